Source: an optimization exercise on an open RTL-to-GDS flow (aim: small area and a short achievable clock period). Production flows keep margins and buffers that such runs may drop.
RTL that was checked went through simulation tests only; none was proved equivalent to the original.
Order is by start time. A run may have started before the one above it ended, and the first run may already hold edits.
Some runs may be left out. An edit can pass the tests and still lose a function that they never use.
For runs 2 and 3, only the layout was checked, not whether the RTL still works.
Power is estimated from default activity; no workload was simulated.

$ cat design/flow/config.mk
export PLATFORM = sky130hd
export DESIGN_NAME = map_gauntlet
export DESIGN_NICKNAME = map_gauntlet
export VERILOG_FILES = /design/flow/design.v
export SDC_FILE = /design/flow/constraint.sdc
export NUM_CORES = 4
export LEC_CHECK = 0
export CAP_MARGIN = 20
export CORE_MARGIN = 2
export CORE_UTILIZATION = 40
export SETUP_SLACK_MARGIN = 0.3
export SLEW_MARGIN = 20
$ cat design/flow/constraint.sdc
create_clock -name core_clock -period 10.0 [get_ports {clk}]
set_input_delay 2.0000 -clock core_clock [delete_from_list [all_inputs] [get_ports {clk}]]
set_output_delay 2.0000 -clock core_clock [all_outputs]
set_load 0.01 [all_outputs]
$ cat design/flow/design.v
module map_gauntlet (
    input  wire         clk,
    input  wire         rst,             
    input  wire         cmt_valid,
    input  wire [2:0]   cmt_index,
    input  wire [255:0] cmt_entry,
    output reg          cmt_ack,
    output reg  [2:0]   cmt_cause,       
    input  wire         req_valid,
    input  wire [63:0]  req_addr,
    input  wire [4:0]   req_part,
    input  wire [2:0]   req_type,        
    input  wire         req_mgmt,        
    input  wire         req_restrict,    
    output reg          rsp_valid,
    output reg  [1:0]   rsp_status,      
    output reg  [2:0]   rsp_cause,
    output reg  [2:0]   rsp_index,
    output reg  [2:0]   rsp_index2,
    output reg  [2:0]   rsp_kind,
    output reg  [12:0]  rsp_target,
    output reg  [1:0]   rsp_fwd,
    output reg  [14:0]  rsp_attr,
    output reg  [63:0]  rsp_addr
);
    localparam NENT = 8;
    localparam ST_HIT     = 2'd0;
    localparam ST_MISS    = 2'd1;
    localparam ST_OVERLAP = 2'd2;
    localparam ST_DENY    = 2'd3;
    localparam K_PORT   = 3'd0;
    localparam K_MCAST  = 3'd1;
    localparam K_ENGINE = 3'd2;
    localparam K_LOCAL  = 3'd3;
    localparam K_DROP   = 3'd4;
    reg         t_valid   [0:NENT-1];
    reg [2:0]   t_kind    [0:NENT-1];
    reg [5:0]   t_size    [0:NENT-1];
    reg [1:0]   t_fwd     [0:NENT-1];
    reg [51:0]  t_base    [0:NENT-1];    
    reg [51:0]  t_xlate   [0:NENT-1];    
    reg [31:0]  t_visible [0:NENT-1];
    reg [31:0]  t_rd      [0:NENT-1];
    reg [31:0]  t_wr      [0:NENT-1];
    reg [12:0]  t_target  [0:NENT-1];
    reg [14:0]  t_attr    [0:NENT-1];    
    wire        e_valid  = cmt_entry[0];
    wire [2:0]  e_kind   = cmt_entry[3:1];
    wire [5:0]  e_size   = cmt_entry[9:4];
    wire [1:0]  e_fwd    = cmt_entry[11:10];
    wire [51:0] e_base   = cmt_entry[63:12];
    wire [63:0] e_xlate  = cmt_entry[127:64];
    wire [12:0] e_target = cmt_entry[236:224];
    wire [63:0] e_base_addr = {e_base, 12'h000};
    wire [63:0] e_size_mask = (64'd1 << e_size) - 64'd1;
    wire [65:0] e_local_end = {2'b00, e_base_addr} + {2'b00, e_xlate} + {2'b00, e_size_mask};
    reg [2:0] chk_cause;
    always @(*) begin
        chk_cause = 3'd0;
        if (e_valid) begin
            if (e_size < 6'd12 || e_size > 6'd52)
                chk_cause = 3'd1;
            else if ((e_base_addr & e_size_mask) != 64'd0)
                chk_cause = 3'd2;
            else if (e_kind > K_DROP || e_fwd == 2'b11)
                chk_cause = 3'd3;
            else if (e_kind == K_PORT && (e_target[6] || e_target[12:11] != 2'b00))
                chk_cause = 3'd4;
            else if (e_kind == K_LOCAL && e_target[12:3] != 10'd0)
                chk_cause = 3'd4;
            else if (e_xlate[11:0] != 12'd0)
                chk_cause = 3'd5;
            else if (e_kind == K_ENGINE && e_size != 6'd16)
                chk_cause = 3'd6;
            else if (e_kind == K_LOCAL && e_local_end[65:32] != 34'd0)
                chk_cause = 3'd7;
        end
    end
    integer i;
    always @(posedge clk) begin
        if (rst) begin
            cmt_ack   <= 1'b0;
            cmt_cause <= 3'd0;
            for (i = 0; i < NENT; i = i + 1) begin
                t_valid[i]   <= 1'b0;
                t_kind[i]    <= 3'd0;
                t_size[i]    <= 6'd0;
                t_fwd[i]     <= 2'd0;
                t_base[i]    <= 52'd0;
                t_xlate[i]   <= 52'd0;
                t_visible[i] <= 32'd0;
                t_rd[i]      <= 32'd0;
                t_wr[i]      <= 32'd0;
                t_target[i]  <= 13'd0;
                t_attr[i]    <= 15'd0;
            end
        end else begin
            cmt_ack   <= cmt_valid;
            cmt_cause <= cmt_valid ? chk_cause : 3'd0;
            if (cmt_valid && chk_cause == 3'd0) begin
                t_valid[cmt_index]   <= e_valid;
                t_kind[cmt_index]    <= e_kind;
                t_size[cmt_index]    <= e_size;
                t_fwd[cmt_index]     <= e_fwd;
                t_base[cmt_index]    <= e_base;
                t_xlate[cmt_index]   <= e_xlate[63:12];
                t_visible[cmt_index] <= cmt_entry[159:128];
                t_rd[cmt_index]      <= cmt_entry[191:160];
                t_wr[cmt_index]      <= cmt_entry[223:192];
                t_target[cmt_index]  <= e_target;
                t_attr[cmt_index]    <= cmt_entry[255:241];
            end
        end
    end
    reg [NENT-1:0] hit;
    reg [51:0]     mask;
    always @(*) begin
        for (i = 0; i < NENT; i = i + 1) begin
            mask = ({52{1'b1}} << (t_size[i] - 6'd12));
            hit[i] = t_valid[i]
                   && ((req_addr[63:12] & mask) == t_base[i])
                   && (req_mgmt || t_visible[i][req_part]);
        end
    end
    reg [2:0] idx0, idx1;
    reg [3:0] nhit;
    always @(*) begin
        idx0 = 3'd0;
        idx1 = 3'd0;
        nhit = 4'd0;
        for (i = NENT - 1; i >= 0; i = i - 1) begin
            if (hit[i]) begin
                idx1 = idx0;
                idx0 = i[2:0];
            end
        end
        for (i = 0; i < NENT; i = i + 1)
            nhit = nhit + {3'd0, hit[i]};
    end
    wire has_rd = t_rd[idx0][req_part];
    wire has_wr = t_wr[idx0][req_part];
    reg       deny;
    reg [2:0] deny_cause;
    always @(*) begin
        deny = 1'b0;
        deny_cause = 3'd0;
        if (!req_mgmt) begin
            case (req_type)
                3'd0, 3'd1: if (!has_wr) begin deny = 1'b1; deny_cause = 3'd1; end
                3'd2:       if (!has_rd) begin deny = 1'b1; deny_cause = 3'd0; end
                3'd3:       if (!has_rd && !has_wr) begin deny = 1'b1; deny_cause = 3'd2; end
                3'd4: begin
                    if (!has_rd && !has_wr) begin deny = 1'b1; deny_cause = 3'd2; end
                    else if (!has_rd)       begin deny = 1'b1; deny_cause = 3'd0; end
                    else if (!has_wr)       begin deny = 1'b1; deny_cause = 3'd1; end
                end
                default: ;
            endcase
        end
    end
    wire [2:0]  m_kind = t_kind[idx0];
    wire [2:0]  eff_kind = (req_restrict && (m_kind == K_MCAST || m_kind == K_ENGINE)) ? K_DROP : m_kind;
    wire [63:0] xl_addr = (eff_kind == K_ENGINE) ? {48'd0, req_addr[15:0]}
                                                 : req_addr + {t_xlate[idx0], 12'h000};
    always @(posedge clk) begin
        if (rst) begin
            rsp_valid  <= 1'b0;
            rsp_status <= 2'd0;
            rsp_cause  <= 3'd0;
            rsp_index  <= 3'd0;
            rsp_index2 <= 3'd0;
            rsp_kind   <= 3'd0;
            rsp_target <= 13'd0;
            rsp_fwd    <= 2'd0;
            rsp_attr   <= 15'd0;
            rsp_addr   <= 64'd0;
        end else begin
            rsp_valid  <= req_valid;
            rsp_status <= ST_MISS;
            rsp_cause  <= 3'd0;
            rsp_index  <= 3'd0;
            rsp_index2 <= 3'd0;
            rsp_kind   <= 3'd0;
            rsp_target <= 13'd0;
            rsp_fwd    <= 2'd0;
            rsp_attr   <= 15'd0;
            rsp_addr   <= req_addr;
            if (nhit > 4'd1) begin
                rsp_status <= ST_OVERLAP;
                rsp_index  <= idx0;
                rsp_index2 <= idx1;
            end else if (nhit == 4'd1) begin
                rsp_index  <= idx0;
                rsp_kind   <= eff_kind;
                rsp_target <= t_target[idx0];
                rsp_fwd    <= t_fwd[idx0];
                rsp_attr   <= t_attr[idx0];
                if (deny) begin
                    rsp_status <= ST_DENY;
                    rsp_cause  <= deny_cause;
                end else begin
                    rsp_status <= ST_HIT;
                    rsp_addr   <= xl_addr;
                end
            end
        end
    end
endmodule
$ cat design/flow/run.sh
#!/bin/bash
# synth_recipe.tcl (not shown) runs the flow's synth.tcl, then flattens the netlist and writes it again
# the make line also repeats each setting of config.mk as NAME=value (left out here)
make -C /OpenROAD-flow-scripts/flow DESIGN_CONFIG=/design/flow/config.mk WORK_HOME=/design/flow/orfs CLKGATE_MAP_FILE= SYNTH_SCRIPT=/design/flow/synth_recipe.tcl finish
==> impl_metrics.csv, run 1 <==
group,metric,value,unit
logic_synthesis,synth-xor-area-share,1.37,%
routing,drt-vias-per-instance,6.25,
layout,mostFrequentLayoutCells,"1959 x sky130_fd_sc_hd__and3_1, 1920 x sky130_fd_sc_hd__edfxtp_1, 1320 x sky130_fd_sc_hd__buf_4, 704 x sky130_fd_sc_hd__nand2_1, 511 x sky130_fd_sc_hd__mux2i_1",
layout,fraction_of_layout_instances_using_a_drive_strength_above_1,20.0,%
sta,timing_worst_slew_pin_value,1.25,ns
pwr,power.leakage,58.0,nW
place,hpwl,378000,µm
cts,ctsHtreeMaxLevel,4,
min_path,hold_crit_class,"reg -> reg",
cts,cts_made_buffers,229,
critical_path,worst_path_largest_cell_delay,0.49,ns
outcome,outcome,"timing/DRC/antenna clean",
logic_synthesis,synth_compound_gate_area_share,10.9,%
routing,count_of_nets_left_with_antenna_violations_after_detail_routing,0,
global_route,grt_pass1_wl,728000,µm
routing,drt_drc_violations_left,0,
cts,cts.clk_slew.worst_paths,0.07,ns
floorplanning,vertical_die_dimension,530,µm
logic_synthesis,synth-seq-cells,2032,
logic_synthesis,synth_cells,9914,
sta,timing.max_slew.rel_slack,16.7,%
logic_synthesis,synth_sequential_area_ratio,54.1,%
pwr,worst_ir_drop_vdd,0.162,mV
critical_path,worstSetupStartpointType,"input port",
floorplanning,row_count,193,
sta,clock-skew-final,0.0608,ns
logic_synthesis,post_syn_nets,10500,
sta,final.min_clock_period,9.54,ns
sta,grt_setup_unrepaired,"yes",
routing,dr_total_vias,95900,
sta,setup_viol,0,
layout,layout.cells.most_common,"sky130_fd_sc_hd__and3_1",
routing,first_iter_violations,13200,
critical_path,critical_path_class,"in -> reg",
global_route,grt_max_degree,214,
sta,clock.fmax,105,MHz
logic_synthesis,synth.lib_cells_used.distinct,114,
critical_path,critical_path.most_common_cell,"sky130_fd_sc_hd__a21oi_2",
cts,clock_latency,0.93,ns
floorplanning,initial_utilization,40.1,%
floorplanning,number_of_primary_i_o_pins,450,
global_route,grt_pass1_vias,90900,
layout,area_growth,26.9,%
cts,root_buffer,"sky130_fd_sc_hd__clkbuf_16",
place,port_buffers,444,
logic_synthesis,synth_mux_area_share,7.06,%
logic_synthesis,synthAdderAreaFrac,2.86,%
floorplanning,floorplan.core_area,276000,µm²
routing,drt_wl_total,535000,µm
critical_path,worst_path_max_delay_cell,"sky130_fd_sc_hd__nor4_4",
critical_path,rr_startpoint,"t_size[6][3]",
place,placed_cell_area,131000,µm²
critical_path,endpoint_required_time_on_the_critical_path,10.83,ns
sta,fin_tns_setup,0,ns
critical_path,worstSetupEndpointType,"register",
cts,cts.sinks,2032,
cts,cts_tree,"done",
logic_synthesis,netlist_area,111000,µm²
place,dpl.cell_count,14800,
critical_path,crit_fanout,6,
layout,num-fill-cells,24500,
pwr,p_per_area,164,nW/µm²
min_path,holdCritStartpoint,"t_attr[0][14]",
sta,final-hold-violation-count,0,
sta,slew_viol_final,0,
floorplanning,die_area,281000,µm²
routing,first_pass_iters,7,
floorplanning,die-width,530,µm
sta,period_share,95.4,%
run,max_cap_violations,0,
logic_synthesis,synth_async_sr_flop_share,0,%
layout,fin_area,141000,µm²
critical_path,cp_data_arrival_time,10.37,ns
cts,hold_buffers_post_cts,0,
logic_synthesis,ys_dominant_reg_cell,"sky130_fd_sc_hd__edfxtp_1",
logic_synthesis,synth-edff-count,1920,
global_route,global_route.usage.total,36.9,%
logic_synthesis,yosysWarningCount,1,
cts,clock_path_buffers,4,
global_route,grt_overflow,0,
layout,final_cells,15400,
global_route,initial_antenna_violation_count,126,
place,place.gp.congestion,1.04,
routing,routedWlPerCell,34.8,µm
critical_path,crit_path_start,"req_addr[39]",
layout,fin_nets,11900,
sta,fin_hold_ws,0.658,ns
logic_synthesis,synth_comb_area_leader,"simple AND/OR/NAND/NOR gates",
logic_synthesis,post_synth_and_or_nand_nor_area_fraction,19.8,%
logic_synthesis,syn-mean-instance-area,11.2,µm²
==> kinds of logic after synthesis <==
group	Yosys count
xor gates and xnor gates	171
other	2
adders and majority gates	219
DFF	2032
buffers and inverters	1092
muxes	676
and+or+nand+nor	3900
AOI/OAI and AO/OA	1822
==> through the flow <==
| stage | setup WS, ns | power (mW) | util [%] |
|---|---|---|---|
| floorplan | -0.282 | 12.0 | - |
| global placement | -1.77 | 14.3 | 47.4 |
| detailed placement | -1.77 | 14.3 | 47.4 |
| CTS | 0.200 | 22.9 | 50.3 |
| global route | 0.206 | 23.7 | 50.8 |
| finish | 0.460 | 23.1 | 50.9 |
==> metal layers <==
layer / GRT usage [%] / share of wire (%) / vias up
met5: 0 / 0.076 / -
met2: 54.3 / 43 / 5575
met3: 8.97 / 11 / 1177
li1: - / - / 40800
met1: 49.6 / 40 / 48300
met4: 21.0 / 6.5 / 68
==> synthesized netlist by cell type (78+ instances only) <==
library cell / count / area (µm²)
sky130_fd_sc_hd__edfxtp_1: 1920 / 57700
sky130_fd_sc_hd__dfxtp_1: 112 / 2240
sky130_fd_sc_hd__inv_1: 250 / 938
sky130_fd_sc_hd__nor2_1: 250 / 938
sky130_fd_sc_hd__nand2_1: 704 / 2640
sky130_fd_sc_hd__nor3_1: 116 / 581
sky130_fd_sc_hd__nand3_1: 245 / 1230
sky130_fd_sc_hd__clkbuf_1: 695 / 2610
sky130_fd_sc_hd__xnor2_1: 108 / 946
sky130_fd_sc_hd__nand4_1: 88 / 551
sky130_fd_sc_hd__a21o_1: 86 / 646
sky130_fd_sc_hd__o21ai_0: 476 / 2380
sky130_fd_sc_hd__and3_1: 1961 / 12300
sky130_fd_sc_hd__nand2b_1: 97 / 607
sky130_fd_sc_hd__ha_1: 160 / 2000
sky130_fd_sc_hd__o211ai_1: 78 / 586
sky130_fd_sc_hd__nor2b_1: 118 / 738
sky130_fd_sc_hd__mux2i_1: 512 / 5120
sky130_fd_sc_hd__mux2_2: 86 / 968
sky130_fd_sc_hd__a21oi_1: 356 / 1780
==> layout make-up <==
class | instances | area [µm²] | area share (%)
flip-flops and latches | 2032 | 59900 | 42.6
multi-input cells | 6790 | 47700 | 33.9
repair buffers | 2027 | 19500 | 13.8
clock buffers | 294 | 6200 | 4.41
well taps | 3705 | 4640 | 3.30
clock inverters | 132 | 1360 | 0.970
inverters | 262 | 1030 | 0.730
diodes | 117 | 293 | 0.208
==> what timing repair did <==
item,4_1_cts,5_1_grt
gates cloned,2,5
pin swaps,22,102
gates resized for setup,59,235
setup endpoints to repair,2428,3851
setup buffers,10,42
==> critical path, delay by kind of cell <==
family                     cells  cell delay (ns)
xor gates and xnor gates       1             0.08
adders and majority gates      2             0.54
muxes                          1             0.34
buffers and inverters          9             1.74
and+or+nand+nor                5             1.18
AOI/OAI and AO/OA             24             4.44
==> power breakdown <==
group / leakage, nW / internal [mW] / switching, mW
Sequential: 19.2 / 9.79 / 0.237
Clock: 3.71 / 5.02 / 3.67
Combinational: 35.0 / 1.65 / 2.69
==> state kept, by name (all words and copies together), names as in the netlist, 2 cells and up <==
signal / count
rsp_attr: 15
rsp_target: 13
rsp_index: 3
cmt_cause: 3
rsp_fwd: 2
t_target: 104
t_attr: 120
t_size: 48
t_base: 416
t_visible: 256
t_rd: 256
rsp_addr: 64
rsp_status: 2
t_valid: 8
t_wr: 256
t_fwd: 16
t_xlate: 416
rsp_cause: 2
rsp_kind: 3
rsp_index2: 3
t_kind: 24
==> worst paths after layout <==
check                           slack, ns      endpoint  cells after the start
worst max-delay path                 0.46  rsp_addr[62]                     42
worst min-delay path                 0.66  rsp_attr[14]                      4
worst max register to register       0.55  rsp_addr[62]                     43
worst min register to register       0.66  rsp_attr[14]                      4
==> run 2, diff against run 1 <==
==> design/flow/design.v (replaced) <==
module map_gauntlet (
    input  wire         clk,
    input  wire         rst,             
    input  wire         cmt_valid,
    input  wire [2:0]   cmt_index,
    input  wire [255:0] cmt_entry,
    output reg          cmt_ack,
    output reg  [2:0]   cmt_cause,       
    input  wire         req_valid,
    input  wire [63:0]  req_addr,
    input  wire [4:0]   req_part,
    input  wire [2:0]   req_type,        
    input  wire         req_mgmt,        
    input  wire         req_restrict,    
    output reg          rsp_valid,
    output reg  [1:0]   rsp_status,      
    output reg  [2:0]   rsp_cause,
    output reg  [2:0]   rsp_index,
    output reg  [2:0]   rsp_index2,
    output reg  [2:0]   rsp_kind,
    output reg  [12:0]  rsp_target,
    output reg  [1:0]   rsp_fwd,
    output reg  [14:0]  rsp_attr,
    output reg  [63:0]  rsp_addr
);
    localparam NENT = 8;
    localparam ST_HIT     = 2'd0;
    localparam ST_MISS    = 2'd1;
    localparam ST_OVERLAP = 2'd2;
    localparam ST_DENY    = 2'd3;
    localparam K_PORT   = 3'd0;
    localparam K_MCAST  = 3'd1;
    localparam K_ENGINE = 3'd2;
    localparam K_LOCAL  = 3'd3;
    localparam K_DROP   = 3'd4;
    integer i, j;
    wire        e_valid  = cmt_entry[0];
    wire [2:0]  e_kind   = cmt_entry[3:1];
    wire [5:0]  e_size   = cmt_entry[9:4];
    wire [1:0]  e_fwd    = cmt_entry[11:10];
    wire [51:0] e_base   = cmt_entry[63:12];
    wire [63:0] e_xlate  = cmt_entry[127:64];
    wire [12:0] e_target = cmt_entry[236:224];
    wire [51:0] e_pmask = ~({52{1'b1}} << (e_size - 6'd12));
    wire [19:0] e_lo_a   = e_base[19:0] | e_pmask[19:0];
    wire        e_carry  = (e_xlate[31:12] > ~e_lo_a);
    wire        e_lbig   = (e_base[51:20] != 32'd0) || (e_xlate[63:32] != 32'd0)
                         || (e_size > 6'd32) || e_carry;
    reg [2:0] chk_cause;
    always @(*) begin
        chk_cause = 3'd0;
        if (e_valid) begin
            if (e_size < 6'd12 || e_size > 6'd52)
                chk_cause = 3'd1;
            else if ((e_base & e_pmask) != 52'd0)
                chk_cause = 3'd2;
            else if (e_kind > K_DROP || e_fwd == 2'b11)
                chk_cause = 3'd3;
            else if (e_kind == K_PORT && (e_target[6] || e_target[12:11] != 2'b00))
                chk_cause = 3'd4;
            else if (e_kind == K_LOCAL && e_target[12:3] != 10'd0)
                chk_cause = 3'd4;
            else if (e_xlate[11:0] != 12'd0)
                chk_cause = 3'd5;
            else if (e_kind == K_ENGINE && e_size != 6'd16)
                chk_cause = 3'd6;
            else if (e_kind == K_LOCAL && e_lbig)
                chk_cause = 3'd7;
        end
    end
    reg         c_we;
    reg [2:0]   c_idx;
    reg [239:0] c_data;    
    always @(posedge clk) begin
        cmt_ack   <= cmt_valid && !rst;
        cmt_cause <= chk_cause;
        c_we      <= cmt_valid && !rst && chk_cause == 3'd0;
        c_idx     <= cmt_index;
        c_data    <= {cmt_entry[255:241], cmt_entry[236:128], cmt_entry[127:64+12],
                      cmt_entry[63:0]};
    end
    reg         t_valid   [0:NENT-1];
    reg [2:0]   t_kind    [0:NENT-1];
    reg [5:0]   t_size    [0:NENT-1];
    reg [1:0]   t_fwd     [0:NENT-1];
    reg [51:0]  t_base    [0:NENT-1];    
    reg [51:0]  t_xlate   [0:NENT-1];    
    reg [31:0]  t_visible [0:NENT-1];
    reg [31:0]  t_rd      [0:NENT-1];
    reg [31:0]  t_wr      [0:NENT-1];
    reg [12:0]  t_target  [0:NENT-1];
    reg [14:0]  t_attr    [0:NENT-1];    
    always @(posedge clk) begin
        for (i = 0; i < NENT; i = i + 1) begin
            if (rst)
                t_valid[i] <= 1'b0;
            else if (c_we && c_idx == i)
                t_valid[i] <= c_data[0];
        end
    end
    always @(posedge clk) begin
        for (i = 0; i < NENT; i = i + 1) begin
            if (c_we && c_idx == i) begin
                t_kind[i]    <= c_data[3:1];
                t_size[i]    <= c_data[9:4];
                t_fwd[i]     <= c_data[11:10];
                t_base[i]    <= c_data[63:12];
                t_xlate[i]   <= c_data[115:64];
                t_visible[i] <= c_data[147:116];
                t_rd[i]      <= c_data[179:148];
                t_wr[i]      <= c_data[211:180];
                t_target[i]  <= c_data[224:212];
                t_attr[i]    <= c_data[239:225];
            end
        end
    end
    reg         q_v;
    reg [63:0]  q_addr;
    reg [4:0]   q_part;
    reg [2:0]   q_type;
    reg         q_mgmt;
    reg         q_restrict;
    always @(posedge clk) begin
        q_v        <= req_valid && !rst;
        q_addr     <= req_addr;
        q_part     <= req_part;
        q_type     <= req_type;
        q_mgmt     <= req_mgmt;
        q_restrict <= req_restrict;
    end
    reg [NENT-1:0] hit;
    reg [NENT-1:0] e_rd, e_wr;
    reg [51:0]     mask;
    always @(*) begin
        for (i = 0; i < NENT; i = i + 1) begin
            mask = ({52{1'b1}} << (t_size[i] - 6'd12));
            hit[i] = t_valid[i]
                   && ((q_addr[63:12] & mask) == t_base[i])
                   && (q_mgmt || t_visible[i][q_part]);
            e_rd[i] = t_rd[i][q_part];
            e_wr[i] = t_wr[i][q_part];
        end
    end
    reg [2:0] idx0, idx1;
    reg       none, multi;
    reg       seen;
    always @(*) begin
        idx0 = 3'd0;
        idx1 = 3'd0;
        for (i = NENT - 1; i >= 0; i = i - 1) begin
            if (hit[i]) begin
                idx1 = idx0;
                idx0 = i[2:0];
            end
        end
        none  = (hit == {NENT{1'b0}});
        multi = 1'b0;
        seen  = 1'b0;
        for (i = 0; i < NENT; i = i + 1) begin
            multi = multi | (seen & hit[i]);
            seen  = seen | hit[i];
        end
    end
    reg [2:0]  s_kind;
    reg [12:0] s_target;
    reg [1:0]  s_fwd;
    reg [14:0] s_attr;
    reg [51:0] s_xlate;
    reg        s_rd, s_wr;
    always @(*) begin
        s_kind = 3'd0; s_target = 13'd0; s_fwd = 2'd0; s_attr = 15'd0; s_xlate = 52'd0;
        s_rd = 1'b0; s_wr = 1'b0;
        for (i = 0; i < NENT; i = i + 1) begin
            s_kind   = s_kind   | ({3{hit[i]}}  & t_kind[i]);
            s_target = s_target | ({13{hit[i]}} & t_target[i]);
            s_fwd    = s_fwd    | ({2{hit[i]}}  & t_fwd[i]);
            s_attr   = s_attr   | ({15{hit[i]}} & t_attr[i]);
            s_xlate  = s_xlate  | ({52{hit[i]}} & t_xlate[i]);
            s_rd     = s_rd     | (hit[i] & e_rd[i]);
            s_wr     = s_wr     | (hit[i] & e_wr[i]);
        end
    end
    reg         p_v;
    reg         p_none, p_multi;
    reg [2:0]   p_idx0, p_idx1;
    reg [2:0]   p_kind;
    reg [12:0]  p_target;
    reg [1:0]   p_fwd;
    reg [14:0]  p_attr;
    reg [51:0]  p_xlate;
    reg         p_rd, p_wr;
    reg [63:0]  p_addr;
    reg [2:0]   p_type;
    reg         p_mgmt;
    reg         p_restrict;
    always @(posedge clk) begin
        p_v        <= q_v && !rst;
        p_none     <= none;
        p_multi    <= multi;
        p_idx0     <= idx0;
        p_idx1     <= idx1;
        p_kind     <= s_kind;
        p_target   <= s_target;
        p_fwd      <= s_fwd;
        p_attr     <= s_attr;
        p_xlate    <= s_xlate;
        p_rd       <= s_rd;
        p_wr       <= s_wr;
        p_addr     <= q_addr;
        p_type     <= q_type;
        p_mgmt     <= q_mgmt;
        p_restrict <= q_restrict;
    end
    reg       deny;
    reg [2:0] deny_cause;
    always @(*) begin
        deny = 1'b0;
        deny_cause = 3'd0;
        if (!p_mgmt) begin
            case (p_type)
                3'd0, 3'd1: if (!p_wr) begin deny = 1'b1; deny_cause = 3'd1; end
                3'd2:       if (!p_rd) begin deny = 1'b1; deny_cause = 3'd0; end
                3'd3:       if (!p_rd && !p_wr) begin deny = 1'b1; deny_cause = 3'd2; end
                3'd4: begin
                    if (!p_rd && !p_wr) begin deny = 1'b1; deny_cause = 3'd2; end
                    else if (!p_rd)     begin deny = 1'b1; deny_cause = 3'd0; end
                    else if (!p_wr)     begin deny = 1'b1; deny_cause = 3'd1; end
                end
                default: ;
            endcase
        end
    end
    wire        one      = !p_none && !p_multi;
    wire [2:0]  eff_kind = (p_restrict && (p_kind == K_MCAST || p_kind == K_ENGINE)) ? K_DROP : p_kind;
    wire [51:0] xl_page  = p_addr[63:12] + p_xlate;
    wire [63:0] xl_addr  = (eff_kind == K_ENGINE) ? {48'd0, p_addr[15:0]}
                                                  : {xl_page, p_addr[11:0]};
    always @(posedge clk) begin
        rsp_valid  <= p_v && !rst;
        rsp_status <= p_none ? ST_MISS : p_multi ? ST_OVERLAP : deny ? ST_DENY : ST_HIT;
        rsp_cause  <= (one && deny) ? deny_cause : 3'd0;
        rsp_index  <= p_idx0;
        rsp_index2 <= p_multi ? p_idx1 : 3'd0;
        rsp_kind   <= one ? eff_kind : 3'd0;
        rsp_target <= one ? p_target : 13'd0;
        rsp_fwd    <= one ? p_fwd    : 2'd0;
        rsp_attr   <= one ? p_attr   : 15'd0;
        rsp_addr   <= (one && !deny) ? xl_addr : p_addr;
    end
endmodule
==> impl_metrics.csv, run 2 <==
group,metric,value,unit
logic_synthesis,synth_cells,6378,
min_path,hold_path_end,"rsp_addr[0]",
routing,drt_wl_total,361000,µm
logic_synthesis,synth.largest_area_cell,"sky130_fd_sc_hd__edfxtp_1",
layout,fin_nets,7433,
critical_path,critical_path_class,"in -> reg",
layout,regArea,69500,µm²
sta,final.min_clock_period,6.55,ns
critical_path,worst_path_max_delay_cell,"sky130_fd_sc_hd__clkdlybuf4s50_1",
routing,met2_length,161000,µm
logic_synthesis,yosysWarningCount,12,
routing,first_pass_iters,8,
cts,clock_latency,0.97,ns
logic_synthesis,syn-mean-instance-area,15.2,µm²
cts,cts_made_buffers,286,
layout,fraction_of_layout_instances_using_a_drive_strength_above_1,12.8,%
routing,first_iter_violations,9619,
routing,drt_drc_violations_left,0,
cts,cts_tree,"done",
cts,clock_path_buffers,4,
run,max_cap_violations,0,
floorplanning,row_count,180,
cts,root_buffer,"sky130_fd_sc_hd__clkbuf_16",
logic_synthesis,ys_dominant_reg_cell,"sky130_fd_sc_hd__edfxtp_1",
routing,count_of_nets_left_with_antenna_violations_after_detail_routing,0,
logic_synthesis,synth.top_cell.area_share,59.1,%
routing,topRoutingLayerUsed,"met5",
sta,slew_viol_final,0,
logic_synthesis,netlist_area,97100,µm²
routing,drt-vias-per-instance,6.11,
pwr,p_total,23.0,mW
layout,mostFrequentLayoutCells,"1912 x sky130_fd_sc_hd__edfxtp_1, 586 x sky130_fd_sc_hd__dfxtp_1, 444 x sky130_fd_sc_hd__clkdlybuf4s50_1, 428 x sky130_fd_sc_hd__nand2_1, 339 x sky130_fd_sc_hd__o21ai_0",
min_path,holdCritStartpoint,"p_addr[0]",
logic_synthesis,commonest_cells_post_synth,"1912 x sky130_fd_sc_hd__edfxtp_1, 604 x sky130_fd_sc_hd__dfxtp_1, 428 x sky130_fd_sc_hd__nand2_1, 339 x sky130_fd_sc_hd__o21ai_0, 271 x sky130_fd_sc_hd__a21oi_1",
floorplanning,number_of_primary_i_o_pins,450,
sta,period_share,65.5,%
min_path,hold_crit_class,"reg -> reg",
layout,layout.cells.most_common,"sky130_fd_sc_hd__edfxtp_1",
cts,ctsHtreeMaxLevel,5,
sta,fin_tns_setup,0,ns
critical_path,r2r_setup_slk,3.95,ns
sta,setup_viol,0,
sta,timing.max_slew.rel_slack,16.8,%
sta,clock-skew-final,0.0939,ns
place,place.gp.congestion,0.979,
cts,cts-resized-gates,0,
logic_synthesis,yosys.cell_count.top_type,"sky130_fd_sc_hd__edfxtp_1",
layout,post-route-util,47.8,%
routing,met3_length,35100,µm
layout,num-fill-cells,20700,
routing,wl_met1,140000,µm
global_route,grt_pass1_vias,60700,
pwr,power.leakage,38.4,nW
cts,hold_buffers_post_cts,0,
global_route,grt_overflow,0,
critical_path,cp_data_arrival_time,7.40,ns
layout,reg.largest.list,"t_base x416, t_xlate x416",
floorplanning,vertical_die_dimension,497,µm
sta,grt_setup_unrepaired,"no",
critical_path,worst_r2r_endpoint,"p_idx1[2]",
global_route,global_route.usage.total,28.4,%
sta,final-hold-violation-count,0,
global_route,initial_antenna_violation_count,80,
pwr,worst_ir_drop_vdd,0.172,mV
logic_synthesis,synth.lib_cells_used.distinct,100,
cts,post_cts.repair.setup_buffers,0,
critical_path,worst_path_largest_cell_delay,0.88,ns
place,place_worst_setup_slack,2.58,ns
floorplanning,die-width,497,µm
critical_path,ff2ff_path_depth,13,
global_route,grt_pass1_wl,491000,µm
critical_path,endpoint_required_time_on_the_critical_path,10.86,ns
critical_path,path_cells,"clkdlybuf4s50_1 -> ha_1 -> inv_1 -> ha_1 -> nand2_1 -> nor2_1 -> o21ai_0 -> or2_2 -> ha_1 -> a21o_1 -> a21oi_1 -> nor2b_1 -> o21ai_0 -> a21boi_0 -> o21ai_0 -> a41oi_1 -> a21o_1 -> nand2b_1 -> o32ai_1",
sta,setup_ws,3.45,ns
floorplanning,die_area,247000,µm²
logic_synthesis,synth_async_sr_flop_share,0,%
outcome,outcome,"timing/DRC/antenna clean",
global_route,grt_max_degree,137,
floorplanning,floorplan.core_area,241000,µm²
logic_synthesis,yosys-top-cells-area,"sky130_fd_sc_hd__edfxtp_1 59%, sky130_fd_sc_hd__dfxtp_1 12%, sky130_fd_sc_hd__mux4_2 5.4%",
logic_synthesis,post_syn_nets,6826,
sta,timing_worst_slew_pin_value,1.25,ns
layout,area_growth,18.6,%
floorplanning,initial_utilization,40.3,%
layout,multi_input_area,26000,µm²
logic_synthesis,synth-seq-cells,2516,
place,port_buffers,444,
routing,dr_total_vias,63900,
pwr,p_per_area,200,nW/µm²
critical_path,crit_fanout,18,
cts,cts.sinks,2516,
logic_synthesis,synth_sequential_area_ratio,71.5,%
cts,cts.clk_slew.worst_paths,0.06,ns
critical_path,rr_startpoint,"t_size[1][2]",
sta,clock.fmax,153,MHz
min_path,min_delay_path_depth,0,
place,hpwl,233000,µm
routing,routedWlPerCell,34.5,µm
logic_synthesis,synth-edff-count,1912,
critical_path,worstSetupStartpointType,"input port",
critical_path,worstSetupEndpointType,"register",
-- run 2: changes by cell type after synthesis, moves of 163 or more --
cell	change
sky130_fd_sc_hd__and3_1	-1942
sky130_fd_sc_hd__mux2i_1	-497
sky130_fd_sc_hd__dfxtp_1	+492
sky130_fd_sc_hd__clkbuf_1	-468
sky130_fd_sc_hd__nand2_1	-276
sky130_fd_sc_hd__a22oi_1	+163
-- run 2: per-stage QoR --
step	instances	cell area, µm²	hold slack [ns]
2_1_floorplan	6378	97200	0.310
3_3_place_gp	9882	106000	0.310
3_5_place_dp	9882	106000	0.312
4_1_cts	10400	115000	0.325
5_1_grt	10400	115000	0.331
6_report	10500	115000	0.322
-- run 2: report_power, final --
group	switching (mW)	internal, mW
Combinational	0.687	0.413
Sequential	0.249	11.4
Clock	4.19	6.08
-- run 2: worst max-delay path, delay by kind of cell --
family / cells / cell delay, ns
AOI/OAI and AO/OA: 9 / 1.79
buffers and inverters: 2 / 0.94
adders and majority gates: 3 / 1.22
and+or+nand+nor: 5 / 1.46
-- run 2: logic make-up (layout without fill, tap and decap cells) --
group                      count (synthesis)  count (layout)  synth area share, %
muxes                                    263             263                 5.71
xor gates and xnor gates                 193             193                 1.76
buffers and inverters                    447            1268                 1.88
other                                      1              72              0.00386
AOI/OAI and AO/OA                       1490            1490                 10.5
DFF                                     2516            2516                 71.5
adders and majority gates                115             115                 1.48
and+or+nand+nor                         1353            1353                 7.14
-- run 2: worst max-delay path by stage --
| stage | start | endpoint | slack [ns] | depth (start not counted) |
|---|---|---|---|---|
| final | cmt_entry[6] | c_we | 3.45 | 19 |
| after global routing | cmt_entry[6] | c_we | 3.09 | 19 |
| after CTS | cmt_entry[6] | c_we | 3.57 | 19 |
| after detailed placement | cmt_entry[6] | c_we | 2.58 | 19 |
| after global placement | cmt_entry[6] | c_we | 2.58 | 19 |
| after floorplan | c_idx[2] | t_attr[3][0] | -1.33 | 2 |
-- run 2: per-layer routing --
| layer | vias up | global-route usage [%] |
|---|---|---|
| met1 | 32500 | 37.2 |
| met3 | 851 | 6.61 |
| li1 | 26600 | - |
| met5 | - | 0 |
| met2 | 3789 | 42.6 |
| met4 | 28 | 18.3 |
-- run 2: layout make-up --
type                    instances  area share (%)
clock inverters               119            1.02
well taps                    3185            3.46
diodes                         71           0.154
clock buffers                 383            6.87
repair buffers                621            5.12
flip-flops and latches       2516            60.3
multi-input cells            3415            22.6
inverters                     145           0.472
==> run 3, diff against run 2 <==
--- a/design/flow/design.v
+++ b/design/flow/design.v
@@ -78,9 +78,9 @@
         c_idx     <= cmt_index;
         c_data    <= {cmt_entry[255:241], cmt_entry[236:128], cmt_entry[127:64+12],
-                      cmt_entry[63:0]};
+                      cmt_entry[63:10], e_size - 6'd12, cmt_entry[3:0]};
     end
     reg         t_valid   [0:NENT-1];
     reg [2:0]   t_kind    [0:NENT-1];
-    reg [5:0]   t_size    [0:NENT-1];
+    reg [5:0]   t_size    [0:NENT-1];    
     reg [1:0]   t_fwd     [0:NENT-1];
     reg [51:0]  t_base    [0:NENT-1];    
@@ -129,4 +129,5 @@
         q_restrict <= req_restrict;
     end
+    wire [31:0] q_part_oh = 32'd1 << q_part;
     reg [NENT-1:0] hit;
     reg [NENT-1:0] e_rd, e_wr;
@@ -134,10 +135,10 @@
     always @(*) begin
         for (i = 0; i < NENT; i = i + 1) begin
-            mask = ({52{1'b1}} << (t_size[i] - 6'd12));
+            mask = ({52{1'b1}} << t_size[i]);
             hit[i] = t_valid[i]
                    && ((q_addr[63:12] & mask) == t_base[i])
-                   && (q_mgmt || t_visible[i][q_part]);
-            e_rd[i] = t_rd[i][q_part];
-            e_wr[i] = t_wr[i][q_part];
+                   && (q_mgmt || (t_visible[i] & q_part_oh) != 32'd0);
+            e_rd[i] = (t_rd[i] & q_part_oh) != 32'd0;
+            e_wr[i] = (t_wr[i] & q_part_oh) != 32'd0;
         end
     end
--- a/design/flow/config.mk
+++ b/design/flow/config.mk
@@ -9,4 +9,4 @@
 export CORE_MARGIN = 2
 export CORE_UTILIZATION = 40
-export SETUP_SLACK_MARGIN = 0.3
+export SETUP_SLACK_MARGIN = 5
 export SLEW_MARGIN = 20
==> impl_metrics.csv, run 3 <==
group,metric,value,unit
outcome,outcome,"timing/DRC/antenna clean",
floorplanning,row_count,178,
pwr,p_total,22.6,mW
global_route,initial_antenna_violation_count,68,
routing,count_of_nets_left_with_antenna_violations_after_detail_routing,0,
routing,first_iter_violations,9967,
global_route,grt_pass1_vias,60100,
place,hpwl,221000,µm
logic_synthesis,commonest_cells_post_synth,"1912 x sky130_fd_sc_hd__edfxtp_1, 604 x sky130_fd_sc_hd__dfxtp_1, 534 x sky130_fd_sc_hd__a22oi_1, 305 x sky130_fd_sc_hd__nand2_1, 227 x sky130_fd_sc_hd__clkbuf_1",
global_route,global_route.usage.total,29.1,%
routing,drt_wl_total,359000,µm
logic_synthesis,synth.lib_cells_used.distinct,96,
sta,timing_worst_slew_pin_value,1.32,ns
critical_path,worst_path_max_delay_cell,"sky130_fd_sc_hd__clkdlybuf4s50_1",
sta,slew_viol_final,0,
cts,ctsHtreeMaxLevel,5,
routing,routedWlPerCell,34.5,µm
routing,drt-vias-per-instance,6.14,
sta,fin_hold_ws,0.256,ns
sta,fin_tns_setup,0,ns
logic_synthesis,synth-edff-count,1912,
sta,timing.max_slew.rel_slack,12.0,%
pwr,worst_ir_drop_vdd,0.162,mV
sta,clock-skew-final,0.0855,ns
floorplanning,die-width,490,µm
logic_synthesis,yosys.cell_count.top_type,"sky130_fd_sc_hd__edfxtp_1",
layout,area_growth,19.5,%
sta,final.min_clock_period,4.91,ns
routing,first_pass_iters,6,
run,max_cap_violations,0,
floorplanning,floorplan.core_area,235000,µm²
layout,mostFrequentLayoutCells,"1912 x sky130_fd_sc_hd__edfxtp_1, 594 x sky130_fd_sc_hd__dfxtp_1, 534 x sky130_fd_sc_hd__a22oi_1, 437 x sky130_fd_sc_hd__clkdlybuf4s50_1, 302 x sky130_fd_sc_hd__nand2_1",
pwr,power.leakage,37.9,nW
layout,fin_nets,7401,
floorplanning,number_of_primary_i_o_pins,450,
logic_synthesis,post_syn_nets,6786,
cts,cts.clk_slew.worst_paths,0.06,ns
sta,setup_ws,5.09,ns
logic_synthesis,synth.largest_area_cell,"sky130_fd_sc_hd__edfxtp_1",
layout,fraction_of_layout_instances_using_a_drive_strength_above_1,10.7,%
logic_synthesis,synth_sequential_area_ratio,73.7,%
global_route,grt_pass1_wl,483000,µm
cts,cts_tree,"done",
logic_synthesis,ys_dominant_reg_cell,"sky130_fd_sc_hd__edfxtp_1",
sta,final-hold-violation-count,0,
cts,clock_path_buffers,4,
logic_synthesis,synth_async_sr_flop_share,0,%
cts,cts_made_buffers,283,
critical_path,critical_path.most_common_cell,"sky130_fd_sc_hd__a21oi_1",
logic_synthesis,netlist_area,94300,µm²
cts,hold_buffers_post_cts,0,
routing,dr_total_vias,63700,
layout,multi_input_area,23600,µm²
sta,setup_viol,0,
critical_path,critical_path_class,"in -> reg",
pwr,p_per_area,200,nW/µm²
logic_synthesis,syn-mean-instance-area,14.8,µm²
floorplanning,die_area,240000,µm²
logic_synthesis,yosys-top-cells-area,"sky130_fd_sc_hd__edfxtp_1 61%, sky130_fd_sc_hd__dfxtp_1 13%, sky130_fd_sc_hd__a22oi_1 4.3%",
critical_path,cp_data_arrival_time,5.75,ns
sta,grt_setup_unrepaired,"no",
logic_synthesis,yosysWarningCount,12,
place,port_buffers,444,
sta,period_share,49.1,%
logic_synthesis,synth_cells,6370,
min_path,hold_crit_class,"reg -> reg",
global_route,grt_overflow,0,
sta,clock.fmax,204,MHz
layout,reg.largest.list,"t_base x416, t_xlate x416",
cts,cts.sinks,2516,
routing,drt_drc_violations_left,0,
logic_synthesis,synth.top_cell.area_share,60.9,%
critical_path,path_cells,"clkdlybuf4s50_1 -> or4_1 -> nor3_1 -> nand4_1 -> a221oi_1 -> o21ai_0 -> a21oi_1 -> a21oi_1 -> nor4_1 -> nand2_1 -> nor2_1 -> o211ai_1 -> a311oi_1",
critical_path,worstSetupEndpointType,"register",
cts,clock_latency,0.96,ns
critical_path,endpoint_required_time_on_the_critical_path,10.84,ns
floorplanning,vertical_die_dimension,490,µm
layout,layout.cells.most_common,"sky130_fd_sc_hd__edfxtp_1",
layout,num-fill-cells,20300,
global_route,grt_max_degree,142,
layout,regArea,69500,µm²
place,place_worst_setup_slack,2.49,ns
critical_path,crit_fanout,4,
logic_synthesis,synth-seq-cells,2516,
floorplanning,initial_utilization,40.2,%
critical_path,worst_path_largest_cell_delay,0.63,ns
critical_path,worstSetupStartpointType,"input port",
place,place.gp.congestion,0.964,
cts,root_buffer,"sky130_fd_sc_hd__clkbuf_16",
## run 3: final cells by class
| class | count | area share, % |
|---|---|---|
| Sequential cell | 2516 | 61.7 |
| Multi-Input combinational cell | 3429 | 21.0 |
| Clock buffer | 381 | 6.95 |
| Timing Repair Buffer | 660 | 5.64 |
| Tap cell | 3150 | 3.50 |
| Clock inverter | 113 | 0.794 |
| Inverter | 94 | 0.339 |
| Antenna cell | 44 | 0.0977 |
| Timing Repair inverter | 1 | 0.00444 |
## run 3: cells by family after synthesis
| kind of cell | count (synthesis) | synth area share, % |
|---|---|---|
| and+or+nand+nor | 1342 | 7.38 |
| other | 1 | 0.00398 |
| DFF | 2516 | 73.7 |
| adders and majority gates | 80 | 1.07 |
| muxes | 23 | 0.256 |
| xor gates and xnor gates | 322 | 2.99 |
| buffers and inverters | 431 | 1.85 |
| AOI/OAI and AO/OA | 1655 | 12.7 |
## run 3: metal layers
metal | share of wire [%] | track usage, %
met3 | 11 | 6.53
met5 | 0.062 | 0
met4 | 6.7 | 17.7
met1 | 37 | 37.6
met2 | 45 | 44.6
## run 3: final timing paths
path	startpoint	to	slack, ns	cells after the start
setup / recovery	cmt_entry[34]	c_we	5.09	13
hold / removal	q_addr[0]	p_addr[0]	0.26	0
hold reg to reg	q_addr[0]	p_addr[0]	0.26	0
setup reg to reg	t_size[5][1]	p_idx1[0]	5.13	14
## run 3: worst max-delay path: cells and delay by family
kind | cells | cell delay [ns]
AO/OA/AOI/OAI | 6 | 1.07
buffers and inverters | 1 | 0.63
AND/OR/NAND/NOR | 6 | 2.03
## run 3: report_power, final
group          total (mW)  internal, mW  switching (mW)
combinational       0.924         0.335           0.589
clock                9.91          5.75            4.15
sequential           11.8          11.5           0.303
total                22.6          17.5            5.04
## run 3: through the flow
stage	cells	cell area [µm²]	util [%]
floorplan	6370	94400	-
global placement	9788	103000	43.8
detailed placement	9789	103000	43.9
CTS	10300	112000	47.8
global route	10400	113000	48.0
finish	10400	113000	48.0
## run 3: repair_timing
action	4_1_cts	5_1_grt
resized for setup	53	65
setup buffers	29	21
pin swaps	10	21
cloned	6	5
endpoints found under the setup margin	99	57
==> run 4, diff against run 3 <==
--- a/design/flow/design.v
+++ b/design/flow/design.v
@@ -35,4 +35,56 @@
     localparam K_DROP   = 3'd4;
     integer i, j;
+    function automatic gt6(input [5:0] x, input [5:0] c);
+        integer k, m;
+        reg r, e;
+        begin
+            r = 1'b0;
+            for (k = 0; k < 6; k = k + 1) begin
+                if (!c[k]) begin
+                    e = x[k];
+                    for (m = k + 1; m < 6; m = m + 1)
+                        e = e & (x[m] == c[m]);
+                    r = r | e;
+                end
+            end
+            gt6 = r;
+        end
+    endfunction
+    function automatic gt20(input [19:0] a, input [19:0] b);
+        reg [31:0] g, e;
+        integer w, k;
+        begin
+            g = 32'd0;
+            e = {32{1'b1}};
+            g[19:0] = a & ~b;
+            e[19:0] = ~(a ^ b);
+            for (w = 1; w < 32; w = w * 2)
+                for (k = 0; k < 32; k = k + 2 * w) begin
+                    g[k] = g[k + w] | (e[k + w] & g[k]);
+                    e[k] = e[k + w] & e[k];
+                end
+            gt20 = g[0];
+        end
+    endfunction
+    function automatic [51:0] add52(input [51:0] a, input [51:0] b);
+        reg [63:0] g, p;
+        reg [51:0] p0;
+        integer w, k, t;
+        begin
+            g = 64'd0;
+            p = 64'd0;
+            g[51:0] = a & b;
+            p[51:0] = a ^ b;
+            p0 = a ^ b;
+            for (w = 1; w < 64; w = w * 2)
+                for (k = 0; k < 64; k = k + 1)
+                    if (k & w) begin
+                        t = (k & ~(w - 1)) - 1;    
+                        g[k] = g[k] | (p[k] & g[t]);
+                        p[k] = p[k] & p[t];
+                    end
+            add52 = p0 ^ {g[50:0], 1'b0};
+        end
+    endfunction
     wire        e_valid  = cmt_entry[0];
     wire [2:0]  e_kind   = cmt_entry[3:1];
@@ -42,29 +94,32 @@
     wire [63:0] e_xlate  = cmt_entry[127:64];
     wire [12:0] e_target = cmt_entry[236:224];
-    wire [51:0] e_pmask = ~({52{1'b1}} << (e_size - 6'd12));
-    wire [19:0] e_lo_a   = e_base[19:0] | e_pmask[19:0];
-    wire        e_carry  = (e_xlate[31:12] > ~e_lo_a);
-    wire        e_lbig   = (e_base[51:20] != 32'd0) || (e_xlate[63:32] != 32'd0)
-                         || (e_size > 6'd32) || e_carry;
+    reg [39:0] e_pmask;
+    always @(*)
+        for (j = 0; j < 40; j = j + 1)
+            e_pmask[j] = gt6(e_size, j + 12);
+    wire f1 = !gt6(e_size, 6'd11) || gt6(e_size, 6'd52);
+    wire f2 = (e_base[39:0] & e_pmask) != 40'd0;
+    wire f3 = (e_kind > K_DROP) || (e_fwd == 2'b11);
+    wire f4 = (e_kind == K_PORT && (e_target[6] || e_target[12:11] != 2'b00))
+           || (e_kind == K_LOCAL && e_target[12:3] != 10'd0);
+    wire f5 = e_xlate[11:0] != 12'd0;
+    wire f6 = (e_kind == K_ENGINE) && (e_size != 6'd16);
+    wire [19:0] e_lo_a  = e_base[19:0] | e_pmask[19:0];
+    wire        e_carry = gt20(e_xlate[31:12], ~e_lo_a);
+    wire        f7 = (e_kind == K_LOCAL)
+                  && ((e_base[51:20] != 32'd0) || (e_xlate[63:32] != 32'd0)
+                      || gt6(e_size, 6'd32) || e_carry);
+    wire chk_ok = !e_valid || !(f1 | f2 | f3 | f4 | f5 | f6 | f7);
     reg [2:0] chk_cause;
     always @(*) begin
         chk_cause = 3'd0;
         if (e_valid) begin
-            if (e_size < 6'd12 || e_size > 6'd52)
-                chk_cause = 3'd1;
-            else if ((e_base & e_pmask) != 52'd0)
-                chk_cause = 3'd2;
-            else if (e_kind > K_DROP || e_fwd == 2'b11)
-                chk_cause = 3'd3;
-            else if (e_kind == K_PORT && (e_target[6] || e_target[12:11] != 2'b00))
-                chk_cause = 3'd4;
-            else if (e_kind == K_LOCAL && e_target[12:3] != 10'd0)
-                chk_cause = 3'd4;
-            else if (e_xlate[11:0] != 12'd0)
-                chk_cause = 3'd5;
-            else if (e_kind == K_ENGINE && e_size != 6'd16)
-                chk_cause = 3'd6;
-            else if (e_kind == K_LOCAL && e_lbig)
-                chk_cause = 3'd7;
+            if (f1)      chk_cause = 3'd1;
+            else if (f2) chk_cause = 3'd2;
+            else if (f3) chk_cause = 3'd3;
+            else if (f4) chk_cause = 3'd4;
+            else if (f5) chk_cause = 3'd5;
+            else if (f6) chk_cause = 3'd6;
+            else if (f7) chk_cause = 3'd7;
         end
     end
@@ -75,5 +130,5 @@
         cmt_ack   <= cmt_valid && !rst;
         cmt_cause <= chk_cause;
-        c_we      <= cmt_valid && !rst && chk_cause == 3'd0;
+        c_we      <= cmt_valid && !rst && chk_ok;
         c_idx     <= cmt_index;
         c_data    <= {cmt_entry[255:241], cmt_entry[236:128], cmt_entry[127:64+12],
@@ -117,5 +172,5 @@
     reg         q_v;
     reg [63:0]  q_addr;
-    reg [4:0]   q_part;
+    reg [31:0]  q_part_oh;    
     reg [2:0]   q_type;
     reg         q_mgmt;
@@ -124,10 +179,9 @@
         q_v        <= req_valid && !rst;
         q_addr     <= req_addr;
-        q_part     <= req_part;
+        q_part_oh  <= 32'd1 << req_part;
         q_type     <= req_type;
         q_mgmt     <= req_mgmt;
         q_restrict <= req_restrict;
     end
-    wire [31:0] q_part_oh = 32'd1 << q_part;
     reg [NENT-1:0] hit;
     reg [NENT-1:0] e_rd, e_wr;
@@ -135,5 +189,6 @@
     always @(*) begin
         for (i = 0; i < NENT; i = i + 1) begin
-            mask = ({52{1'b1}} << t_size[i]);
+            for (j = 0; j < 52; j = j + 1)
+                mask[j] = (j < 40) ? !gt6(t_size[i], j) : 1'b1;
             hit[i] = t_valid[i]
                    && ((q_addr[63:12] & mask) == t_base[i])
@@ -141,24 +196,4 @@
             e_rd[i] = (t_rd[i] & q_part_oh) != 32'd0;
             e_wr[i] = (t_wr[i] & q_part_oh) != 32'd0;
-        end
-    end
-    reg [2:0] idx0, idx1;
-    reg       none, multi;
-    reg       seen;
-    always @(*) begin
-        idx0 = 3'd0;
-        idx1 = 3'd0;
-        for (i = NENT - 1; i >= 0; i = i - 1) begin
-            if (hit[i]) begin
-                idx1 = idx0;
-                idx0 = i[2:0];
-            end
-        end
-        none  = (hit == {NENT{1'b0}});
-        multi = 1'b0;
-        seen  = 1'b0;
-        for (i = 0; i < NENT; i = i + 1) begin
-            multi = multi | (seen & hit[i]);
-            seen  = seen | hit[i];
         end
     end
@@ -183,6 +218,5 @@
     end
     reg         p_v;
-    reg         p_none, p_multi;
-    reg [2:0]   p_idx0, p_idx1;
+    reg [NENT-1:0] p_hit;
     reg [2:0]   p_kind;
     reg [12:0]  p_target;
@@ -197,8 +231,5 @@
     always @(posedge clk) begin
         p_v        <= q_v && !rst;
-        p_none     <= none;
-        p_multi    <= multi;
-        p_idx0     <= idx0;
-        p_idx1     <= idx1;
+        p_hit      <= hit;
         p_kind     <= s_kind;
         p_target   <= s_target;
@@ -212,4 +243,24 @@
         p_mgmt     <= q_mgmt;
         p_restrict <= q_restrict;
+    end
+    reg [2:0] idx0, idx1;
+    reg       p_none, p_multi;
+    reg       seen;
+    always @(*) begin
+        idx0 = 3'd0;
+        idx1 = 3'd0;
+        for (i = NENT - 1; i >= 0; i = i - 1) begin
+            if (p_hit[i]) begin
+                idx1 = idx0;
+                idx0 = i[2:0];
+            end
+        end
+        p_none  = (p_hit == {NENT{1'b0}});
+        p_multi = 1'b0;
+        seen    = 1'b0;
+        for (i = 0; i < NENT; i = i + 1) begin
+            p_multi = p_multi | (seen & p_hit[i]);
+            seen    = seen | p_hit[i];
+        end
     end
     reg       deny;
@@ -234,5 +285,5 @@
     wire        one      = !p_none && !p_multi;
     wire [2:0]  eff_kind = (p_restrict && (p_kind == K_MCAST || p_kind == K_ENGINE)) ? K_DROP : p_kind;
-    wire [51:0] xl_page  = p_addr[63:12] + p_xlate;
+    wire [51:0] xl_page  = add52(p_addr[63:12], p_xlate);
     wire [63:0] xl_addr  = (eff_kind == K_ENGINE) ? {48'd0, p_addr[15:0]}
                                                   : {xl_page, p_addr[11:0]};
@@ -241,6 +292,6 @@
         rsp_status <= p_none ? ST_MISS : p_multi ? ST_OVERLAP : deny ? ST_DENY : ST_HIT;
         rsp_cause  <= (one && deny) ? deny_cause : 3'd0;
-        rsp_index  <= p_idx0;
-        rsp_index2 <= p_multi ? p_idx1 : 3'd0;
+        rsp_index  <= idx0;
+        rsp_index2 <= p_multi ? idx1 : 3'd0;
         rsp_kind   <= one ? eff_kind : 3'd0;
         rsp_target <= one ? p_target : 13'd0;
--- a/design/flow/config.mk
+++ b/design/flow/config.mk
@@ -8,5 +8,5 @@
 export CAP_MARGIN = 20
 export CORE_MARGIN = 2
-export CORE_UTILIZATION = 40
+export CORE_UTILIZATION = 65
 export SETUP_SLACK_MARGIN = 5
 export SLEW_MARGIN = 20
==> impl_metrics.csv, run 4 <==
group,metric,value,unit
critical_path,worst_path_largest_cell_delay,0.78,ns
floorplanning,initial_utilization,65.3,%
sta,final.min_clock_period,5.07,ns
layout,regArea,70100,µm²
logic_synthesis,netlist_area,92100,µm²
critical_path,worstSetupEndpointType,"register",
critical_path,worst_r2r_endpoint,"p_xlate[41]",
sta,clock.fmax,197,MHz
logic_synthesis,synth_cells,5825,
logic_synthesis,post_syn_nets,6242,
place,placed_cell_area,98400,µm²
sta,clock-skew-final,0.0706,ns
floorplanning,vertical_die_dimension,380,µm
logic_synthesis,yosys-top-cells-area,"sky130_fd_sc_hd__edfxtp_1 62%, sky130_fd_sc_hd__dfxtp_1 14%, sky130_fd_sc_hd__a22oi_1 3.3%",
logic_synthesis,synth.largest_area_cell,"sky130_fd_sc_hd__edfxtp_1",
logic_synthesis,synth.top_cell.area_share,62.4,%
place,port_buffers,444,
pwr,power.leakage,35.5,nW
sta,timing_worst_slew_pin_value,1.26,ns
place,place.gp.congestion,0.961,
global_route,global_route.usage.total,38.4,%
layout,multi_input_area,20700,µm²
sta,timing.max_slew.rel_slack,16.0,%
outcome,outcome,"timing/DRC/antenna clean",
critical_path,worst_path_max_delay_cell,"sky130_fd_sc_hd__edfxtp_1",
min_path,hold_path_end,"p_addr[4]",
floorplanning,die_area,145000,µm²
place,dpl.cell_count,7944,
pwr,p_total,21.7,mW
cts,root_buffer,"sky130_fd_sc_hd__clkbuf_16",
global_route,initial_antenna_violation_count,69,
routing,dr_total_vias,57800,
critical_path,path_buf_inv,1,
sta,setup_ws,4.93,ns
sta,fin_tns_setup,0,ns
cts,clock_path_buffers,3,
routing,wl_met1,103000,µm
global_route,grt_pass1_vias,54400,
sta,period_share,50.7,%
logic_synthesis,synth_async_sr_flop_share,0,%
floorplanning,floorplan.core_area,141000,µm²
cts,cts_made_buffers,232,
place,place_worst_setup_slack,2.88,ns
floorplanning,die-width,380,µm
logic_synthesis,ys_dominant_reg_cell,"sky130_fd_sc_hd__edfxtp_1",
layout,final_cells,8409,
cts,clock_latency,0.88,ns
global_route,grt_pass1_wl,392000,µm
routing,routedWlPerCell,33.7,µm
logic_synthesis,synth.lib_cells_used.distinct,87,
critical_path,r2r_setup_slk,4.93,ns
critical_path,rr_startpoint,"t_size[4][5]",
min_path,hold_crit_class,"reg -> reg",
cts,cts.sinks,2543,
routing,drt_wl_total,283000,µm
pwr,worst_ir_drop_vdd,0.173,mV
global_route,grt_overflow,0,
layout,reg.largest.list,"t_base x416, t_xlate x416",
logic_synthesis,syn-mean-instance-area,15.8,µm²
run,max_cap_violations,0,
critical_path,critical-path-top-delay-family,"simple AND/OR/NAND/NOR gates",
routing,drt_drc_violations_left,0,
logic_synthesis,synth-seq-cells,2543,
cts,hold_buffers_post_cts,0,
critical_path,worstSetupStartpointType,"register",
logic_synthesis,synth_sequential_area_ratio,76.1,%
layout,mostFrequentLayoutCells,"1912 x sky130_fd_sc_hd__edfxtp_1, 603 x sky130_fd_sc_hd__dfxtp_1, 436 x sky130_fd_sc_hd__clkdlybuf4s50_1, 404 x sky130_fd_sc_hd__a22oi_1, 247 x sky130_fd_sc_hd__clkbuf_16",
routing,met2_length,127000,µm
routing,topRoutingLayerUsed,"met5",
routing,drt-vias-per-instance,6.87,
critical_path,endpoint_required_time_on_the_critical_path,10.71,ns
layout,fraction_of_layout_instances_using_a_drive_strength_above_1,8.89,%
logic_synthesis,yosys.cell_count.top_type,"sky130_fd_sc_hd__edfxtp_1",
critical_path,critical_path_class,"reg -> reg",
cts,cts_tree,"done",
logic_synthesis,synth-edff-count,1912,
routing,first_iter_violations,9477,
critical_path,path_depth,9,
routing,count_of_nets_left_with_antenna_violations_after_detail_routing,0,
logic_synthesis,commonest_cells_post_synth,"1912 x sky130_fd_sc_hd__edfxtp_1, 631 x sky130_fd_sc_hd__dfxtp_1, 404 x sky130_fd_sc_hd__a22oi_1, 244 x sky130_fd_sc_hd__nand3_1, 214 x sky130_fd_sc_hd__xnor2_1",
place,hpwl,170000,µm
sta,grt_setup_unrepaired,"no",
sta,slew_viol_final,0,
cts,ctsHtreeMaxLevel,4,
routing,met3_length,38600,µm
layout,fin_area,107000,µm²
critical_path,path_cells,"nor2b_1 -> xnor2_1 -> nand4_1 -> or4_1 -> nor4_4 -> and4_4 -> buf_6 -> a221oi_1 -> nand3_1",
min_path,min_delay_path_depth,0,
min_path,holdCritStartpoint,"q_addr[4]",
layout,area_growth,16.1,%
critical_path,cp_data_arrival_time,5.78,ns
critical_path,crit_fanout,51,
layout,fin_nets,6709,
floorplanning,number_of_primary_i_o_pins,450,
routing,first_pass_iters,6,
floorplanning,row_count,138,
critical_path,ff2ff_path_depth,9,
logic_synthesis,yosysWarningCount,12,
cts,cts.clk_slew.worst_paths,0.07,ns
sta,final-hold-violation-count,0,
sta,setup_viol,0,
global_route,grt_max_degree,137,
pwr,p_per_area,203,nW/µm²
layout,num-fill-cells,8511,
layout,layout.cells.most_common,"sky130_fd_sc_hd__edfxtp_1",
==> run 4: cell count changes after synthesis, moves of 41 or more <==
cell                       previous run  this run
sky130_fd_sc_hd__a21oi_1            164       123
sky130_fd_sc_hd__a22oi_1            534       404
sky130_fd_sc_hd__xnor2_1            155       214
sky130_fd_sc_hd__a221oi_1           105       160
sky130_fd_sc_hd__nand2_1            305       156
sky130_fd_sc_hd__clkbuf_1           227       169
sky130_fd_sc_hd__nor2_1             203       137
==> run 4: how the worst max path moves through the flow <==
| stage | from | to |
|---|---|---|
| 6_report | t_size[4][5] | p_xlate[41] |
| 5_1_grt | t_size[4][5] | p_xlate[41] |
| 4_1_cts | cmt_entry[9] | c_we |
| 3_5_place_dp | cmt_entry[5] | c_we |
| 3_3_place_gp | cmt_entry[5] | c_we |
| 2_1_floorplan | c_idx[1] | t_attr[6][0] |
==> run 4: per-stage QoR <==
| step | util (%) | hold WS (ns) |
|---|---|---|
| final | 75.8 | 0.328 |
| after detailed placement | 69.8 | 0.312 |
| after global placement | 69.8 | 0.310 |
| after CTS | 75.6 | 0.328 |
| after global routing | 75.7 | 0.334 |
| after floorplan | - | 0.310 |
==> run 4: layer usage <==
layer	track usage, %	vias up
met4	17.5	70
met2	57.1	4394
met3	11.1	790
li1	-	24000
met5	0	-
met1	52.9	28600
==> run 4: final cells by class <==
cell class	instances	area share [%]
tap	1890	2.21
inverter	67	0.239
antenna	15	0.0351
multi-input combinational	2913	19.4
sequential	2543	65.6
timing repair buffer	535	4.93
clock buffer	321	6.34
clock inverter	125	1.28
==> run 4: cells by family (layout without fill, tap and decap cells) <==
kind of cell	Yosys count	in the layout	share of synthesized area, %
simple gates	1041	1042	6.12
xor+xnor	404	404	3.84
buf+inv	370	1048	1.72
fa+ha+maj	82	82	1.16
compound gates	1378	1378	11.0
other cells	1	16	0.00407
flops	2543	2543	76.1
mux	6	6	0.0652
==> run 4: repair_timing <==
item | 4_1_cts | 5_1_grt
setup buffers | 1 | 1
endpoints found under the setup margin | 56 | 52
cloned | 0 | 2
pin swaps | 4 | 6
resized for setup | 37 | 30
==> run 4: report_power, final <==
group          total [mW]  switching (mW)  internal [mW]
registers            11.9           0.335           11.5
logic               0.609           0.336          0.272
clock network        9.24            3.91           5.33
total                21.7            4.58           17.1
==> run 5, diff against run 4 <==
--- a/design/flow/design.v
+++ b/design/flow/design.v
@@ -110,29 +110,34 @@
                   && ((e_base[51:20] != 32'd0) || (e_xlate[63:32] != 32'd0)
                       || gt6(e_size, 6'd32) || e_carry);
-    wire chk_ok = !e_valid || !(f1 | f2 | f3 | f4 | f5 | f6 | f7);
-    reg [2:0] chk_cause;
+    reg [2:0] early;
     always @(*) begin
-        chk_cause = 3'd0;
+        early = 3'd0;
         if (e_valid) begin
-            if (f1)      chk_cause = 3'd1;
-            else if (f2) chk_cause = 3'd2;
-            else if (f3) chk_cause = 3'd3;
-            else if (f4) chk_cause = 3'd4;
-            else if (f5) chk_cause = 3'd5;
-            else if (f6) chk_cause = 3'd6;
-            else if (f7) chk_cause = 3'd7;
+            if (f1)      early = 3'd1;
+            else if (f3) early = 3'd3;
+            else if (f4) early = 3'd4;
+            else if (f5) early = 3'd5;
+            else if (f6) early = 3'd6;
         end
     end
-    reg         c_we;
+    reg         k_early_ok;     
+    reg [2:0]   k_early;
+    reg         k_f2;           
+    reg         k_f7;           
     reg [2:0]   c_idx;
     reg [239:0] c_data;    
     always @(posedge clk) begin
-        cmt_ack   <= cmt_valid && !rst;
-        cmt_cause <= chk_cause;
-        c_we      <= cmt_valid && !rst && chk_ok;
-        c_idx     <= cmt_index;
-        c_data    <= {cmt_entry[255:241], cmt_entry[236:128], cmt_entry[127:64+12],
-                      cmt_entry[63:10], e_size - 6'd12, cmt_entry[3:0]};
+        cmt_ack    <= cmt_valid && !rst;
+        k_early_ok <= cmt_valid && !rst && early == 3'd0;
+        k_early    <= early;
+        k_f2       <= e_valid && !f1 && f2;
+        k_f7       <= e_valid && early == 3'd0 && f7;
+        c_idx      <= cmt_index;
+        c_data     <= {cmt_entry[255:241], cmt_entry[236:128], cmt_entry[127:64+12],
+                       cmt_entry[63:10], e_size - 6'd12, cmt_entry[3:0]};
     end
+    always @(*)
+        cmt_cause = k_f2 ? 3'd2 : (k_early | {3{k_f7}});
+    wire c_we = k_early_ok && !k_f2 && !k_f7;
     reg         t_valid   [0:NENT-1];
     reg [2:0]   t_kind    [0:NENT-1];
==> design/flow/flow/run.sh (new file) <==
#!/bin/bash
# The standard layout, with timing repair aimed further below the clock
# period and resizing not limited to cells of the same footprint.
set -euo pipefail
bash standard.sh SETUP_SLACK_MARGIN=7 MATCH_CELL_FOOTPRINT=0 finish > standard_flow.log 2>&1
==> design/flow/standard.sh (new file) <==
#!/bin/bash
# synth_recipe.tcl (not shown) runs the flow's synth.tcl, then flattens the netlist and writes it again
# the make line also repeats each setting of config.mk as NAME=value (left out here)
make -C /OpenROAD-flow-scripts/flow DESIGN_CONFIG=/design/flow/config.mk WORK_HOME=/design/flow/orfs CLKGATE_MAP_FILE= SYNTH_SCRIPT=/design/flow/synth_recipe.tcl "${@:-finish}"
removed: design/flow/run.sh
==> impl_metrics.csv, run 5 <==
group,metric,value,unit
global_route,grt_max_degree,115,
pwr,power.leakage,39.6,nW
layout,fraction_of_layout_instances_using_a_drive_strength_above_1,22.4,%
logic_synthesis,synth_sequential_area_ratio,76.1,%
critical_path,worstSetupEndpointType,"output pin",
logic_synthesis,synth-seq-cells,2545,
sta,setup_viol,0,
floorplanning,initial_utilization,65.3,%
critical_path,critical_path_class,"reg -> out",
critical_path,ff2ff_path_depth,12,
critical_path,path_cells,"or3_4 -> buf_6",
min_path,holdCritStartpoint,"q_addr[3]",
cts,clock_path_buffers,3,
layout,layout.cells.most_common,"sky130_fd_sc_hd__edfxtp_1",
floorplanning,floorplan.core_area,141000,µm²
place,hpwl,173000,µm
logic_synthesis,yosysWarningCount,12,
critical_path,crit_fanout,4,
sta,slew_viol_final,0,
outcome,outcome,"timing/DRC/antenna clean",
sta,timing.max_slew.rel_slack,18.3,%
pwr,p_per_area,189,nW/µm²
place,place.gp.congestion,0.971,
critical_path,worst_path_max_delay_cell,"sky130_fd_sc_hd__or3_4",
cts,hold_buffers_post_cts,0,
floorplanning,die-width,380,µm
sta,clock-skew-final,0.0687,ns
global_route,grt_overflow,0,
sta,fin_tns_setup,0,ns
min_path,hold_path_end,"p_addr[3]",
place,port_buffers,444,
routing,count_of_nets_left_with_antenna_violations_after_detail_routing,0,
routing,first_iter_violations,11600,
layout,area_growth,25.1,%
pwr,pwr-share-comb,3.4,%
routing,drt_wl_total,339000,µm
routing,met2_length,148000,µm
place,placed_cell_area,98600,µm²
cts,clock_latency,0.88,ns
logic_synthesis,ys_dominant_reg_cell,"sky130_fd_sc_hd__edfxtp_1",
layout,mostFrequentLayoutCells,"1912 x sky130_fd_sc_hd__edfxtp_1, 513 x sky130_fd_sc_hd__dfxtp_1, 294 x sky130_fd_sc_hd__clkbuf_16, 289 x sky130_fd_sc_hd__clkdlybuf4s50_1, 287 x sky130_fd_sc_hd__buf_4",
logic_synthesis,syn-mean-instance-area,15.7,µm²
critical_path,path_buf_inv,1,
logic_synthesis,synth_async_sr_flop_share,0,%
logic_synthesis,synth_cells,5847,
pwr,netSwitchingFraction,22.0,%
critical_path,rr_startpoint,"q_addr[42]",
min_path,hold_crit_class,"reg -> reg",
sta,final.min_clock_period,3.77,ns
logic_synthesis,netlist_area,92100,µm²
critical_path,critical-path-top-delay-family,"simple AND/OR/NAND/NOR gates",
global_route,grt_pass1_vias,59700,
routing,wl_met1,110000,µm
routing,dr_total_vias,63800,
routing,met3_length,51500,µm
run,max_cap_violations,0,
logic_synthesis,synth-edff-count,1912,
sta,period_share,37.7,%
pwr,worst_ir_drop_vdd,0.185,mV
min_path,min_delay_path_depth,0,
floorplanning,vertical_die_dimension,380,µm
global_route,initial_antenna_violation_count,50,
cts,ctsHtreeMaxLevel,4,
cts,cts_tree,"done",
critical_path,worstSetupStartpointType,"register",
sta,fin_hold_ws,0.325,ns
routing,drt-vias-per-instance,7.19,
critical_path,endpoint_required_time_on_the_critical_path,8.00,ns
routing,drt_drc_violations_left,0,
layout,reg.largest.list,"t_base x416, t_xlate x416",
routing,routedWlPerCell,38.2,µm
layout,fin_nets,7169,
sta,final-hold-violation-count,0,
critical_path,worst_path_largest_cell_delay,0.41,ns
pwr,clock_power_share,42.3,%
pwr,switching_power,4.78,mW
sta,timing_worst_slew_pin_value,1.22,ns
logic_synthesis,yosys.cell_count.top_type,"sky130_fd_sc_hd__edfxtp_1",
sta,grt_setup_unrepaired,"yes",
layout,post-route-util,81.7,%
cts,cts.sinks,2545,
global_route,grt_pass1_wl,451000,µm
logic_synthesis,post_syn_nets,6264,
cts,root_buffer,"sky130_fd_sc_hd__clkbuf_16",
logic_synthesis,synth.lib_cells_used.distinct,85,
logic_synthesis,synth.top_cell.area_share,62.4,%
floorplanning,die_area,145000,µm²
routing,topRoutingLayerUsed,"met5",
logic_synthesis,synth.largest_area_cell,"sky130_fd_sc_hd__edfxtp_1",
logic_synthesis,commonest_cells_post_synth,"1912 x sky130_fd_sc_hd__edfxtp_1, 633 x sky130_fd_sc_hd__dfxtp_1, 365 x sky130_fd_sc_hd__a22oi_1, 224 x sky130_fd_sc_hd__nand3_1, 208 x sky130_fd_sc_hd__xnor2_1",
critical_path,worst_r2r_endpoint,"p_target[5]",
layout,fin_area,115000,µm²
pwr,power_internal,17.0,mW
critical_path,r2r_setup_slk,6.50,ns
critical_path,cp_data_arrival_time,1.77,ns
floorplanning,row_count,138,
global_route,global_route.usage.total,44.9,%
cts,cts.clk_slew.worst_paths,0.07,ns
floorplanning,number_of_primary_i_o_pins,450,
logic_synthesis,yosys-top-cells-area,"sky130_fd_sc_hd__edfxtp_1 62%, sky130_fd_sc_hd__dfxtp_1 14%, sky130_fd_sc_hd__a22oi_1 3.0%",
sta,clock.fmax,266,MHz
pwr,power.share.sequential,54.3,%
cts,cts_made_buffers,231,
routing,first_pass_iters,10,
[run 5: cell types whose count changed in the layout (fill, tap and decap cells not counted), moves of 71 or more]
cell	delta
sky130_fd_sc_hd__a22oi_1	-137
sky130_fd_sc_hd__a22oi_2	+98
sky130_fd_sc_hd__buf_12	+71
sky130_fd_sc_hd__buf_4	+213
sky130_fd_sc_hd__buf_6	+122
sky130_fd_sc_hd__clkdlybuf4s50_1	-147
sky130_fd_sc_hd__dfxtp_1	-90
[run 5: cell families (layout without fill, tap and decap cells)]
family / after synthesis / count (layout) / synth area share (%)
DFF: 2545 / 2545 / 76.1
AOI/OAI and AO/OA: 1387 / 1387 / 11.1
and+or+nand+nor: 1064 / 1070 / 6.10
xor gates and xnor gates: 402 / 402 / 3.82
buffers and inverters: 362 / 1469 / 1.62
adders and majority gates: 82 / 82 / 1.16
muxes: 4 / 4 / 0.0448
other: 1 / 30 / 0.00407
[run 5: cell type report]
type | count | area, µm²
Antenna cell | 29 | 72.6
Clock buffer | 332 | 6900
Clock inverter | 109 | 1070
Fill cell | 7243 | 25900
Inverter | 67 | 288
Multi-Input combinational cell | 2946 | 23300
Sequential cell | 2545 | 70300
Tap cell | 1890 | 2360
Timing Repair Buffer | 960 | 10900
Timing Repair inverter | 1 | 7.51
[run 5: worst max-delay path by stage]
| stage | start | endpoint | slack [ns] | cells past startpoint |
|---|---|---|---|---|
| after floorplan | k_f7 | t_valid[0] | 2.91 | 5 |
| after global placement | cmt_entry[7] | k_f7 | 4.64 | 13 |
| after detailed placement | cmt_entry[7] | k_f7 | 4.62 | 13 |
| after CTS | k_f7 | cmt_cause[1] | 6.22 | 2 |
| after global routing | k_f7 | cmt_cause[1] | 6.22 | 2 |
| final | k_f7 | cmt_cause[1] | 6.23 | 2 |
[run 5: repair_timing]
| action | in CTS | in global routing |
|---|---|---|
| gates cloned | 66 | 8 |
| setup buffers | 266 | 76 |
| resized for setup | 1119 | 358 |
| endpoints found under the hold margin | 0 | 0 |
| pin swaps | 207 | 163 |
| setup endpoints to repair | 1621 | 749 |
[run 5: layer usage]
| metal | vias to the layer above | track usage, % |
|---|---|---|
| li1 | 25000 | - |
| met1 | 31100 | 58.6 |
| met2 | 6246 | 66.4 |
| met3 | 1432 | 13.0 |
| met4 | 36 | 28.8 |
| met5 | - | 0 |
[run 5: power groups by stage]
| stage | Combinational (mW) | Clock (mW) | Sequential, mW |
|---|---|---|---|
| after floorplan | 0.253 | 0 | 11.9 |
| after global placement | 0.608 | 0 | 12.0 |
| after detailed placement | 0.614 | 0 | 12.0 |
| after CTS | 0.683 | 9.07 | 11.8 |
| after global routing | 0.760 | 9.56 | 11.8 |
| final | 0.747 | 9.21 | 11.8 |
[run 5: worst register-to-register path: cells and delay by family (launching register included)]
kind            cells  cell delay, ns
compound gates      3            0.64
xor+xnor            1            0.11
buf+inv             4            1.20
flops               1            0.32
simple gates        4            1.20
[run 5: through the flow]
stage / instances / setup WS, ns / total power [mW]
after global routing: 8860 / 6.22 / 22.1
after global placement: 7993 / 4.64 / 12.6
final: 8879 / 6.23 / 21.8
after CTS: 8766 / 6.22 / 21.5
after detailed placement: 7993 / 4.62 / 12.6
after floorplan: 5847 / 2.91 / 12.1
==> run 6, diff against run 5 <==
--- a/design/flow/design.v
+++ b/design/flow/design.v
@@ -121,23 +121,24 @@
         end
     end
-    reg         k_early_ok;     
-    reg [2:0]   k_early;
+    wire f2_first = e_valid && !f1 && f2;                    
+    wire f7_first = e_valid && early == 3'd0 && !f2 && f7;   
+    reg [NENT-1:0] k_early_ok;   
+    reg [2:0]   k_cause;        
     reg         k_f2;           
     reg         k_f7;           
-    reg [2:0]   c_idx;
     reg [239:0] c_data;    
     always @(posedge clk) begin
         cmt_ack    <= cmt_valid && !rst;
-        k_early_ok <= cmt_valid && !rst && early == 3'd0;
-        k_early    <= early;
-        k_f2       <= e_valid && !f1 && f2;
-        k_f7       <= e_valid && early == 3'd0 && f7;
-        c_idx      <= cmt_index;
+        for (i = 0; i < NENT; i = i + 1)
+            k_early_ok[i] <= cmt_valid && !rst && early == 3'd0 && cmt_index == i;
+        k_cause    <= f2_first ? 3'd2 : early;
+        k_f2       <= f2_first;
+        k_f7       <= f7_first;
         c_data     <= {cmt_entry[255:241], cmt_entry[236:128], cmt_entry[127:64+12],
                        cmt_entry[63:10], e_size - 6'd12, cmt_entry[3:0]};
     end
     always @(*)
-        cmt_cause = k_f2 ? 3'd2 : (k_early | {3{k_f7}});
-    wire c_we = k_early_ok && !k_f2 && !k_f7;
+        cmt_cause = k_cause | {3{k_f7}};
+    wire [NENT-1:0] c_we = k_early_ok & {NENT{!k_f2 && !k_f7}};
     reg         t_valid   [0:NENT-1];
     reg [2:0]   t_kind    [0:NENT-1];
@@ -155,5 +156,5 @@
             if (rst)
                 t_valid[i] <= 1'b0;
-            else if (c_we && c_idx == i)
+            else if (c_we[i])
                 t_valid[i] <= c_data[0];
         end
@@ -161,5 +162,5 @@
     always @(posedge clk) begin
         for (i = 0; i < NENT; i = i + 1) begin
-            if (c_we && c_idx == i) begin
+            if (c_we[i]) begin
                 t_kind[i]    <= c_data[3:1];
                 t_size[i]    <= c_data[9:4];
==> design/flow/flow/run.sh (replaced) <==
#!/bin/bash
# The standard layout with these changes: timing repair aimed further below
# the clock period, resizing not limited to cells of the same footprint,
# buf_2 as the port buffers, and larger clock-tree sink clusters.
set -euo pipefail
bash standard.sh \
  SETUP_SLACK_MARGIN=6.6 \
  MATCH_CELL_FOOTPRINT=0 \
  "BUFFER_PORTS_ARGS=-buffer_cell sky130_fd_sc_hd__buf_2" \
  CTS_CLUSTER_SIZE=20 \
  CTS_CLUSTER_DIAMETER=100 \
  finish > standard_flow.log 2>&1
==> impl_metrics.csv, run 6 <==
group,metric,value,unit
sta,setup_viol,0,
sta,clock.fmax,277,MHz
pwr,power.share.sequential,63.3,%
cts,clock_path_buffers,3,
global_route,global_route.usage.total,40.6,%
logic_synthesis,syn-mean-instance-area,15.7,µm²
critical_path,worstSetupStartpointType,"input port",
critical_path,endpoint_required_time_on_the_critical_path,10.68,ns
critical_path,critical_path_class,"in -> reg",
cts,ctsHtreeMaxLevel,4,
logic_synthesis,synth_compound_gate_area_share,9.89,%
pwr,power_internal,14.6,mW
routing,dr_total_vias,59700,
cts,clock_latency,0.81,ns
logic_synthesis,commonest_cells_post_synth,"1912 x sky130_fd_sc_hd__edfxtp_1, 637 x sky130_fd_sc_hd__dfxtp_1, 425 x sky130_fd_sc_hd__a22oi_1, 308 x sky130_fd_sc_hd__nand2_1, 225 x sky130_fd_sc_hd__xor2_1",
sta,slew_viol_final,0,
sta,period_share,36.1,%
critical_path,ff2ff_path_depth,10,
logic_synthesis,yosysWarningCount,12,
pwr,p_per_area,177,nW/µm²
routing,drt_drc_violations_left,0,
sta,timing_worst_slew_pin_value,1.19,ns
sta,timing.max_slew.rel_slack,20.3,%
floorplanning,number_of_primary_i_o_pins,450,
logic_synthesis,post_syn_nets,6301,
routing,first_pass_iters,9,
logic_synthesis,synth.top_cell.area_share,62.3,%
place,port_buffers,444,
critical_path,crit_path_start,"cmt_entry[6]",
pwr,worst_ir_drop_vdd,0.200,mV
floorplanning,die-width,380,µm
place,hpwl,171000,µm
floorplanning,die_area,145000,µm²
outcome,outcome,"timing/DRC/antenna clean",
routing,first_iter_violations,10900,
critical_path,rr_startpoint,"q_part_oh[28]",
logic_synthesis,synth-seq-cells,2549,
logic_synthesis,synth.lib_cells_used.distinct,89,
routing,drt_wl_total,305000,µm
min_path,hold_crit_class,"reg -> reg",
sta,clock-skew-final,0.0412,ns
layout,fin_nets,6992,
sta,grt_setup_unrepaired,"yes",
logic_synthesis,yosys.cell_count.top_type,"sky130_fd_sc_hd__edfxtp_1",
pwr,netSwitchingFraction,21.9,%
pwr,pwr-share-comb,3.3,%
layout,regArea,70300,µm²
logic_synthesis,synth_async_sr_flop_share,0,%
global_route,grt_pass1_wl,410000,µm
routing,drt-vias-per-instance,6.92,
sta,final-hold-violation-count,0,
layout,fraction_of_layout_instances_using_a_drive_strength_above_1,18.4,%
logic_synthesis,synth_comb_area_leader,"compound AO/OA/AOI/OAI gates",
logic_synthesis,synth_sequential_area_ratio,76.2,%
cts,cts_tree,"done",
cts,hold_buffers_post_cts,0,
pwr,switching_power,4.09,mW
min_path,min_delay_path_depth,0,
logic_synthesis,synth-edff-count,1912,
global_route,grt_overflow,0,
floorplanning,floorplan.core_area,141000,µm²
floorplanning,vertical_die_dimension,380,µm
critical_path,worstSetupEndpointType,"register",
cts,cts_made_buffers,145,
layout,mostFrequentLayoutCells,"1912 x sky130_fd_sc_hd__edfxtp_1, 577 x sky130_fd_sc_hd__dfxtp_1, 434 x sky130_fd_sc_hd__buf_2, 412 x sky130_fd_sc_hd__a22oi_1, 308 x sky130_fd_sc_hd__nand2_1",
routing,routedWlPerCell,35.4,µm
logic_synthesis,synth_cells,5884,
layout,layout.cells.most_common,"sky130_fd_sc_hd__edfxtp_1",
logic_synthesis,netlist_area,92100,µm²
critical_path,crit_fanout,19,
logic_synthesis,synth-xor-area-share,4.01,%
logic_synthesis,post_synth_and_or_nand_nor_area_fraction,7.03,%
logic_synthesis,synthAdderAreaFrac,1.17,%
floorplanning,row_count,138,
logic_synthesis,ys_dominant_reg_cell,"sky130_fd_sc_hd__edfxtp_1",
min_path,holdCritStartpoint,"q_type[2]",
critical_path,cp_data_arrival_time,4.29,ns
cts,root_buffer,"sky130_fd_sc_hd__clkbuf_16",
place,placed_cell_area,96500,µm²
run,max_cap_violations,0,
sta,fin_tns_setup,0,ns
global_route,initial_antenna_violation_count,70,
floorplanning,initial_utilization,65.3,%
logic_synthesis,synth_mux_area_share,0.167,%
place,place.gp.congestion,0.956,
pwr,clock_power_share,33.4,%
pwr,power.leakage,35.8,nW
routing,count_of_nets_left_with_antenna_violations_after_detail_routing,0,
global_route,grt_pass1_vias,55100,
layout,multi_input_area,21500,µm²
global_route,grt_max_degree,148,
logic_synthesis,synth.largest_area_cell,"sky130_fd_sc_hd__edfxtp_1",
cts,cts.sinks,2549,
layout,fin_area,105000,µm²
layout,area_growth,14.4,%
layout,reg.largest.list,"t_base x416, t_xlate x416",
logic_synthesis,yosys-top-cells-area,"sky130_fd_sc_hd__edfxtp_1 62%, sky130_fd_sc_hd__dfxtp_1 14%, sky130_fd_sc_hd__a22oi_1 3.5%",
layout,num-fill-cells,8811,
sta,final.min_clock_period,3.61,ns
cts,cts.clk_slew.worst_paths,0.09,ns
==> run 6: changes by cell type in the layout (fill, tap and decap cells not counted), sizes merged, moves of 60 or more <==
cell | previous run | this run
a22o | 179 | 72
nand3 | 224 | 161
nand2 | 199 | 308
a22oi | 365 | 425
buf | 581 | 793
clkdlybuf4s50 | 289 | 0
nand4 | 127 | 209
clkbuf | 385 | 292
clkinv | 77 | 8
a221oi | 178 | 66
a222oi | 8 | 96
==> run 6: power by group through the flow <==
stage / sequential, mW / clock [mW] / combinational (mW)
finish: 11.8 / 6.24 / 0.612
global placement: 12.0 / 0 / 0.522
global route: 11.8 / 6.59 / 0.636
detailed placement: 12.0 / 0 / 0.529
floorplan: 11.9 / 0 / 0.264
CTS: 11.8 / 6.21 / 0.579
==> run 6: final cells by class <==
class | count | area share (%)
flip-flops and latches | 2549 | 66.7
multi-input cells | 2993 | 20.4
repair buffers | 830 | 6.24
clock buffers | 255 | 3.88
well taps | 1890 | 2.24
clock inverters | 14 | 0.247
inverters | 56 | 0.217
diodes | 33 | 0.0784
==> run 6: stage by stage <==
stage | power [mW] | utilization, % | cells | setup slack [ns] | hold slack, ns
2_1_floorplan | 12.1 | - | 5884 | 5.91 | 0.310
3_3_place_gp | 12.6 | 68.4 | 8028 | 4.46 | 0.310
3_5_place_dp | 12.6 | 68.4 | 8028 | 4.44 | 0.313
4_1_cts | 18.6 | 73.7 | 8511 | 6.41 | 0.330
5_1_grt | 19.0 | 74.7 | 8597 | 6.38 | 0.336
6_report | 18.7 | 74.7 | 8620 | 6.39 | 0.322
==> run 6: final timing paths <==
path | slack [ns] | end
setup / recovery | 6.39 | k_f7
hold reg to reg | 0.32 | p_type[2]
setup reg to reg | 6.42 | p_wr
hold / removal | 0.32 | p_type[2]
==> run 6: critical path: stages <==
cell and delay (ns):
sky130_fd_sc_hd__buf_12 0.14, sky130_fd_sc_hd__ha_4 0.17, sky130_fd_sc_hd__ha_2 0.19, sky130_fd_sc_hd__or2_4 0.25
sky130_fd_sc_hd__a21o_1 0.16, sky130_fd_sc_hd__or2_4 0.24, sky130_fd_sc_hd__ha_4 0.27, sky130_fd_sc_hd__nand4_1 0.10
sky130_fd_sc_hd__a211o_1 0.24, sky130_fd_sc_hd__a31o_2 0.23, sky130_fd_sc_hd__a311oi_1 0.29
==> run 6: layer usage <==
layer,GRT usage (%),part of all wire (%),vias to the layer above
met5,0,0.16,-
met4,18.8,5.5,74
met3,13.1,15,883
met2,61.1,45,4836
met1,54.5,35,29400
li1,-,-,24500
==> run 6: cells by family after synthesis <==
| group | Yosys count |
|---|---|
| simple gates | 1232 |
| compound gates | 1233 |
| fa+ha+maj | 83 |
| xor+xnor | 422 |
| flops | 2549 |
| mux | 15 |
| buf+inv | 349 |
| other cells | 1 |
==> run 6: timing repair <==
action                                  CTS  global route
gates resized for setup                 312           100
setup buffers                           188            51
endpoints found under the setup margin  615           292
pin swaps                                51            56
cloned                                   26            25
==> run 7, diff against run 6 <==
--- a/design/flow/flow/run.sh
+++ b/design/flow/flow/run.sh
@@ -8,5 +8,5 @@
   MATCH_CELL_FOOTPRINT=0 \
   "BUFFER_PORTS_ARGS=-buffer_cell sky130_fd_sc_hd__buf_2" \
-  CTS_CLUSTER_SIZE=20 \
+  CTS_CLUSTER_SIZE=25 \
   CTS_CLUSTER_DIAMETER=100 \
   finish > standard_flow.log 2>&1
==> impl_metrics.csv, run 7 <==
group,metric,value,unit
critical_path,endpoint_required_time_on_the_critical_path,10.69,ns
min_path,hold_crit_class,"reg -> reg",
sta,clock-skew-final,0.0429,ns
critical_path,crit_fanout,17,
logic_synthesis,syn-mean-instance-area,15.7,µm²
sta,timing.max_slew.rel_slack,20.2,%
layout,reg.largest.list,"t_base x416, t_xlate x416",
run,max_cap_violations,0,
global_route,initial_antenna_violation_count,74,
global_route,global_route.usage.total,40.3,%
routing,drt_drc_violations_left,0,
critical_path,worstSetupStartpointType,"register",
place,hpwl,171000,µm
global_route,grt_overflow,0,
cts,clock_path_buffers,3,
sta,final-hold-violation-count,0,
layout,regArea,70300,µm²
global_route,grt_max_degree,148,
sta,timing_worst_slew_pin_value,1.20,ns
layout,fraction_of_layout_instances_using_a_drive_strength_above_1,18.1,%
sta,clock.fmax,277,MHz
critical_path,worstSetupEndpointType,"register",
pwr,pwr-share-comb,3.5,%
logic_synthesis,ys_dominant_reg_cell,"sky130_fd_sc_hd__edfxtp_1",
routing,routedWlPerCell,35.4,µm
pwr,power.share.sequential,66.5,%
sta,grt_setup_unrepaired,"yes",
routing,count_of_nets_left_with_antenna_violations_after_detail_routing,0,
routing,dr_total_vias,59700,
cts,cts.clk_slew.worst_paths,0.10,ns
sta,setup_viol,0,
cts,root_buffer,"sky130_fd_sc_hd__clkbuf_16",
cts,clock_latency,0.81,ns
global_route,grt_pass1_wl,408000,µm
routing,drt_wl_total,304000,µm
logic_synthesis,yosysWarningCount,12,
logic_synthesis,synth_sequential_area_ratio,76.2,%
routing,first_pass_iters,7,
pwr,netSwitchingFraction,21.7,%
pwr,power_internal,13.9,mW
floorplanning,die_area,145000,µm²
pwr,worst_ir_drop_vdd,0.195,mV
floorplanning,number_of_primary_i_o_pins,450,
cts,cts_made_buffers,111,
cts,cts_tree,"done",
layout,multi_input_area,21500,µm²
routing,drt-vias-per-instance,6.96,
pwr,power.leakage,35.4,nW
logic_synthesis,commonest_cells_post_synth,"1912 x sky130_fd_sc_hd__edfxtp_1, 637 x sky130_fd_sc_hd__dfxtp_1, 425 x sky130_fd_sc_hd__a22oi_1, 308 x sky130_fd_sc_hd__nand2_1, 225 x sky130_fd_sc_hd__xor2_1",
pwr,switching_power,3.86,mW
logic_synthesis,synth.lib_cells_used.distinct,89,
sta,fin_tns_setup,0,ns
logic_synthesis,synth-edff-count,1912,
floorplanning,row_count,138,
sta,fin_hold_ws,0.328,ns
floorplanning,vertical_die_dimension,380,µm
logic_synthesis,synth_cells,5884,
sta,slew_viol_final,0,
logic_synthesis,synth-seq-cells,2549,
critical_path,critical_path_class,"reg -> reg",
layout,layout.cells.most_common,"sky130_fd_sc_hd__edfxtp_1",
logic_synthesis,yosys.cell_count.top_type,"sky130_fd_sc_hd__edfxtp_1",
routing,first_iter_violations,10700,
floorplanning,die-width,380,µm
layout,area_growth,13.4,%
logic_synthesis,synth_async_sr_flop_share,0,%
place,place.gp.congestion,0.956,
logic_synthesis,synth.top_cell.area_share,62.3,%
pwr,clock_power_share,30.0,%
logic_synthesis,synth.largest_area_cell,"sky130_fd_sc_hd__edfxtp_1",
logic_synthesis,yosys-top-cells-area,"sky130_fd_sc_hd__edfxtp_1 62%, sky130_fd_sc_hd__dfxtp_1 14%, sky130_fd_sc_hd__a22oi_1 3.5%",
logic_synthesis,post_syn_nets,6301,
cts,ctsHtreeMaxLevel,3,
sta,final.min_clock_period,3.61,ns
outcome,outcome,"timing/DRC/antenna clean",
sta,period_share,36.1,%
layout,fin_nets,6975,
layout,num-fill-cells,8940,
floorplanning,floorplan.core_area,141000,µm²
global_route,grt_pass1_vias,54700,
pwr,p_total,17.7,mW
place,port_buffers,444,
floorplanning,initial_utilization,65.3,%
cts,cts.sinks,2549,
pwr,p_per_area,170,nW/µm²
layout,mostFrequentLayoutCells,"1912 x sky130_fd_sc_hd__edfxtp_1, 578 x sky130_fd_sc_hd__dfxtp_1, 434 x sky130_fd_sc_hd__buf_2, 409 x sky130_fd_sc_hd__a22oi_1, 308 x sky130_fd_sc_hd__nand2_1",
logic_synthesis,netlist_area,92100,µm²
cts,hold_buffers_post_cts,0,
critical_path,cp_data_arrival_time,4.30,ns
==> run 7: cell counts after synthesis <==
No cell type changed its count.
==> run 7: critical path, stage by stage (launching register included) <==
cell and delay (ns):
sky130_fd_sc_hd__edfxtp_1 0.51, sky130_fd_sc_hd__buf_4 0.20, sky130_fd_sc_hd__buf_4 0.15, sky130_fd_sc_hd__nor2_1 0.22, sky130_fd_sc_hd__o211ai_1 0.14, sky130_fd_sc_hd__xnor2_1 0.16, sky130_fd_sc_hd__a2111oi_0 0.51, sky130_fd_sc_hd__nand4_1 0.38
sky130_fd_sc_hd__nor4_4 0.41, sky130_fd_sc_hd__clkbuf_16 0.27, sky130_fd_sc_hd__buf_16 0.22, sky130_fd_sc_hd__a22oi_1 0.10, sky130_fd_sc_hd__nand4_1 0.21
==> run 7: per-stage QoR <==
step                      instances  util (%)  setup WS [ns]  instance area [µm²]
final                          8581      74.0           6.39               104000
after global routing           8557      74.0           6.38               104000
after CTS                      8441      72.9           6.41               103000
after detailed placement       8028      68.4           4.44                96500
after global placement         8028      68.4           4.46                96500
after floorplan                5884         -           5.91                92200
==> run 7: kinds of logic after synthesis <==
group | synth area share [%]
multiplexers | 0.167
adder cells (fa/ha/maj) | 1.17
buffers and inverters | 1.55
AND/OR/NAND/NOR | 7.03
flip-flops | 76.2
AO/OA/AOI/OAI | 9.89
XOR/XNOR | 4.01
other | 0.00407
==> run 7: cell type report <==
| cell class | instances | share of cell area, % |
|---|---|---|
| Antenna cell | 37 | 0.0887 |
| Sequential cell | 2549 | 67.4 |
| Multi-Input combinational cell | 2992 | 20.6 |
| Clock buffer | 204 | 2.99 |
| Timing Repair Buffer | 848 | 6.43 |
| Inverter | 56 | 0.219 |
| Clock inverter | 5 | 0.0899 |
| Tap cell | 1890 | 2.26 |
==> run 7: repair_timing <==
item | CTS | global route
setup buffers | 178 | 80
gates resized for setup | 309 | 98
setup endpoints to repair | 630 | 285
pin swaps | 41 | 54
cloned | 26 | 23
==> run 7: worst paths after layout <==
kind	start	endpoint	slack, ns	cells after the start
worst max-delay path	t_size[5][1]	p_xlate[38]	6.39	12
worst min-delay path	q_type[2]	p_type[2]	0.33	0
worst max register to register	t_size[5][1]	p_xlate[38]	6.39	12
worst min register to register	q_type[2]	p_type[2]	0.33	0
==> run 7: power groups by stage <==
| stage | Sequential (mW) | Combinational (mW) | Clock (mW) |
|---|---|---|---|
| 2_1_floorplan | 11.9 | 0.264 | 0 |
| 3_3_place_gp | 12.0 | 0.522 | 0 |
| 3_5_place_dp | 12.0 | 0.529 | 0 |
| 4_1_cts | 11.8 | 0.577 | 5.29 |
| 5_1_grt | 11.8 | 0.649 | 5.63 |
| 6_report | 11.8 | 0.625 | 5.32 |
==> run 7: metal layers <==
layer  vias to the layer above  share of wire [%]  track usage [%]
met5                         -               0.15                0
met4                        68                5.7             19.7
met3                       891                 15             12.7
met2                      4972                 45             59.9
met1                     29400                 35             54.5
li1                      24400                  -                -

==> port drivers added, routing unchanged <==
Ports are ideal in the flow. The routed layouts listed here were re-timed in OpenROAD. Step 1 sets driving cells, clkbuf_16 on the clock port and buf_2 on the other inputs (assumed; they add their load-dependent delay and slew). Step 2 adds t to the input delays and takes it off the output delays; t is the mean of the earliest and latest rising clock arrival at the registers after step 1. Input paths then give back, and output paths get back, about the clock's delay inside the block. a / b / c = ideal ports / drivers / drivers and shift; a / b = the first two.
| run | t (ns) | setup WS [ns] | clock arrival spread, ns |
|---|---|---|---|
| run 1 | 1.012 | 0.460 / 0.537 / -0.474 | 0.069 / 0.069 |
| run 2 | 1.019 | 3.455 / 3.521 / 2.502 | 0.094 / 0.094 |
| run 3 | 1.006 | 5.092 / 4.930 / 3.925 | 0.110 / 0.111 |
| run 4 | 0.930 | 4.932 / 4.932 / 4.136 | 0.071 / 0.071 |
| run 5 | 0.927 | 6.234 / 6.148 / 5.668 | 0.069 / 0.069 |
| run 6 | 0.881 | 6.395 / 6.319 / 5.438 | 0.041 / 0.041 |
| run 7 | 0.877 | 6.389 / 6.328 / 5.451 | 0.047 / 0.046 |
Met with ideal ports but missed after step 2: setup timing in run 1. The setup slack of run 3, which loses most, moves by -0.162 ns with the drivers and by -1.167 ns with both steps.
